Background: an optimization exercise with open tools, aiming at small area, a short achievable clock period and few clock cycles per item. Do not read the settings as production practice. Where RTL was checked, it was by simulation tests only, not by an equivalence proof against the original. The runs stand in the order in which they began. Some may have run side by side, so a run need not build on the results above it, and the first need not be the original design. Some runs may be left out. An edit can pass the tests and still lose a function that they never use. For run 2, only the layout was checked, not whether the RTL still works. Power and IR drop assume default switching activity.

<file path="flow/config.mk">
export PLATFORM = sky130hd
export DESIGN_NAME = mcmac
export DESIGN_NICKNAME = mcmac
export VERILOG_FILES = /design/flow/design.v
export SDC_FILE = /design/flow/constraint.sdc
export NUM_CORES = 8
export LEC_CHECK = 0
export CAP_MARGIN = 20
export CORE_MARGIN = 2
export CORE_UTILIZATION = 25
export SLEW_MARGIN = 20
</file>
<file path="flow/constraint.sdc">
create_clock -name core_clock -period 8.0 [get_ports {clk}]
set_input_delay 1.6000 -clock core_clock [delete_from_list [all_inputs] [get_ports {clk}]]
set_output_delay 1.6000 -clock core_clock [all_outputs]
set_load 0.01 [all_outputs]
</file>
<file path="flow/design.v">
module mcmac_sbox (
    input  wire [7:0] a,
    output reg  [7:0] y
);
    always @(*) begin
        case (a)
            8'h00: y = 8'h63;
            8'h01: y = 8'h7c;
            8'h02: y = 8'h77;
            8'h03: y = 8'h7b;
            8'h04: y = 8'hf2;
            8'h05: y = 8'h6b;
            8'h06: y = 8'h6f;
            8'h07: y = 8'hc5;
            8'h08: y = 8'h30;
            8'h09: y = 8'h01;
            8'h0a: y = 8'h67;
            8'h0b: y = 8'h2b;
            8'h0c: y = 8'hfe;
            8'h0d: y = 8'hd7;
            8'h0e: y = 8'hab;
            8'h0f: y = 8'h76;
            8'h10: y = 8'hca;
            8'h11: y = 8'h82;
            8'h12: y = 8'hc9;
            8'h13: y = 8'h7d;
            8'h14: y = 8'hfa;
            8'h15: y = 8'h59;
            8'h16: y = 8'h47;
            8'h17: y = 8'hf0;
            8'h18: y = 8'had;
            8'h19: y = 8'hd4;
            8'h1a: y = 8'ha2;
            8'h1b: y = 8'haf;
            8'h1c: y = 8'h9c;
            8'h1d: y = 8'ha4;
            8'h1e: y = 8'h72;
            8'h1f: y = 8'hc0;
            8'h20: y = 8'hb7;
            8'h21: y = 8'hfd;
            8'h22: y = 8'h93;
            8'h23: y = 8'h26;
            8'h24: y = 8'h36;
            8'h25: y = 8'h3f;
            8'h26: y = 8'hf7;
            8'h27: y = 8'hcc;
            8'h28: y = 8'h34;
            8'h29: y = 8'ha5;
            8'h2a: y = 8'he5;
            8'h2b: y = 8'hf1;
            8'h2c: y = 8'h71;
            8'h2d: y = 8'hd8;
            8'h2e: y = 8'h31;
            8'h2f: y = 8'h15;
            8'h30: y = 8'h04;
            8'h31: y = 8'hc7;
            8'h32: y = 8'h23;
            8'h33: y = 8'hc3;
            8'h34: y = 8'h18;
            8'h35: y = 8'h96;
            8'h36: y = 8'h05;
            8'h37: y = 8'h9a;
            8'h38: y = 8'h07;
            8'h39: y = 8'h12;
            8'h3a: y = 8'h80;
            8'h3b: y = 8'he2;
            8'h3c: y = 8'heb;
            8'h3d: y = 8'h27;
            8'h3e: y = 8'hb2;
            8'h3f: y = 8'h75;
            8'h40: y = 8'h09;
            8'h41: y = 8'h83;
            8'h42: y = 8'h2c;
            8'h43: y = 8'h1a;
            8'h44: y = 8'h1b;
            8'h45: y = 8'h6e;
            8'h46: y = 8'h5a;
            8'h47: y = 8'ha0;
            8'h48: y = 8'h52;
            8'h49: y = 8'h3b;
            8'h4a: y = 8'hd6;
            8'h4b: y = 8'hb3;
            8'h4c: y = 8'h29;
            8'h4d: y = 8'he3;
            8'h4e: y = 8'h2f;
            8'h4f: y = 8'h84;
            8'h50: y = 8'h53;
            8'h51: y = 8'hd1;
            8'h52: y = 8'h00;
            8'h53: y = 8'hed;
            8'h54: y = 8'h20;
            8'h55: y = 8'hfc;
            8'h56: y = 8'hb1;
            8'h57: y = 8'h5b;
            8'h58: y = 8'h6a;
            8'h59: y = 8'hcb;
            8'h5a: y = 8'hbe;
            8'h5b: y = 8'h39;
            8'h5c: y = 8'h4a;
            8'h5d: y = 8'h4c;
            8'h5e: y = 8'h58;
            8'h5f: y = 8'hcf;
            8'h60: y = 8'hd0;
            8'h61: y = 8'hef;
            8'h62: y = 8'haa;
            8'h63: y = 8'hfb;
            8'h64: y = 8'h43;
            8'h65: y = 8'h4d;
            8'h66: y = 8'h33;
            8'h67: y = 8'h85;
            8'h68: y = 8'h45;
            8'h69: y = 8'hf9;
            8'h6a: y = 8'h02;
            8'h6b: y = 8'h7f;
            8'h6c: y = 8'h50;
            8'h6d: y = 8'h3c;
            8'h6e: y = 8'h9f;
            8'h6f: y = 8'ha8;
            8'h70: y = 8'h51;
            8'h71: y = 8'ha3;
            8'h72: y = 8'h40;
            8'h73: y = 8'h8f;
            8'h74: y = 8'h92;
            8'h75: y = 8'h9d;
            8'h76: y = 8'h38;
            8'h77: y = 8'hf5;
            8'h78: y = 8'hbc;
            8'h79: y = 8'hb6;
            8'h7a: y = 8'hda;
            8'h7b: y = 8'h21;
            8'h7c: y = 8'h10;
            8'h7d: y = 8'hff;
            8'h7e: y = 8'hf3;
            8'h7f: y = 8'hd2;
            8'h80: y = 8'hcd;
            8'h81: y = 8'h0c;
            8'h82: y = 8'h13;
            8'h83: y = 8'hec;
            8'h84: y = 8'h5f;
            8'h85: y = 8'h97;
            8'h86: y = 8'h44;
            8'h87: y = 8'h17;
            8'h88: y = 8'hc4;
            8'h89: y = 8'ha7;
            8'h8a: y = 8'h7e;
            8'h8b: y = 8'h3d;
            8'h8c: y = 8'h64;
            8'h8d: y = 8'h5d;
            8'h8e: y = 8'h19;
            8'h8f: y = 8'h73;
            8'h90: y = 8'h60;
            8'h91: y = 8'h81;
            8'h92: y = 8'h4f;
            8'h93: y = 8'hdc;
            8'h94: y = 8'h22;
            8'h95: y = 8'h2a;
            8'h96: y = 8'h90;
            8'h97: y = 8'h88;
            8'h98: y = 8'h46;
            8'h99: y = 8'hee;
            8'h9a: y = 8'hb8;
            8'h9b: y = 8'h14;
            8'h9c: y = 8'hde;
            8'h9d: y = 8'h5e;
            8'h9e: y = 8'h0b;
            8'h9f: y = 8'hdb;
            8'ha0: y = 8'he0;
            8'ha1: y = 8'h32;
            8'ha2: y = 8'h3a;
            8'ha3: y = 8'h0a;
            8'ha4: y = 8'h49;
            8'ha5: y = 8'h06;
            8'ha6: y = 8'h24;
            8'ha7: y = 8'h5c;
            8'ha8: y = 8'hc2;
            8'ha9: y = 8'hd3;
            8'haa: y = 8'hac;
            8'hab: y = 8'h62;
            8'hac: y = 8'h91;
            8'had: y = 8'h95;
            8'hae: y = 8'he4;
            8'haf: y = 8'h79;
            8'hb0: y = 8'he7;
            8'hb1: y = 8'hc8;
            8'hb2: y = 8'h37;
            8'hb3: y = 8'h6d;
            8'hb4: y = 8'h8d;
            8'hb5: y = 8'hd5;
            8'hb6: y = 8'h4e;
            8'hb7: y = 8'ha9;
            8'hb8: y = 8'h6c;
            8'hb9: y = 8'h56;
            8'hba: y = 8'hf4;
            8'hbb: y = 8'hea;
            8'hbc: y = 8'h65;
            8'hbd: y = 8'h7a;
            8'hbe: y = 8'hae;
            8'hbf: y = 8'h08;
            8'hc0: y = 8'hba;
            8'hc1: y = 8'h78;
            8'hc2: y = 8'h25;
            8'hc3: y = 8'h2e;
            8'hc4: y = 8'h1c;
            8'hc5: y = 8'ha6;
            8'hc6: y = 8'hb4;
            8'hc7: y = 8'hc6;
            8'hc8: y = 8'he8;
            8'hc9: y = 8'hdd;
            8'hca: y = 8'h74;
            8'hcb: y = 8'h1f;
            8'hcc: y = 8'h4b;
            8'hcd: y = 8'hbd;
            8'hce: y = 8'h8b;
            8'hcf: y = 8'h8a;
            8'hd0: y = 8'h70;
            8'hd1: y = 8'h3e;
            8'hd2: y = 8'hb5;
            8'hd3: y = 8'h66;
            8'hd4: y = 8'h48;
            8'hd5: y = 8'h03;
            8'hd6: y = 8'hf6;
            8'hd7: y = 8'h0e;
            8'hd8: y = 8'h61;
            8'hd9: y = 8'h35;
            8'hda: y = 8'h57;
            8'hdb: y = 8'hb9;
            8'hdc: y = 8'h86;
            8'hdd: y = 8'hc1;
            8'hde: y = 8'h1d;
            8'hdf: y = 8'h9e;
            8'he0: y = 8'he1;
            8'he1: y = 8'hf8;
            8'he2: y = 8'h98;
            8'he3: y = 8'h11;
            8'he4: y = 8'h69;
            8'he5: y = 8'hd9;
            8'he6: y = 8'h8e;
            8'he7: y = 8'h94;
            8'he8: y = 8'h9b;
            8'he9: y = 8'h1e;
            8'hea: y = 8'h87;
            8'heb: y = 8'he9;
            8'hec: y = 8'hce;
            8'hed: y = 8'h55;
            8'hee: y = 8'h28;
            8'hef: y = 8'hdf;
            8'hf0: y = 8'h8c;
            8'hf1: y = 8'ha1;
            8'hf2: y = 8'h89;
            8'hf3: y = 8'h0d;
            8'hf4: y = 8'hbf;
            8'hf5: y = 8'he6;
            8'hf6: y = 8'h42;
            8'hf7: y = 8'h68;
            8'hf8: y = 8'h41;
            8'hf9: y = 8'h99;
            8'hfa: y = 8'h2d;
            8'hfb: y = 8'h0f;
            8'hfc: y = 8'hb0;
            8'hfd: y = 8'h54;
            8'hfe: y = 8'hbb;
            8'hff: y = 8'h16;
            default: y = 8'h00;
        endcase
    end
endmodule
module mcmac_round (
    input  wire [127:0] state,      
    input  wire [127:0] rk,         
    input  wire [7:0]   rcon,       
    input  wire         last,       
    output wire [127:0] state_out,  
    output wire [127:0] rk_out      
);
    function [7:0] xtime;
        input [7:0] b;
        xtime = {b[6:0], 1'b0} ^ (b[7] ? 8'h1b : 8'h00);
    endfunction
    wire [31:0] w0 = rk[127:96];
    wire [31:0] w1 = rk[95:64];
    wire [31:0] w2 = rk[63:32];
    wire [31:0] w3 = rk[31:0];
    wire [31:0] sw;
    mcmac_sbox ks0 (.a(w3[23:16]), .y(sw[31:24]));
    mcmac_sbox ks1 (.a(w3[15:8]),  .y(sw[23:16]));
    mcmac_sbox ks2 (.a(w3[7:0]),   .y(sw[15:8]));
    mcmac_sbox ks3 (.a(w3[31:24]), .y(sw[7:0]));
    wire [31:0] n0 = w0 ^ sw ^ {rcon, 24'h0};
    wire [31:0] n1 = w1 ^ n0;
    wire [31:0] n2 = w2 ^ n1;
    wire [31:0] n3 = w3 ^ n2;
    assign rk_out = {n0, n1, n2, n3};
    wire [127:0] sb;
    genvar i;
    generate
        for (i = 0; i < 16; i = i + 1) begin : g_sub
            mcmac_sbox s (.a(state[127-8*i -: 8]), .y(sb[127-8*i -: 8]));
        end
    endgenerate
    wire [127:0] sr;
    genvar c, r;
    generate
        for (c = 0; c < 4; c = c + 1) begin : g_col
            for (r = 0; r < 4; r = r + 1) begin : g_row
                assign sr[127-8*(4*c+r) -: 8] = sb[127-8*(4*((c+r)%4)+r) -: 8];
            end
        end
    endgenerate
    wire [127:0] mc;
    generate
        for (c = 0; c < 4; c = c + 1) begin : g_mix
            wire [7:0] a0 = sr[127-32*c -: 8];
            wire [7:0] a1 = sr[119-32*c -: 8];
            wire [7:0] a2 = sr[111-32*c -: 8];
            wire [7:0] a3 = sr[103-32*c -: 8];
            assign mc[127-32*c -: 8] = xtime(a0) ^ xtime(a1) ^ a1 ^ a2 ^ a3;
            assign mc[119-32*c -: 8] = a0 ^ xtime(a1) ^ xtime(a2) ^ a2 ^ a3;
            assign mc[111-32*c -: 8] = a0 ^ a1 ^ xtime(a2) ^ xtime(a3) ^ a3;
            assign mc[103-32*c -: 8] = xtime(a0) ^ a0 ^ a1 ^ a2 ^ xtime(a3);
        end
    endgenerate
    assign state_out = (last ? sr : mc) ^ rk_out;
endmodule
module mcmac (
    input  wire         clk,
    input  wire         rst,        
    input  wire         in_valid,
    output wire         in_ready,
    input  wire         in_first,   
    input  wire         in_last,    
    input  wire [4:0]   in_len,     
    input  wire [127:0] in_data,    
    input  wire [127:0] in_key,
    output reg          tag_valid,
    output reg  [127:0] tag
);
    localparam S_IDLE = 2'd0;   
    localparam S_WAIT = 2'd1;   
    localparam S_LOAD = 2'd2;   
    localparam S_RUN  = 2'd3;   
    reg [1:0]   st;
    reg         subkey_phase;   
    reg [3:0]   round;
    reg [7:0]   rcon;
    reg [127:0] key_r;
    reg [127:0] rk;
    reg [127:0] aes_st;
    reg [127:0] chain;
    reg [127:0] l_r;
    reg [127:0] blk;
    reg         blk_last;
    reg [4:0]   blk_len;
    assign in_ready = (st == S_IDLE) || (st == S_WAIT);
    wire accept = in_valid && in_ready;
    wire [127:0] k1 = {l_r[126:0], 1'b0} ^ (l_r[127] ? 128'h87 : 128'h0);
    wire [127:0] k2 = {k1[126:0], 1'b0}  ^ (k1[127]  ? 128'h87 : 128'h0);
    reg [127:0] padded;
    integer j;
    always @(*) begin
        for (j = 0; j < 16; j = j + 1) begin
            if (j < blk_len)
                padded[127-8*j -: 8] = blk[127-8*j -: 8];
            else if (j == blk_len)
                padded[127-8*j -: 8] = 8'h80;
            else
                padded[127-8*j -: 8] = 8'h00;
        end
    end
    wire [127:0] msg_blk = !blk_last          ? blk :
                           (blk_len == 5'd16) ? blk ^ k1 :
                                                padded ^ k2;
    wire [127:0] round_st;
    wire [127:0] round_rk;
    mcmac_round u_round (
        .state    (aes_st),
        .rk       (rk),
        .rcon     (rcon),
        .last     (round == 4'd10),
        .state_out(round_st),
        .rk_out   (round_rk)
    );
    always @(posedge clk) begin
        if (rst) begin
            st           <= S_IDLE;
            subkey_phase <= 1'b0;
            round        <= 4'd0;
            rcon         <= 8'h01;
            key_r        <= 128'h0;
            rk           <= 128'h0;
            aes_st       <= 128'h0;
            chain        <= 128'h0;
            l_r          <= 128'h0;
            blk          <= 128'h0;
            blk_last     <= 1'b0;
            blk_len      <= 5'd0;
            tag_valid    <= 1'b0;
            tag          <= 128'h0;
        end else begin
            tag_valid <= 1'b0;
            case (st)
                S_IDLE, S_WAIT: begin
                    if (accept) begin
                        blk      <= in_data;
                        blk_last <= in_last;
                        blk_len  <= in_len;
                        if (st == S_IDLE) begin
                            key_r        <= in_key;
                            chain        <= 128'h0;
                            aes_st       <= in_key;    
                            rk           <= in_key;
                            rcon         <= 8'h01;
                            round        <= 4'd1;
                            subkey_phase <= 1'b1;
                            st           <= S_RUN;
                        end else begin
                            st <= S_LOAD;
                        end
                    end
                end
                S_LOAD: begin
                    aes_st       <= chain ^ msg_blk ^ key_r;
                    rk           <= key_r;
                    rcon         <= 8'h01;
                    round        <= 4'd1;
                    subkey_phase <= 1'b0;
                    st           <= S_RUN;
                end
                S_RUN: begin
                    aes_st <= round_st;
                    rk     <= round_rk;
                    rcon   <= {rcon[6:0], 1'b0} ^ (rcon[7] ? 8'h1b : 8'h00);
                    round  <= round + 4'd1;
                    if (round == 4'd10) begin
                        if (subkey_phase) begin
                            l_r <= round_st;
                            st  <= S_LOAD;
                        end else begin
                            chain <= round_st;
                            if (blk_last) begin
                                tag       <= round_st;
                                tag_valid <= 1'b1;
                                st        <= S_IDLE;
                            end else begin
                                st <= S_WAIT;
                            end
                        end
                    end
                end
                default: st <= S_IDLE;
            endcase
        end
    end
endmodule
</file>
<file path="flow/run.sh">
#!/bin/bash
# synth_recipe.tcl (not shown) runs the flow's synth.tcl, then flattens the netlist and writes it again
# the make line also repeats each setting of config.mk as NAME=value (left out here)
make -C /OpenROAD-flow-scripts/flow DESIGN_CONFIG=/design/flow/config.mk WORK_HOME=/design/flow/orfs CLKGATE_MAP_FILE= SYNTH_SCRIPT=/design/flow/synth_recipe.tcl finish
</file>
==> impl_metrics.tcl, run 1 <==
set metrics [dict create \
    antenna_found_initial 119 \
    fillCellCount 55400 \
    avgSynthCellArea_sq_um 6.58 \
    cts_tree "done" \
    placed_area_sq_um 138000 \
    min_period_over_period_pct 86.1 \
    maxSlewHeadroom_pct 7.64 \
    setup_ws_ps 1110 \
    clockBufferDepth 4 \
    drc_errors 0 \
    synth_warnings 3 \
    synth_top_cell_area_share_pct 17.3 \
    tightest_slew_ps 1380 \
    end_kind "flip-flop" \
    synth_cell_types 125 \
    drtAntennaViolNets 0 \
    yosys.area_share.simple_pct 24.2 \
    setup_tns_ps 0 \
    report.final.slew_viol_count 0 \
    grt_pass1_vias 149000 \
    cts_buffers 145 \
    place_inst 25100 \
    finalNonFillerCells 25500 \
    min_from "tag[86]" \
    die_area_sq_um 505000 \
    fin_area_sq_um 143000 \
    final_util_pct 28.8 \
    startpoint "in_valid" \
    via_per_inst 6.57 \
    cp.arrival_ps 7730 \
    cts_root_buf "clkbuf_16" \
    crit_required_ps 8840 \
    htreeDepth 4 \
    crit_path_max_incr_delay_ps 620 \
    num_vias 167000 \
    cellPowerDensity_nw_per_um2 443 \
    fin_skew_ps 41.9 \
    dp_slack_ps 743 \
    syn-cell-area_sq_um 125000 \
    final_cell_mix "2,624 x nand2_1, 2,142 x nor2_1, 1,994 x a21oi_1" \
    routed_wl_mm 874 \
    ctsHoldBuffers 0 \
    area_delta_synth_final_pct 14.8 \
    hold_path.class "reg2reg" \
    clkSlewWorstSetupHoldPaths_ps 60 \
    path_cells "clkdlybuf4s50_1 > buf_4 > nand2b_4 > nand2_2 > buf_12 > o31ai_1 > a22oi_1 > nor2_1 > inv_1 > ha_1 > buf_4 > nor2_1 > o21ai_0 > a32oi_1 > o21ai_0 > a211oi_1 > a21oi_1 > o21ai_0 > buf_4" \
    crit_fanout 16 \
    max-cap-violations 0 \
    p_leak_uw 0.0516 \
    die_w_microns 711 \
    dp_hpwl_mm 644 \
    grt_overflow 0 \
    ys_async_sr_fraction_pct 0 \
    cts_sinks 1078 \
    synth_compound_area_share_pct 38.4 \
    synth_comb_area_leader "compound AO/OA/AOI/OAI gates" \
    cts_resized 0 \
    final_hold_viol_count 0 \
    routedWlPerCell_microns 34.3 \
    yosys.area.top_type "dfxtp_1" \
    synth_cells 19000 \
    clock.fmax_ghz 0.145 \
    gp_congestion 1.06 \
    grt_max_degree 156 \
    nets 19100 \
    r2r_start "blk_len[0]" \
    die-height_microns 711 \
    ys.flop_type "dfxtp_1" \
    syn_nets 19500 \
    drive_above_1_share_pct 9.17 \
    synth_edf_count 0 \
    row_count 259 \
    drtPass1Iterations 10 \
    yosys-top-cells-area "dfxtp_1 17%, a21oi_1 8.0%, nand2_1 7.9%" \
    initial_core_util_pct 25.1 \
    fin_crit_ps 6890 \
    finalSetupViolCount 0 \
    seq_area_frac_synth_pct 17.3 \
    grt_first_pass_wirelength_mm 1200 \
    outcome "timing/DRC/antenna clean" \
    grtUsageTotal_pct 32.4 \
    clk_latency_ps 920 \
    synthXorXnorAreaFrac_pct 8.12 \
    peakVddDrop_mv 0.493 \
    io_pins 396 \
    drt_iter0_drc 32700 \
    post_cts_buffers 0 \
    crit_type "in2reg" \
    muxShareOfSynthArea_pct 1.83 \
    final_common_cell "nand2_1" \
    synth_seq_cells 1078 \
    synth-adder-area-share_pct 2.60 \
    io_buffers 394 \
    worstSetupStartpointType "input port" \
    slowest_stage "clkdlybuf4s50_1" \
    core-area_sq_um 498000 \
    rsz0062_at_grt "false" \
]
[through the flow]
step           hold WS, ps  power, uW
2_1_floorplan          436      30100
6_report               459      63600
3_3_place_gp           448      53200
5_1_grt                477      63400
3_5_place_dp           449      52800
4_1_cts                457      59900
[per-layer routing]
layer / routed length [microns] / global-route usage (%) / vias up
met1: 326000 / 41.3 / 79700
li1: - / - / 69500
met4: 74000 / 21.4 / 64
met3: 137000 / 12.9 / 3086
met5: 583 / 0.613 / -
met2: 336000 / 44.4 / 14900
[synthesized netlist by cell type (60+ instances only)]
master,n
a2111oi_0,80
a211o_1,74
a211oi_1,552
a21o_1,118
a21oi_1,1998
a221oi_1,158
a22oi_1,175
a311oi_1,209
a31oi_1,409
a32oi_1,76
and2_1,117
and3_1,108
buf_1,220
buf_2,493
clkbuf_1,1235
dfxtp_1,1078
ha_1,259
inv_1,244
mux2i_1,163
nand2_1,2633
nand2b_1,100
nand3_1,596
nand4_1,115
nor2_1,2154
nor3_1,498
nor3b_1,60
nor4_1,105
o2111ai_1,98
o211ai_1,430
o21a_1,60
o21ai_0,1508
o221ai_1,183
o22ai_1,211
o311ai_0,123
o31ai_1,127
or3_1,143
xnor2_1,528
xnor3_1,106
xor2_1,254
[where the power goes]
group,switching [uW],total [uW],internal (uW)
combinational,34200,48300,14100
sequential,2190,8270,6080
clock,3130,7070,3940
[area by class of cell]
class | count | area [sq um] | share of cell area (%)
clock buffers | 187 | 4080 | 2.84
multi-input cells | 15600 | 94500 | 65.9
well taps | 6655 | 8330 | 5.81
inverters | 312 | 1190 | 0.831
flip-flops and latches | 1078 | 21600 | 15.1
clock inverters | 70 | 764 | 0.533
diodes | 98 | 245 | 0.171
repair buffers | 1460 | 12700 | 8.84
[logic make-up after synthesis]
family          count (synthesis)
simple gates                 6896
fa+ha+maj                     260
flops                        1078
compound gates               7315
xor+xnor                      927
mux                           211
buf+inv                      2311
[state kept, by name, summed over array words and instances (netlist names), 8 cells and up]
signal / cells
u_round.g_mix.a0: 32
u_round.ks1.y: 8
u_round.g_mix.a2: 32
u_round.ks3.y: 8
l_r: 128
key_r: 128
chain: 128
u_round.g_mix.a3: 32
tag: 128
u_round.g_mix.a1: 32
u_round.ks0.y: 8
aes_st: 128
rk: 128
rcon: 8
u_round.ks2.y: 8
blk: 128
[final timing paths]
kind | to | slack [ps] | cells past startpoint
worst max-delay path | u_round.ks0.y[3] | 1110 | 19
worst min-delay path | tag[86] | 460 | 2
worst max register to register | u_round.g_mix[3].a0[4] | 1130 | 15
worst min register to register | tag[86] | 460 | 2
[worst max-delay path: cells and delay by family]
| kind | cells | cell delay (ps) |
|---|---|---|
| compound gates | 8 | 1860 |
| simple gates | 4 | 1740 |
| buf+inv | 6 | 2070 |
| fa+ha+maj | 1 | 360 |
Testbench counts, summed over its fixed seeds: cycles 52,384, blocks 3,698.
==> inputs of run 2 (changes only) <==
==> flow/design.v (replaced) <==
module mcmac_sbox (input wire [7:0] a, output wire [7:0] y);
    wire U0=a[7],U1=a[6],U2=a[5],U3=a[4],U4=a[3],U5=a[2],U6=a[1],U7=a[0];
    wire T1=U0^U3, T2=U0^U5, T3=U0^U6, T4=U3^U5, T5=U4^U6, T6=T1^T5, T7=U1^U2;
    wire T8=U7^T6, T9=U7^T7, T10=T6^T7, T11=U1^U5, T12=U2^U5, T13=T3^T4, T14=T6^T11;
    wire T15=T5^T11, T16=T5^T12, T17=T9^T16, T18=U3^U7, T19=T7^T18, T20=T1^T19;
    wire T21=U6^U7, T22=T7^T21, T23=T2^T22, T24=T2^T10, T25=T20^T17, T26=T3^T16, T27=T1^T12;
    wire M1=T13&T6, M2=T23&T8, M3=T14^M1, M4=T19&U7, M5=M4^M1, M6=T3&T16, M7=T22&T9;
    wire M8=T26^M6, M9=T20&T17, M10=M9^M6, M11=T1&T15, M12=T4&T27, M13=M12^M11;
    wire M14=T2&T10, M15=M14^M11, M16=M3^M2, M17=M5^T24, M18=M8^M7, M19=M10^M15;
    wire M20=M16^M13, M21=M17^M15, M22=M18^M13, M23=M19^T25, M24=M22^M23, M25=M22&M20;
    wire M26=M21^M25, M27=M20^M21, M28=M23^M25, M29=M28&M27, M30=M26&M24, M31=M20&M23;
    wire M32=M27&M31, M33=M27^M25, M34=M21&M22, M35=M24&M34, M36=M24^M25, M37=M21^M29;
    wire M38=M32^M33, M39=M23^M30, M40=M35^M36, M41=M38^M40, M42=M37^M39, M43=M37^M38;
    wire M44=M39^M40, M45=M42^M41;
    wire M46=M44&T6, M47=M40&T8, M48=M39&U7, M49=M43&T16, M50=M38&T9, M51=M37&T17;
    wire M52=M42&T15, M53=M45&T27, M54=M41&T10, M55=M44&T13, M56=M40&T23, M57=M39&T19;
    wire M58=M43&T3, M59=M38&T22, M60=M37&T20, M61=M42&T1, M62=M45&T4, M63=M41&T2;
    wire L0=M61^M62, L1=M50^M56, L2=M46^M48, L3=M47^M55, L4=M54^M58, L5=M49^M61;
    wire L6=M62^L5, L7=M46^L3, L8=M51^M59, L9=M52^M53, L10=M53^L4, L11=M60^L2;
    wire L12=M48^M51, L13=M50^L0, L14=M52^M61, L15=M55^L1, L16=M56^L0, L17=M57^L1;
    wire L18=M58^L8, L19=M63^L4, L20=L0^L1, L21=L1^L7, L22=L3^L12, L23=L18^L2;
    wire L24=L15^L9, L25=L6^L10, L26=L7^L9, L27=L8^L10, L28=L11^L14, L29=L11^L17;
    assign y[7]=L6^L24;
    assign y[6]=~(L16^L26);
    assign y[5]=~(L19^L28);
    assign y[4]=L6^L21;
    assign y[3]=L20^L22;
    assign y[2]=L25^L29;
    assign y[1]=~(L13^L27);
    assign y[0]=~(L6^L23);
endmodule
module mcmac_round (
    input  wire [127:0] state,      
    input  wire [127:0] rk,         
    input  wire [7:0]   rcon,       
    output wire [127:0] sr_out,     
    output wire [127:0] mc_out,     
    output wire [127:0] rk_out      
);
    function [7:0] xtime;
        input [7:0] b;
        xtime = {b[6:0], 1'b0} ^ (b[7] ? 8'h1b : 8'h00);
    endfunction
    wire [31:0] w0 = rk[127:96];
    wire [31:0] w1 = rk[95:64];
    wire [31:0] w2 = rk[63:32];
    wire [31:0] w3 = rk[31:0];
    wire [31:0] sw;
    mcmac_sbox ks0 (.a(w3[23:16]), .y(sw[31:24]));
    mcmac_sbox ks1 (.a(w3[15:8]),  .y(sw[23:16]));
    mcmac_sbox ks2 (.a(w3[7:0]),   .y(sw[15:8]));
    mcmac_sbox ks3 (.a(w3[31:24]), .y(sw[7:0]));
    wire [31:0] t0 = sw ^ {rcon, 24'h0};
    assign rk_out = {t0 ^ w0, t0 ^ (w0 ^ w1), t0 ^ (w0 ^ w1 ^ w2), t0 ^ (w0 ^ w1 ^ w2 ^ w3)};
    wire [127:0] sb;
    genvar i;
    generate
        for (i = 0; i < 16; i = i + 1) begin : g_sub
            mcmac_sbox s (.a(state[127-8*i -: 8]), .y(sb[127-8*i -: 8]));
        end
    endgenerate
    genvar c, r;
    generate
        for (c = 0; c < 4; c = c + 1) begin : g_col
            for (r = 0; r < 4; r = r + 1) begin : g_row
                assign sr_out[127-8*(4*c+r) -: 8] = sb[127-8*(4*((c+r)%4)+r) -: 8];
            end
        end
    endgenerate
    generate
        for (c = 0; c < 4; c = c + 1) begin : g_mix
            wire [7:0] a0 = sr_out[127-32*c -: 8];
            wire [7:0] a1 = sr_out[119-32*c -: 8];
            wire [7:0] a2 = sr_out[111-32*c -: 8];
            wire [7:0] a3 = sr_out[103-32*c -: 8];
            wire [7:0] t  = a0 ^ a1 ^ a2 ^ a3;
            assign mc_out[127-32*c -: 8] = a0 ^ t ^ xtime(a0 ^ a1);
            assign mc_out[119-32*c -: 8] = a1 ^ t ^ xtime(a1 ^ a2);
            assign mc_out[111-32*c -: 8] = a2 ^ t ^ xtime(a2 ^ a3);
            assign mc_out[103-32*c -: 8] = a3 ^ t ^ xtime(a3 ^ a0);
        end
    endgenerate
endmodule
module mcmac (
    input  wire         clk,
    input  wire         rst,        
    input  wire         in_valid,
    output wire         in_ready,
    input  wire         in_first,   
    input  wire         in_last,    
    input  wire [4:0]   in_len,     
    input  wire [127:0] in_data,    
    input  wire [127:0] in_key,
    output reg          tag_valid,
    output wire [127:0] tag
);
    localparam S_IDLE = 3'd0;   
    localparam S_LRUN = 3'd1;   
    localparam S_FIX  = 3'd2;   
    localparam S_BRUN = 3'd3;   
    localparam S_WAIT = 3'd4;   
    reg [2:0]   st;
    reg [3:0]   round;       
    reg         cur_last;    
    reg         m1_last;     
    reg         m1_full;     
    reg [127:0] s;           
    reg [127:0] rk;          
    reg [127:0] k0;          
    reg [127:0] lr;          
    wire last_rnd = (round == 4'd10);
    wire blk_end  = (st == S_BRUN) && last_rnd;
    assign in_ready = (st == S_IDLE) || (st == S_WAIT) || (blk_end && !cur_last);
    wire accept = in_valid && in_ready;
    assign tag = s;
    reg [7:0] rcon;
    always @(*) begin
        case (round)
            4'd1:    rcon = 8'h01;
            4'd2:    rcon = 8'h02;
            4'd3:    rcon = 8'h04;
            4'd4:    rcon = 8'h08;
            4'd5:    rcon = 8'h10;
            4'd6:    rcon = 8'h20;
            4'd7:    rcon = 8'h40;
            4'd8:    rcon = 8'h80;
            4'd9:    rcon = 8'h1b;
            default: rcon = 8'h36;
        endcase
    end
    wire [127:0] k1 = {lr[126:0], 1'b0} ^ (lr[127] ? 128'h87 : 128'h0);
    wire [127:0] k2 = {k1[126:0], 1'b0} ^ (k1[127] ? 128'h87 : 128'h0);
    reg [127:0] padm;
    integer j;
    always @(*) begin
        for (j = 0; j < 16; j = j + 1) begin
            if (!in_last || j < in_len)
                padm[127-8*j -: 8] = in_data[127-8*j -: 8];
            else if (j == in_len)
                padm[127-8*j -: 8] = 8'h80;
            else
                padm[127-8*j -: 8] = 8'h00;
        end
    end
    wire         in_full = (in_len == 5'd16);
    wire [127:0] kx_in   = !in_last ? 128'h0 : in_full ? k1 : k2;
    wire [127:0] d_in    = padm ^ kx_in ^ k0;    
    wire [127:0] kx_m1   = m1_full ? k1 : k2;
    wire [127:0] sr_o, mc_o, rk_n;
    mcmac_round u_round (
        .state (s),
        .rk    (rk),
        .rcon  (rcon),
        .sr_out(sr_o),
        .mc_out(mc_o),
        .rk_out(rk_n)
    );
    wire         take_next = blk_end && !cur_last && in_valid;
    wire [127:0] rnd_out   = (last_rnd ? sr_o : mc_o) ^ (rk_n ^ (take_next ? d_in : 128'h0));
    always @(posedge clk) begin
        if (rst) begin
            st        <= S_IDLE;
            tag_valid <= 1'b0;
        end else begin
            tag_valid <= 1'b0;
            case (st)
                S_IDLE: begin
                    if (in_valid) begin
                        k0      <= in_key;
                        rk      <= in_key;
                        s       <= in_key;           
                        lr      <= padm;
                        m1_last <= in_last;
                        m1_full <= in_full;
                        round   <= 4'd1;
                        st      <= S_LRUN;
                    end
                end
                S_LRUN: begin
                    round <= round + 4'd1;
                    s     <= rnd_out;
                    rk    <= rk_n;
                    if (last_rnd) begin
                        lr       <= rnd_out;         
                        s        <= lr ^ k0;         
                        rk       <= k0;
                        round    <= 4'd1;
                        cur_last <= m1_last;
                        st       <= m1_last ? S_FIX : S_BRUN;
                    end
                end
                S_FIX: begin
                    s  <= s ^ kx_m1;
                    st <= S_BRUN;
                end
                S_BRUN: begin
                    round <= round + 4'd1;
                    s     <= rnd_out;
                    rk    <= rk_n;
                    if (last_rnd) begin
                        rk    <= k0;
                        round <= 4'd1;
                        if (cur_last) begin
                            tag_valid <= 1'b1;
                            st        <= S_IDLE;
                        end else if (in_valid) begin
                            cur_last <= in_last;
                        end else begin
                            st <= S_WAIT;
                        end
                    end
                end
                S_WAIT: begin
                    if (in_valid) begin
                        s        <= s ^ d_in;
                        cur_last <= in_last;
                        st       <= S_BRUN;
                    end
                end
                default: st <= S_IDLE;
            endcase
        end
    end
endmodule
==> impl_metrics.tcl, run 2 <==
set metrics [dict create \
    synth_edf_count 519 \
    worstSetupStartpointType "flip-flop" \
    cts_tree "done" \
    final_cell_mix "1,451 x xnor2_1, 1,174 x nand2_1, 805 x a21oi_1" \
    fin_area_sq_um 97600 \
    seq_area_frac_synth_pct 18.7 \
    die_w_microns 586 \
    crit_type "reg2reg" \
    ctsHoldBuffers 0 \
    end_kind "flip-flop" \
    ys.flop_type "edfxtp_1" \
    max-cap-violations 0 \
    num_vias 81900 \
    clk_latency_ps 710 \
    gp_congestion 0.980 \
    htreeDepth 3 \
    grtUsageTotal_pct 21.9 \
    tightest_slew_ps 1200 \
    outcome "timing/DRC/antenna clean" \
    row_count 213 \
    yosys-top-cells-area "edfxtp_1 18%, xnor2_1 15%, xor2_1 8.1%" \
    synth_warnings 2 \
    rsz0062_at_grt "false" \
    post_cts_buffers 0 \
    cts_sinks 531 \
    min_period_over_period_pct 93.3 \
    maxSlewHeadroom_pct 19.5 \
    placed_area_sq_um 95100 \
    die-height_microns 586 \
    clock.fmax_ghz 0.134 \
    synth_seq_cells 531 \
    dp_hpwl_mm 300 \
    ys_top_cells_by_count "1,456 x xnor2_1, 1,176 x nand2_1, 805 x a21oi_1" \
    yosys.area.top_type "edfxtp_1" \
    drc_errors 0 \
    report.final.slew_viol_count 0 \
    die_area_sq_um 343000 \
    fin_skew_ps 58.8 \
    initial_core_util_pct 25.1 \
    io_buffers 394 \
    drive_above_1_share_pct 9.81 \
    synth_cells 10000 \
    cts_resized 0 \
    drtPass1Iterations 9 \
    grt_pass1_vias 73800 \
    finalSetupViolCount 0 \
    drt_iter0_drc 11400 \
    io_pins 396 \
    setup_tns_ps 0 \
    cp.arrival_ps 7870 \
    crit_required_ps 8400 \
    grt_overflow 0 \
    cts_buffers 70 \
    antenna_found_initial 158 \
    core-area_sq_um 337000 \
    crit_fanout 11 \
    via_per_inst 5.48 \
    grt_first_pass_wirelength_mm 551 \
    grt_max_degree 160 \
    area_delta_synth_final_pct 15.3 \
    synth_top_cell_area_share_pct 18.4 \
    fin_crit_ps 7460 \
    syn_nets 10400 \
    syn-cell-area_sq_um 84700 \
    synth_cell_types 133 \
    routedWlPerCell_microns 26.4 \
    final_common_cell "xnor2_1" \
    clkSlewWorstSetupHoldPaths_ps 70 \
    avgSynthCellArea_sq_um 8.43 \
    routed_wl_mm 395 \
    drtAntennaViolNets 0 \
    ys_async_sr_fraction_pct 0 \
    final_hold_viol_count 0 \
    cts_root_buf "clkbuf_16" \
    synth.most_common_cell "xnor2_1" \
    clockBufferDepth 3 \
    nets 10600 \
    hold_path.class "reg2reg" \
]
[run 2: cell count changes in the layout (fill, tap and decap cells not counted), sizes merged, moves of 431 or more]
cell	before	now
buf	1067	522
nor2	2161	756
xor2	254	829
nand2	2643	1179
o21ai	1562	775
dfxtp	1078	12
edfxtp	0	519
a211oi	558	127
a21oi	1999	810
xnor2	531	1569
[run 2: path summary, 6_finish.rpt]
path | endpoint | depth (start not counted) | slack, ps | start
worst max-delay path | lr[58] | 19 | 540 | s[67]
worst min-delay path | st[0] | 3 | 610 | m1_last
worst min register to register | st[0] | 3 | 610 | m1_last
worst max register to register | lr[58] | 19 | 540 | s[67]
[run 2: stage by stage]
step | worst slack, ps | util, % | std cells | hold slack, ps
2_1_floorplan | 504 | - | 10000 | 553
3_3_place_gp | 714 | 28.2 | 14700 | 617
3_5_place_dp | 752 | 28.2 | 14700 | 619
4_1_cts | 707 | 28.9 | 14900 | 603
5_1_grt | 236 | 29.0 | 14900 | 646
6_report | 537 | 29.0 | 14900 | 612
[run 2: cell families after synthesis]
logic type | Yosys count | synth area share [%]
AO/OA/AOI/OAI | 2762 | 21.0
adder cells (fa/ha/maj) | 55 | 0.786
multiplexers | 299 | 3.60
AND/OR/NAND/NOR | 2788 | 14.6
buffers and inverters | 825 | 4.45
XOR/XNOR | 2781 | 36.8
flip-flops | 531 | 18.7
[run 2: final cells by class]
cell class	instances	area, sq um
Sequential cell	531	15800
Clock buffer	82	1870
Tap cell	4515	5650
Multi-Input combinational cell	8685	65300
Timing Repair Buffer	916	7990
Clock inverter	44	425
Fill cell	35900	239000
Antenna cell	81	203
Inverter	92	360
[run 2: routing by layer]
| layer | track usage (%) | vias to the layer above | share of wire (%) |
|---|---|---|---|
| met1 | 27.6 | 39300 | 38 |
| met5 | 0 | - | 0.15 |
| met3 | 8.21 | 876 | 14 |
| met2 | 31.2 | 5030 | 42 |
| li1 | - | 36600 | - |
| met4 | 14.1 | 96 | 6.4 |
[run 2: worst max-delay path: stages (launching register included)]
cell and delay (ps):
edfxtp_1 460, xor2_2 270, xnor2_1 620, xor2_1 520, inv_1 200, ha_1 360, xnor3_1 480, xnor3_1 650
buf_4 240, nor3_1 70, a221oi_1 270, a21oi_1 110, a21oi_1 320, xnor3_1 430, xnor3_1 780, xnor3_1 380
xnor3_1 270, nor2_1 240, xor2_1 390, o21ai_0 130
Power of run 2 is left out: the tool's default activity adds up to more than one toggle a clock period on the data nets, which glitch-free logic cannot reach.
==> inputs of run 3 (changes only) <==
--- a/flow/design.v
+++ b/flow/design.v
@@ -8,9 +8,24 @@
     wire M8=T26^M6, M9=T20&T17, M10=M9^M6, M11=T1&T15, M12=T4&T27, M13=M12^M11;
     wire M14=T2&T10, M15=M14^M11, M16=M3^M2, M17=M5^T24, M18=M8^M7, M19=M10^M15;
-    wire M20=M16^M13, M21=M17^M15, M22=M18^M13, M23=M19^T25, M24=M22^M23, M25=M22&M20;
-    wire M26=M21^M25, M27=M20^M21, M28=M23^M25, M29=M28&M27, M30=M26&M24, M31=M20&M23;
-    wire M32=M27&M31, M33=M27^M25, M34=M21&M22, M35=M24&M34, M36=M24^M25, M37=M21^M29;
-    wire M38=M32^M33, M39=M23^M30, M40=M35^M36, M41=M38^M40, M42=M37^M39, M43=M37^M38;
-    wire M44=M39^M40, M45=M42^M41;
+    wire M20=M16^M13, M21=M17^M15, M22=M18^M13, M23=M19^T25;
+    wire [3:0] v = {M20, M21, M22, M23};
+    wire [15:0] TBM37 = 16'b1111011001010000;
+    wire M37 = TBM37[v];
+    wire [15:0] TBM38 = 16'b1100100111110000;
+    wire M38 = TBM38[v];
+    wire [15:0] TBM39 = 16'b1000111011001010;
+    wire M39 = TBM39[v];
+    wire [15:0] TBM40 = 16'b1110101000100110;
+    wire M40 = TBM40[v];
+    wire [15:0] TBM41 = 16'b0010001111010110;
+    wire M41 = TBM41[v];
+    wire [15:0] TBM42 = 16'b0111100010011010;
+    wire M42 = TBM42[v];
+    wire [15:0] TBM43 = 16'b0011111110100000;
+    wire M43 = TBM43[v];
+    wire [15:0] TBM44 = 16'b0110010011101100;
+    wire M44 = TBM44[v];
+    wire [15:0] TBM45 = 16'b0101101101001100;
+    wire M45 = TBM45[v];
     wire M46=M44&T6, M47=M40&T8, M48=M39&U7, M49=M43&T16, M50=M38&T9, M51=M37&T17;
     wire M52=M42&T15, M53=M45&T27, M54=M41&T10, M55=M44&T13, M56=M40&T23, M57=M39&T19;
@@ -109,9 +124,15 @@
     reg [127:0] k0;          
     reg [127:0] lr;          
+    wire idle     = (st == S_IDLE);
+    wire lrun     = (st == S_LRUN);
+    wire fix      = (st == S_FIX);
+    wire brun     = (st == S_BRUN);
+    wire wait_blk = (st == S_WAIT);
     wire last_rnd = (round == 4'd10);
-    wire blk_end  = (st == S_BRUN) && last_rnd;
-    assign in_ready = (st == S_IDLE) || (st == S_WAIT) || (blk_end && !cur_last);
-    wire accept = in_valid && in_ready;
+    wire blk_end  = brun && last_rnd;
+    wire l_end    = lrun && last_rnd;
+    assign in_ready = idle || wait_blk || (blk_end && !cur_last);
     assign tag = s;
+    wire take_in = in_valid && (wait_blk || (blk_end && !cur_last));
     reg [7:0] rcon;
     always @(*) begin
@@ -129,13 +150,12 @@
         endcase
     end
-    wire [127:0] k1 = {lr[126:0], 1'b0} ^ (lr[127] ? 128'h87 : 128'h0);
-    wire [127:0] k2 = {k1[126:0], 1'b0} ^ (k1[127] ? 128'h87 : 128'h0);
-    reg [127:0] padm;
+    wire         pass_in = take_in || idle;
+    reg  [127:0] padm;
     integer j;
     always @(*) begin
         for (j = 0; j < 16; j = j + 1) begin
-            if (!in_last || j < in_len)
+            if (pass_in && (!in_last || j < in_len))
                 padm[127-8*j -: 8] = in_data[127-8*j -: 8];
-            else if (j == in_len)
+            else if (pass_in && j == in_len)
                 padm[127-8*j -: 8] = 8'h80;
             else
@@ -143,8 +163,11 @@
         end
     end
-    wire         in_full = (in_len == 5'd16);
-    wire [127:0] kx_in   = !in_last ? 128'h0 : in_full ? k1 : k2;
-    wire [127:0] d_in    = padm ^ kx_in ^ k0;    
-    wire [127:0] kx_m1   = m1_full ? k1 : k2;
+    wire [127:0] k1   = {lr[126:0], 1'b0} ^ (lr[127] ? 128'h87 : 128'h0);
+    wire [127:0] k2   = {k1[126:0], 1'b0} ^ (k1[127] ? 128'h87 : 128'h0);
+    wire         full = fix ? m1_full : (in_len == 5'd16);
+    wire         use_k  = fix || (take_in && in_last);
+    wire         use_k0 = take_in || l_end;
+    wire [127:0] kx   = use_k ? (full ? k1 : k2) : 128'h0;
+    wire [127:0] d = (padm ^ (use_k0 ? k0 : 128'h0)) ^ kx;
     wire [127:0] sr_o, mc_o, rk_n;
     mcmac_round u_round (
@@ -156,7 +179,37 @@
         .rk_out(rk_n)
     );
-    wire         take_next = blk_end && !cur_last && in_valid;
-    wire [127:0] rnd_out   = (last_rnd ? sr_o : mc_o) ^ (rk_n ^ (take_next ? d_in : 128'h0));
+    wire [127:0] rnd_out = (last_rnd ? sr_o : mc_o) ^ (rk_n ^ (l_end ? 128'h0 : d));
+    wire         use_rnd = brun || (lrun && !last_rnd);
     always @(posedge clk) begin
+        if (use_rnd)
+            s <= rnd_out;
+        else if (idle)
+            s <= in_key;                   
+        else
+            s <= (lrun ? lr : s) ^ d;
+        if ((lrun || brun) && !last_rnd)
+            rk <= rk_n;
+        else if (idle)
+            rk <= in_key;
+        else
+            rk <= k0;
+        if (idle)
+            k0 <= in_key;
+        if (idle)
+            lr <= padm;
+        else if (l_end)
+            lr <= rnd_out;                 
+        if ((lrun || brun) && !last_rnd)
+            round <= round + 4'd1;
+        else
+            round <= 4'd1;
+        if (l_end)
+            cur_last <= m1_last;
+        else if (take_in)
+            cur_last <= in_last;
+        if (idle) begin
+            m1_last <= in_last;
+            m1_full <= (in_len == 5'd16);
+        end
         if (rst) begin
             st        <= S_IDLE;
@@ -165,57 +218,16 @@
             tag_valid <= 1'b0;
             case (st)
-                S_IDLE: begin
-                    if (in_valid) begin
-                        k0      <= in_key;
-                        rk      <= in_key;
-                        s       <= in_key;           
-                        lr      <= padm;
-                        m1_last <= in_last;
-                        m1_full <= in_full;
-                        round   <= 4'd1;
-                        st      <= S_LRUN;
-                    end
-                end
-                S_LRUN: begin
-                    round <= round + 4'd1;
-                    s     <= rnd_out;
-                    rk    <= rk_n;
-                    if (last_rnd) begin
-                        lr       <= rnd_out;         
-                        s        <= lr ^ k0;         
-                        rk       <= k0;
-                        round    <= 4'd1;
-                        cur_last <= m1_last;
-                        st       <= m1_last ? S_FIX : S_BRUN;
-                    end
-                end
-                S_FIX: begin
-                    s  <= s ^ kx_m1;
-                    st <= S_BRUN;
-                end
-                S_BRUN: begin
-                    round <= round + 4'd1;
-                    s     <= rnd_out;
-                    rk    <= rk_n;
-                    if (last_rnd) begin
-                        rk    <= k0;
-                        round <= 4'd1;
-                        if (cur_last) begin
-                            tag_valid <= 1'b1;
-                            st        <= S_IDLE;
-                        end else if (in_valid) begin
-                            cur_last <= in_last;
-                        end else begin
-                            st <= S_WAIT;
+                S_IDLE: if (in_valid) st <= S_LRUN;
+                S_LRUN: if (last_rnd) st <= m1_last ? S_FIX : S_BRUN;
+                S_FIX:  st <= S_BRUN;
+                S_BRUN: if (last_rnd) begin
+                            if (cur_last) begin
+                                tag_valid <= 1'b1;
+                                st        <= S_IDLE;
+                            end else if (!in_valid) begin
+                                st <= S_WAIT;
+                            end
                         end
-                    end
-                end
-                S_WAIT: begin
-                    if (in_valid) begin
-                        s        <= s ^ d_in;
-                        cur_last <= in_last;
-                        st       <= S_BRUN;
-                    end
-                end
+                S_WAIT: if (in_valid) st <= S_BRUN;
                 default: st <= S_IDLE;
             endcase
--- a/flow/config.mk
+++ b/flow/config.mk
@@ -9,3 +9,4 @@
 export CORE_MARGIN = 2
 export CORE_UTILIZATION = 25
+export SETUP_SLACK_MARGIN = 2
 export SLEW_MARGIN = 20
==> impl_metrics.tcl, run 3 <==
set metrics [dict create \
    outcome "timing/DRC/antenna clean" \
    die_area_sq_um 295000 \
    via_per_inst 5.26 \
    clk_latency_ps 720 \
    cp_top_family "XOR/XNOR gates" \
    row_count 197 \
    gp_congestion 1.01 \
    drtPass1Iterations 6 \
    die-height_microns 543 \
    max-cap-violations 0 \
    syn_nets 9201 \
    ctsHoldBuffers 0 \
    cp.arrival_ps 6450 \
    cts_root_buf "clkbuf_16" \
    setup_tns_ps 0 \
    crit_required_ps 8410 \
    synth_edf_count 131 \
    cts_sinks 531 \
    path_cells "xnor3_2 > xnor2_2 > ha_1 > xor2_2 > xnor2_2 > xnor2_1 > buf_4 > buf_4 > ha_4 > or3_4 > a31o_4 > a21o_1 > xnor2_2 > xnor3_1 > xnor2_1 > buf_4 > xor3_2 > xor2_2 > buf_4 > xnor2_4 > buf_6 > nand2_4 > xnor2_2 > a21oi_1" \
    cts_tree "done" \
    hold_path.class "reg2reg" \
    clockBufferDepth 3 \
    crit_buf_inv 5 \
    core-area_sq_um 288000 \
    worstSetupStartpointType "flip-flop" \
    crit_fanout 6 \
    cts_buffers 72 \
    final_common_cell "xnor2_1" \
    ys_async_sr_fraction_pct 0 \
    drive_above_1_share_pct 27.9 \
    clock.fmax_ghz 0.166 \
    synth.most_common_cell "xnor2_1" \
    dp_hpwl_mm 266 \
    fin_crit_ps 6040 \
    routedWlPerCell_microns 25.5 \
    drc_errors 0 \
    final_cell_mix "1,225 x xnor2_1, 1,185 x nand2_1, 1,050 x buf_4" \
    grt_first_pass_wirelength_mm 476 \
    min_period_over_period_pct 75.5 \
    clkSlewWorstSetupHoldPaths_ps 60 \
    finalSetupViolCount 0 \
    maxSlewHeadroom_pct 14.2 \
    grt_overflow 0 \
    synth_warnings 2 \
    fin_skew_ps 55.2 \
    io_pins 396 \
    ys_top_cells_by_count "1,593 x xnor2_1, 1,217 x nand2_1, 610 x xor2_1" \
    routed_wl_mm 351 \
    avgSynthCellArea_sq_um 8.29 \
    report.final.slew_viol_count 0 \
    die_w_microns 543 \
    final_hold_viol_count 0 \
    rsz0062_at_grt "true" \
    end_kind "flip-flop" \
    nets 10300 \
    synth_cell_types 112 \
    grt_max_degree 150 \
    synth_top_cell_area_share_pct 19.2 \
    tightest_slew_ps 1270 \
    seq_area_frac_synth_pct 16.5 \
    area_delta_synth_final_pct 38.8 \
    grtUsageTotal_pct 22.2 \
    synth_cells 8749 \
    num_vias 72400 \
    htreeDepth 3 \
    syn-cell-area_sq_um 72600 \
    crit_path_max_incr_delay_ps 510 \
    grt_pass1_vias 65000 \
    synth_seq_cells 531 \
    crit_type "reg2reg" \
    dp_slack_ps 789 \
    drt_iter0_drc 8520 \
    yosys-top-cells-area "xnor2_1 19%, dfxtp_1 11%, xor2_1 7.4%" \
    io_buffers 394 \
    antenna_found_initial 82 \
    final_util_pct 34.9 \
    initial_core_util_pct 25.2 \
    slowest_stage "xnor3_2" \
    ys.flop_type "dfxtp_1" \
    yosys.area.top_type "xnor2_1" \
    drtAntennaViolNets 0 \
    setup_ws_ps 1960 \
]
## run 3: path summary, 6_finish.rpt
check                              start        to  slack, ps  depth (start not counted)
worst max-delay path               s[45]   lr[104]       1960                         24
worst min register to register  round[0]  round[0]        460                          1
worst max register to register     s[45]   lr[104]       1960                         24
worst min-delay path            round[0]  round[0]        460                          1
## run 3: logic make-up after synthesis
logic type	after synthesis	synth area share [%]
xor+xnor	2588	38.3
simple gates	2541	15.8
compound gates	1854	16.7
buf+inv	662	3.68
flops	531	16.5
mux	368	5.53
fa+ha+maj	205	3.47
## run 3: final cells by class
cell class | count | area [sq um]
well taps | 3781 | 4730
clock inverters | 31 | 313
flip-flops and latches | 531 | 12200
clock buffers | 101 | 2000
inverters | 172 | 664
diodes | 50 | 125
repair buffers | 1549 | 13400
fillers | 29100 | 188000
multi-input cells | 7560 | 67300
## run 3: metal layers
| layer | routed length (microns) | vias to the layer above | GRT usage [%] |
|---|---|---|---|
| met5 | 295 | - | 0 |
| met4 | 28000 | 50 | 15.1 |
| met3 | 39100 | 957 | 5.50 |
| met2 | 148000 | 4029 | 32.5 |
| met1 | 136000 | 34900 | 28.5 |
| li1 | - | 32500 | - |
## run 3: timing repair
item | 4_1_cts | 5_1_grt
setup endpoints to repair | 329 | 269
resized for setup | 805 | 902
pin swaps | 275 | 498
setup buffers | 300 | 436
cloned | 2 | 3
## run 3: stage by stage
step	cells	area, sq um	hold WS, ps
after floorplan	8749	73000	412
after global placement	12900	83100	437
after detailed placement	12900	83100	445
after CTS	13300	92100	459
after global routing	13800	101000	479
final	13800	101000	457
Testbench counts for the RTL of run 3, summed over its fixed seeds: cycles 45,886, blocks 3,698.
Power of run 3 is left out for the same reason.
==> inputs of run 4 (changes only) <==
--- a/flow/design.v
+++ b/flow/design.v
@@ -89,9 +89,12 @@
             wire [7:0] a2 = sr_out[111-32*c -: 8];
             wire [7:0] a3 = sr_out[103-32*c -: 8];
-            wire [7:0] t  = a0 ^ a1 ^ a2 ^ a3;
-            assign mc_out[127-32*c -: 8] = a0 ^ t ^ xtime(a0 ^ a1);
-            assign mc_out[119-32*c -: 8] = a1 ^ t ^ xtime(a1 ^ a2);
-            assign mc_out[111-32*c -: 8] = a2 ^ t ^ xtime(a2 ^ a3);
-            assign mc_out[103-32*c -: 8] = a3 ^ t ^ xtime(a3 ^ a0);
+            wire [7:0] t01 = a0 ^ a1;
+            wire [7:0] t12 = a1 ^ a2;
+            wire [7:0] t23 = a2 ^ a3;
+            wire [7:0] t30 = a3 ^ a0;
+            assign mc_out[127-32*c -: 8] = xtime(t01) ^ (t12 ^ a3);
+            assign mc_out[119-32*c -: 8] = xtime(t12) ^ (t23 ^ a0);
+            assign mc_out[111-32*c -: 8] = xtime(t23) ^ (t30 ^ a1);
+            assign mc_out[103-32*c -: 8] = xtime(t30) ^ (t01 ^ a2);
         end
     endgenerate
@@ -117,4 +120,6 @@
     reg [2:0]   st;
     reg [3:0]   round;       
+    reg         first_rnd;   
+    reg         last_rnd;    
     reg         cur_last;    
     reg         m1_last;     
@@ -129,5 +134,4 @@
     wire brun     = (st == S_BRUN);
     wire wait_blk = (st == S_WAIT);
-    wire last_rnd = (round == 4'd10);
     wire blk_end  = brun && last_rnd;
     wire l_end    = lrun && last_rnd;
@@ -173,5 +177,5 @@
     mcmac_round u_round (
         .state (s),
-        .rk    (rk),
+        .rk    (first_rnd ? k0 : rk),
         .rcon  (rcon),
         .sr_out(sr_o),
@@ -188,20 +192,20 @@
         else
             s <= (lrun ? lr : s) ^ d;
-        if ((lrun || brun) && !last_rnd)
-            rk <= rk_n;
-        else if (idle)
-            rk <= in_key;
-        else
-            rk <= k0;
+        rk <= rk_n;
         if (idle)
             k0 <= in_key;
-        if (idle)
+        if (l_end)
+            lr <= rnd_out;                 
+        else if (idle)
             lr <= padm;
-        else if (l_end)
-            lr <= rnd_out;                 
-        if ((lrun || brun) && !last_rnd)
-            round <= round + 4'd1;
-        else
-            round <= 4'd1;
+        if ((lrun || brun) && !last_rnd) begin
+            round     <= round + 4'd1;
+            first_rnd <= 1'b0;
+            last_rnd  <= (round == 4'd9);
+        end else begin
+            round     <= 4'd1;
+            first_rnd <= 1'b1;
+            last_rnd  <= 1'b0;
+        end
         if (l_end)
             cur_last <= m1_last;
--- a/flow/config.mk
+++ b/flow/config.mk
@@ -8,5 +8,5 @@
 export CAP_MARGIN = 20
 export CORE_MARGIN = 2
-export CORE_UTILIZATION = 25
-export SETUP_SLACK_MARGIN = 2
+export CORE_UTILIZATION = 40
+export SETUP_SLACK_MARGIN = 1.5
 export SLEW_MARGIN = 20
==> impl_metrics.tcl, run 4 <==
set metrics [dict create \
    seq_area_frac_synth_pct 18.6 \
    io_pins 396 \
    yosys-top-cells-area "xnor2_1 20%, edfxtp_1 11%, xor2_1 10%" \
    drive_above_1_share_pct 16.4 \
    num_vias 64800 \
    fin_skew_ps 39.6 \
    ctsHoldBuffers 0 \
    drc_errors 0 \
    tightest_slew_ps 1190 \
    grt_overflow 0 \
    synth_cell_types 124 \
    ys.flop_type "dfxtp_1" \
    max-cap-violations 0 \
    ys_async_sr_fraction_pct 0 \
    muxShareOfSynthArea_pct 6.92 \
    hold_path.class "reg2reg" \
    ys_top_cells_by_count "1,631 x xnor2_1, 963 x nand2_1, 823 x xor2_1" \
    antenna_found_initial 12 \
    synth_cells 8247 \
    grtUsageTotal_pct 32.3 \
    drt_iter0_drc 6741 \
    final_common_cell "xnor2_1" \
    cp.arrival_ps 6870 \
    synth.most_common_cell "xnor2_1" \
    syn-cell-area_sq_um 71100 \
    cts_sinks 533 \
    yosys.area_share.simple_pct 12.8 \
    min_period_over_period_pct 80.5 \
    yosys.area.top_type "xnor2_1" \
    synth_warnings 2 \
    fillCellCount 16900 \
    rsz0062_at_grt "true" \
    synth_compound_area_share_pct 14.9 \
    die_w_microns 426 \
    gp_congestion 1.01 \
    maxSlewHeadroom_pct 20.1 \
    clkSlewWorstSetupHoldPaths_ps 60 \
    clk_latency_ps 710 \
    synth-adder-area-share_pct 3.40 \
    worstSetupStartpointType "flip-flop" \
    synth_edf_count 259 \
    outcome "timing/DRC/antenna clean" \
    via_per_inst 5.77 \
    core-area_sq_um 176000 \
    final_cell_mix "1,447 x xnor2_1, 953 x nand2_1, 750 x xor2_1" \
    end_kind "flip-flop" \
    fin_crit_ps 6440 \
    synth_comb_area_leader "XOR/XNOR gates" \
    synthXorXnorAreaFrac_pct 39.7 \
    grt_max_degree 86 \
    routedWlPerCell_microns 27.2 \
    drtAntennaViolNets 0 \
    die_area_sq_um 181000 \
    report.final.slew_viol_count 0 \
    grt_pass1_vias 60700 \
    clock.fmax_ghz 0.155 \
    clockBufferDepth 3 \
    cts_buffers 69 \
    crit_type "reg2reg" \
    drtPass1Iterations 6 \
    die-height_microns 426 \
    htreeDepth 3 \
    finalSetupViolCount 0 \
    dp_hpwl_mm 240 \
    routed_wl_mm 306 \
    initial_core_util_pct 40.3 \
    synth_top_cell_area_share_pct 20.1 \
    area_delta_synth_final_pct 21.9 \
    row_count 154 \
    avgSynthCellArea_sq_um 8.62 \
    nets 9288 \
    synth_seq_cells 533 \
    cts_tree "done" \
    io_buffers 394 \
    crit_required_ps 8430 \
    syn_nets 8699 \
    cts_root_buf "clkbuf_16" \
    final_hold_viol_count 0 \
    crit_fanout 12 \
    grt_first_pass_wirelength_mm 429 \
    setup_tns_ps 0 \
]
-- run 4: metal layers --
metal,part of all wire (%),vias to the layer above,wire (microns),track usage (%)
li1,-,29500,-,-
met1,39,31600,120000,40.9
met2,45,3002,137000,50.8
met3,7.5,736,22900,4.04
met4,8.4,0,25700,22.9
met5,0,-,0,0
-- run 4: area by class of cell --
type / count / area, sq um / area share [%]
clock inverter: 23 / 258 / 0.297
clock buffer: 104 / 1980 / 2.28
sequential: 533 / 13300 / 15.4
timing repair buffer: 940 / 8420 / 9.71
tap: 2340 / 2930 / 3.38
multi-input combinational: 7090 / 59000 / 68.0
inverter: 202 / 766 / 0.883
antenna: 10 / 25.0 / 0.0289
-- run 4: per-stage QoR --
stage,instance area (sq um),cells,hold slack [ps],setup slack (ps),utilization [%]
after detailed placement,79000,10900,428,472,44.8
after floorplan,71100,8247,426,1510,-
after global placement,79000,10900,424,461,44.8
after global routing,86700,11200,482,1380,49.1
after CTS,83600,11100,433,1450,47.3
final,86700,11200,437,1560,49.1
-- run 4: kinds of logic after synthesis --
family,Yosys count
AO/OA/AOI/OAI,1629
XOR/XNOR,2772
adder cells (fa/ha/maj),195
buffers and inverters,624
AND/OR/NAND/NOR,2047
flip-flops,533
multiplexers,447
-- run 4: worst max-delay path: stages, from the launching register on --
cell,delay (ps)
dfxtp_4,440
buf_16,210
mux2i_4,290
buf_4,190
xnor2_4,150
xnor2_1,130
ha_1,340
xnor2_2,170
o21a_1,130
a211o_1,280
and2_1,250
inv_1,140
ha_1,240
inv_1,80
mux4_2,560
a31o_1,220
o221a_2,300
xor3_2,480
xor2_4,190
buf_12,150
xnor2_4,140
buf_12,150
xnor2_2,130
buf_4,180
xnor2_4,280
xnor2_2,180
o21ai_0,100
-- run 4: path summary, 6_finish.rpt --
| kind | start | slack [ps] | endpoint | depth (start not counted) |
|---|---|---|---|---|
| max | first_rnd | 1560 | lr[12] | 26 |
| min reg2reg | round[3] | 440 | last_rnd | 2 |
| min | round[3] | 440 | last_rnd | 2 |
| max reg2reg | first_rnd | 1560 | lr[12] | 26 |
-- run 4: repair_timing --
| item | 4_1_cts | 5_1_grt |
|---|---|---|
| gates resized for setup | 296 | 325 |
| endpoints found under the setup margin | 236 | 214 |
| setup buffers | 50 | 155 |
| cloned | 1 | 1 |
| pin swaps | 47 | 99 |
| hold endpoints to repair | 0 | 0 |
Testbench counts for the RTL of run 4, summed over its fixed seeds: cycles 45,886, blocks 3,698.
Power of run 4 is left out for the same reason.
==> inputs of run 5 (changes only) <==
==> flow/design.v (replaced) <==
module mcmac_sbox (input wire [7:0] a, output wire [7:0] y);
    wire U0=a[7],U1=a[6],U2=a[5],U3=a[4],U4=a[3],U5=a[2],U6=a[1],U7=a[0];
    wire T1 = U0^U3;
    wire T2 = U0^U5;
    wire T3 = U0^U6;
    wire T4 = U3^U5;
    wire T5 = U4^U6;
    wire T6 = T1^T5;
    wire T7 = U1^U2;
    wire T8 = U7^T6;
    wire T9 = U7^T7;
    wire T10 = T6^T7;
    wire T11 = U1^U5;
    wire T12 = U2^U5;
    wire T13 = T3^T4;
    wire T14 = T6^T11;
    wire T15 = T5^T11;
    wire T16 = T5^T12;
    wire T17 = T9^T16;
    wire T18 = U3^U7;
    wire T19 = T7^T18;
    wire T20 = T1^T19;
    wire T21 = U6^U7;
    wire T22 = T7^T21;
    wire T23 = T2^T22;
    wire T24 = T2^T10;
    wire T25 = T20^T17;
    wire T26 = T3^T16;
    wire T27 = T1^T12;
    wire M1 = T13&T6;
    wire M2 = T23&T8;
    wire M3 = T14^M1;
    wire M4 = T19&U7;
    wire M5 = M4^M1;
    wire M6 = T3&T16;
    wire M7 = T22&T9;
    wire M8 = T26^M6;
    wire M9 = T20&T17;
    wire M10 = M9^M6;
    wire M11 = T1&T15;
    wire M12 = T4&T27;
    wire M13 = M12^M11;
    wire M14 = T2&T10;
    wire M15 = M14^M11;
    wire M16 = M3^M2;
    wire M17 = M5^T24;
    wire M18 = M8^M7;
    wire M19 = M10^M15;
    wire M20 = M16^M13;
    wire M21 = M17^M15;
    wire M22 = M18^M13;
    wire M23 = M19^T25;
    wire [3:0] v = {M20, M21, M22, M23};
    wire [15:0] TBM37 = 16'b1111011001010000;
    wire M37 = TBM37[v];
    wire [15:0] TBM38 = 16'b1100100111110000;
    wire M38 = TBM38[v];
    wire [15:0] TBM39 = 16'b1000111011001010;
    wire M39 = TBM39[v];
    wire [15:0] TBM40 = 16'b1110101000100110;
    wire M40 = TBM40[v];
    assign y[0] = ~((M37 & (U1 ^ U2 ^ U5 ^ U6 ^ U7)) ^ (M38 & (U0 ^ U1 ^ U3 ^ U4 ^ U6 ^ U7)) ^ (M39 & (U3 ^ U4 ^ U5 ^ U6 ^ U7)) ^ (M40 & (U0 ^ U4 ^ U5 ^ U6)));
    assign y[1] = ~((M37 & (U0 ^ U1 ^ U2 ^ U3 ^ U4 ^ U5 ^ U7)) ^ (M38 & (U0 ^ U1 ^ U3 ^ U4 ^ U6)) ^ (M39 & (U2 ^ U3)) ^ (M40 & (U1 ^ U3 ^ U4 ^ U6)));
    assign y[2] = (M37 & (U1 ^ U2 ^ U3 ^ U4 ^ U5 ^ U7)) ^ (M38 & (U0 ^ U3 ^ U5 ^ U6 ^ U7)) ^ (M39 & (U0 ^ U1 ^ U3 ^ U4 ^ U6)) ^ (M40 & (U2 ^ U5 ^ U6 ^ U7));
    assign y[3] = (M37 & (U0 ^ U1 ^ U4 ^ U6 ^ U7)) ^ (M38 & (U1 ^ U2 ^ U3 ^ U5 ^ U7)) ^ (M39 & (U3 ^ U6 ^ U7)) ^ (M40 & (U0 ^ U1 ^ U2 ^ U3 ^ U4 ^ U5 ^ U6));
    assign y[4] = (M37 & (U0 ^ U2 ^ U4 ^ U6)) ^ (M38 & (U1 ^ U3 ^ U4 ^ U6 ^ U7)) ^ (M39 & (U0 ^ U4)) ^ (M40 & (U1 ^ U2 ^ U5));
    assign y[5] = ~((M37 & (U0 ^ U2 ^ U3 ^ U4 ^ U5 ^ U7)) ^ (M38 & (U0 ^ U1 ^ U2 ^ U3 ^ U4 ^ U5)) ^ (M39 & (U1 ^ U5 ^ U7)) ^ (M40 & (U0 ^ U1 ^ U2 ^ U5)));
    assign y[6] = ~((M37 & (U1 ^ U2 ^ U3 ^ U4 ^ U5 ^ U6)) ^ (M38 & (U0 ^ U2)) ^ (M39 & (U1 ^ U2 ^ U3 ^ U6)) ^ (M40 & (U0 ^ U1 ^ U3)));
    assign y[7] = (M37 & (U1 ^ U3)) ^ (M38 & (U0 ^ U1 ^ U2 ^ U4 ^ U5 ^ U6 ^ U7)) ^ (M39 & (U0 ^ U1 ^ U2 ^ U4)) ^ (M40 & (U0 ^ U1 ^ U3 ^ U7));
endmodule
module mcmac_round (
    input  wire [127:0] state,      
    input  wire [127:0] kin,        
    input  wire [7:0]   rcon,       
    output wire [127:0] sr_out,     
    output wire [127:0] mc_out,     
    output wire [127:0] kout        
);
    function [7:0] xtime;
        input [7:0] b;
        xtime = {b[6:0], 1'b0} ^ (b[7] ? 8'h1b : 8'h00);
    endfunction
    wire [31:0] w0 = kin[127:96];
    wire [31:0] w1 = kin[95:64];
    wire [31:0] w2 = kin[63:32];
    wire [31:0] w3 = kin[31:0];
    wire [31:0] sw;
    mcmac_sbox ks0 (.a(w3[23:16]), .y(sw[31:24]));
    mcmac_sbox ks1 (.a(w3[15:8]),  .y(sw[23:16]));
    mcmac_sbox ks2 (.a(w3[7:0]),   .y(sw[15:8]));
    mcmac_sbox ks3 (.a(w3[31:24]), .y(sw[7:0]));
    wire [31:0] t0 = sw ^ {rcon, 24'h0};
    assign kout = {t0 ^ w0, t0 ^ (w0 ^ w1), t0 ^ (w0 ^ w1 ^ w2), t0 ^ (w0 ^ w1 ^ w2 ^ w3)};
    wire [127:0] sb;
    genvar i;
    generate
        for (i = 0; i < 16; i = i + 1) begin : g_sub
            mcmac_sbox s (.a(state[127-8*i -: 8]), .y(sb[127-8*i -: 8]));
        end
    endgenerate
    genvar c, r;
    generate
        for (c = 0; c < 4; c = c + 1) begin : g_col
            for (r = 0; r < 4; r = r + 1) begin : g_row
                assign sr_out[127-8*(4*c+r) -: 8] = sb[127-8*(4*((c+r)%4)+r) -: 8];
            end
        end
    endgenerate
    generate
        for (c = 0; c < 4; c = c + 1) begin : g_mix
            wire [7:0] a0 = sr_out[127-32*c -: 8];
            wire [7:0] a1 = sr_out[119-32*c -: 8];
            wire [7:0] a2 = sr_out[111-32*c -: 8];
            wire [7:0] a3 = sr_out[103-32*c -: 8];
            wire [7:0] t01 = a0 ^ a1;
            wire [7:0] t12 = a1 ^ a2;
            wire [7:0] t23 = a2 ^ a3;
            wire [7:0] t30 = a3 ^ a0;
            wire [7:0] ta  = t01 ^ t23;
            assign mc_out[127-32*c -: 8] = xtime(t01) ^ ta;
            assign mc_out[119-32*c -: 8] = xtime(t12) ^ ta;
            assign mc_out[111-32*c -: 8] = xtime(t23) ^ ta;
            assign mc_out[103-32*c -: 8] = xtime(t30) ^ ta;
        end
    endgenerate
endmodule
module mcmac (
    input  wire         clk,
    input  wire         rst,        
    input  wire         in_valid,
    output wire         in_ready,
    input  wire         in_first,   
    input  wire         in_last,    
    input  wire [4:0]   in_len,     
    input  wire [127:0] in_data,    
    input  wire [127:0] in_key,
    output reg          tag_valid,
    output wire [127:0] tag
);
    localparam S_IDLE = 3'd0;   
    localparam S_PREP = 3'd1;   
    localparam S_LRUN = 3'd2;   
    localparam S_FIX  = 3'd3;   
    localparam S_BRUN = 3'd4;   
    localparam S_WAIT = 3'd5;   
    reg [2:0]   st;
    reg [3:0]   round;       
    reg         last_rnd;    
    reg         step_rk;     
    reg         use_rnd;     
    reg         cur_last;    
    reg         m1_last;     
    reg         m1_full;     
    reg [127:0] s;           
    reg [127:0] rk;          
    reg [127:0] k0;          
    reg [127:0] lr;          
    wire idle     = (st == S_IDLE);
    wire prep     = (st == S_PREP);
    wire lrun     = (st == S_LRUN);
    wire fix      = (st == S_FIX);
    wire brun     = (st == S_BRUN);
    wire wait_blk = (st == S_WAIT);
    wire blk_end  = brun && last_rnd;
    wire l_end    = lrun && last_rnd;
    assign in_ready = idle || wait_blk || (blk_end && !cur_last);
    assign tag = s;
    wire take_in = in_valid && (wait_blk || (blk_end && !cur_last));
    reg  [7:0] rc;
    wire [7:0] rc2  = {rc[6:0], 1'b0} ^ (rc[7] ? 8'h1b : 8'h00);
    wire [7:0] rcon = step_rk ? rc2 : 8'h01;
    wire         pass_in = take_in || idle;
    reg  [127:0] padm;
    integer j;
    always @(*) begin
        for (j = 0; j < 16; j = j + 1) begin
            if (pass_in && (!in_last || j < in_len))
                padm[127-8*j -: 8] = in_data[127-8*j -: 8];
            else if (pass_in && j == in_len)
                padm[127-8*j -: 8] = 8'h80;
            else
                padm[127-8*j -: 8] = 8'h00;
        end
    end
    wire [127:0] k1   = {lr[126:0], 1'b0} ^ (lr[127] ? 128'h87 : 128'h0);
    wire [127:0] k2   = {k1[126:0], 1'b0} ^ (k1[127] ? 128'h87 : 128'h0);
    wire         full = fix ? m1_full : (in_len == 5'd16);
    wire         use_k  = fix || (take_in && in_last);
    wire         use_k0 = take_in || l_end || prep;
    wire [127:0] kx   = use_k ? (full ? k1 : k2) : 128'h0;
    wire [127:0] d = (padm ^ (use_k0 ? k0 : 128'h0)) ^ kx;
    wire [127:0] sr_o, mc_o, rk_n;
    mcmac_round u_round (
        .state (s),
        .kin   (step_rk ? rk : k0),
        .rcon  (rcon),
        .sr_out(sr_o),
        .mc_out(mc_o),
        .kout  (rk_n)
    );
    wire start_rnd = prep || fix || (wait_blk && in_valid) ||
                     (l_end && !m1_last) || (blk_end && !cur_last && in_valid);
    wire [127:0] a_src = lrun ? lr : prep ? 128'h0 : s;
    wire [127:0] s_nxt = ((use_rnd ? sr_o : a_src) ^ ((use_rnd ? rk : 128'h0) ^ d)) ^
                         (step_rk ? mc_o : 128'h0);
    always @(posedge clk) begin
        s <= s_nxt;
        rk <= rk_n;
        if (idle)
            k0 <= in_key;
        if (l_end)
            lr <= sr_o ^ rk;               
        else if (idle)
            lr <= padm;
        rc <= rcon;
        if (step_rk) begin
            round    <= round + 4'd1;
            last_rnd <= (round == 4'd9);
            step_rk  <= (round != 4'd9);
            use_rnd  <= (round != 4'd9) || brun;
        end else begin
            round    <= 4'd1;
            last_rnd <= 1'b0;
            step_rk  <= start_rnd;
            use_rnd  <= start_rnd;
        end
        if (rst) begin
            step_rk <= 1'b0;
            use_rnd <= 1'b0;
        end
        if (l_end)
            cur_last <= m1_last;
        else if (take_in)
            cur_last <= in_last;
        if (idle) begin
            m1_last <= in_last;
            m1_full <= (in_len == 5'd16);
        end
        if (rst) begin
            st        <= S_IDLE;
            tag_valid <= 1'b0;
        end else begin
            tag_valid <= 1'b0;
            case (st)
                S_IDLE: if (in_valid) st <= S_PREP;
                S_PREP: st <= S_LRUN;
                S_LRUN: if (last_rnd) st <= m1_last ? S_FIX : S_BRUN;
                S_FIX:  st <= S_BRUN;
                S_BRUN: if (last_rnd) begin
                            if (cur_last) begin
                                tag_valid <= 1'b1;
                                st        <= S_IDLE;
                            end else if (!in_valid) begin
                                st <= S_WAIT;
                            end
                        end
                S_WAIT: if (in_valid) st <= S_BRUN;
                default: st <= S_IDLE;
            endcase
        end
    end
endmodule
==> flow/flow/run.sh (new file) <==
#!/bin/bash
# Layout flow: the standard flow (standard.sh), except that the synthesis maps
# the logic with an area-oriented ABC script (flow/abc_area.script) in place of
# ORFS's delay-oriented one; OpenROAD's repair then sizes the critical paths.
# Synthesis is synth_recipe.tcl itself, with a wrapper that hands every abc call
# the script above; registers, names, flattening and renaming are unchanged.
# Each tool's output goes to a log of its own in the work folder.
set -euo pipefail
W=$(pwd)
{
  head -n 1 synth_recipe.tcl
  cat <<'EOT'
proc abc {args} {
  set i [lsearch -exact $args -script]
  if {$i >= 0} { lset args [expr {$i + 1}] $::env(FLOW_ABC_SCRIPT) }
  yosys abc {*}$args
}
EOT
  tail -n +2 synth_recipe.tcl
} > flow_synth.tcl
export FLOW_ABC_SCRIPT="$W/flow/abc_area.script"
bash standard.sh SYNTH_SCRIPT="$W/flow_synth.tcl" synth > "$W/flow_synth.log" 2>&1
bash standard.sh finish > "$W/flow_layout.log" 2>&1
test -f out/final.def
==> flow/flow/abc_area.script (new file) <==
strash
dch
map -a
topo
stime -c
==> flow/standard.sh (new file) <==
#!/bin/bash
# synth_recipe.tcl (not shown) runs the flow's synth.tcl, then flattens the netlist and writes it again
# the make line also repeats each setting of config.mk as NAME=value (left out here)
make -C /OpenROAD-flow-scripts/flow DESIGN_CONFIG=/design/flow/config.mk WORK_HOME=/design/flow/orfs CLKGATE_MAP_FILE= SYNTH_SCRIPT=/design/flow/synth_recipe.tcl "${@:-finish}"
--- a/flow/config.mk
+++ b/flow/config.mk
@@ -8,5 +8,5 @@
 export CAP_MARGIN = 20
 export CORE_MARGIN = 2
-export CORE_UTILIZATION = 40
-export SETUP_SLACK_MARGIN = 1.5
+export CORE_UTILIZATION = 55
+export SETUP_SLACK_MARGIN = 2.5
 export SLEW_MARGIN = 20
removed: flow/run.sh
==> impl_metrics.tcl, run 5 <==
set metrics [dict create \
    dp_hpwl_mm 184 \
    ys.flop_type "dfxtp_1" \
    cts_sinks 534 \
    grt_max_degree 159 \
    syn_nets 8628 \
    seq_area_frac_synth_pct 22.6 \
    avgSynthCellArea_sq_um 7.12 \
    synth_cell_types 33 \
    die_w_microns 331 \
    synth.most_common_cell "nand2_1" \
    max-cap-violations 0 \
    gp_congestion 1.03 \
    place_inst 10200 \
    finalSetupViolCount 0 \
    clkSlewWorstSetupHoldPaths_ps 60 \
    met3_usage_pct 10.2 \
    finalNonFillerCells 10700 \
    worstSetupStartpointType "flip-flop" \
    multi_input_area_sq_um 47400 \
    hold_path.class "reg2reg" \
    fin_crit_ps 5570 \
    yosys-top-cells-area "xor2_1 27%, nand2_1 15%, edfxtp_1 13%" \
    crit_fanout 8 \
    synth_seq_cells 534 \
    final_common_cell "nand2_1" \
    final_cell_mix "2,142 x nand2_1, 1,618 x xor2_1, 642 x xnor2_1" \
    io_pins 396 \
    reg2reg_to "rk[22]" \
    core-area_sq_um 106000 \
    yosys.area.top_type "xor2_1" \
    fin_skew_ps 33.6 \
    io_buffers 394 \
    synth_edf_count 259 \
    ctsHoldBuffers 0 \
    final_hold_viol_count 0 \
    setup_ws_ps 2430 \
    die_area_sq_um 110000 \
    antenna_found_initial 9 \
    outcome "timing/DRC/antenna clean" \
    groute.layer.met1.usage_pct 56.5 \
    holdPathStages 2 \
    row_count 119 \
    routedWlPerCell_microns 23.5 \
    synth_top_cell_area_share_pct 27.2 \
    drt_iter0_drc 7702 \
    drtPass1Iterations 7 \
    cts_root_buf "clkbuf_16" \
    final_util_pct 72.1 \
    crit_required_ps 8600 \
    slowest_stage "dfxtp_4" \
    clockBufferDepth 3 \
    cp_top_family "XOR/XNOR gates" \
    top_usage_layer "met2" \
    report.final.slew_viol_count 0 \
    via_per_inst 5.80 \
    tightest_slew_ps 1160 \
    crit_type "reg2reg" \
    met2_usage_pct 64.2 \
    crit_path_max_incr_delay_ps 360 \
    rr_worst_depth 27 \
    final-seq-area_sq_um 13500 \
    hold_end "rc[5]" \
    drc_errors 0 \
    num_vias 61800 \
    ys_async_sr_fraction_pct 0 \
    grt_first_pass_wirelength_mm 354 \
    cts_tree "done" \
    grtUsageTotal_pct 43.4 \
    nets 9571 \
    crit_buf_inv 7 \
    routed_wl_mm 251 \
    min_period_over_period_pct 69.6 \
    fillCellCount 8522 \
    min_from "rc[4]" \
    clk_latency_ps 690 \
    die-height_microns 331 \
    ys_top_cells_by_count "2,287 x nand2_1, 1,825 x xor2_1, 766 x clkinv_1, 766 x xnor2_1, 550 x nor2_1" \
    area_delta_synth_final_pct 29.5 \
    clock.fmax_ghz 0.180 \
    maxSlewHeadroom_pct 22.5 \
    synth_cells 8257 \
    dp_slack_ps 915 \
    synth_warnings 2 \
    drive_above_1_share_pct 16.6 \
    grt_overflow 0 \
    grt_pass1_vias 56000 \
    syn-cell-area_sq_um 58800 \
    reg2reg_setup_slack_ps 2430 \
    cts_buffers 74 \
    cp.arrival_ps 6170 \
    initial_core_util_pct 55.6 \
    drtAntennaViolNets 0 \
    crit_top_cell "xor2_1" \
    rsz0062_at_grt "true" \
    end_kind "flip-flop" \
    r2r_start "step_rk" \
    htreeDepth 3 \
]
==> run 5: changes by cell type after synthesis, moves of 198 or more <==
cell,before,now
inv_1,198,0
clkinv_1,2,766
xnor2_1,1631,766
clkbuf_1,238,0
mux2i_1,353,8
xor2_1,823,1825
nand2_1,963,2287
==> run 5: how the worst max path moves through the flow <==
stage                        end  depth (start not counted)     from
after floorplan            rk[0]                         25  step_rk
after global placement    rk[25]                         24  step_rk
after detailed placement  rk[25]                         24  step_rk
after CTS                 rk[12]                         31  step_rk
after global routing      rk[21]                         31  step_rk
final                     rk[22]                         27  step_rk
==> run 5: what timing repair did <==
item | 4_1_cts | 5_1_grt
setup buffers | 94 | 200
cloned | 0 | 6
setup endpoints to repair | 302 | 196
pin swaps | 78 | 150
resized for setup | 549 | 460
==> run 5: tightest hold or removal path, stage by stage (launching register included) <==
cell	delay, ps
dfxtp_1	300
clkinv_1	40
nor2_1	50
==> run 5: metrics by stage <==
stage / hold slack, ps / setup TNS (ps) / cell area, sq um
after global placement: 413 / 0 / 66500
after detailed placement: 417 / 0 / 66500
after global routing: 456 / 0 / 76200
after CTS: 427 / 0 / 72400
final: 427 / 0 / 76200
after floorplan: 401 / -129460 / 59400
==> run 5: layout make-up <==
type	instances	share of cell area, %
antenna	1	0.00328
clock buffer	107	2.82
clock inverter	31	0.389
inverter	766	4.15
multi-input combinational	6957	62.2
sequential	534	17.8
tap	1391	2.28
timing repair buffer	865	10.4
timing repair inverter	2	0.0296
==> run 5: layer usage <==
metal / vias up / wire [microns]
met5: - / 52
met4: 8 / 20800
met3: 950 / 31300
met2: 4097 / 105000
met1: 28600 / 93900
li1: 28100 / -
==> run 5: kinds of logic (layout without fill, tap and decap cells) <==
family	Yosys count	in the layout	synth area share, %
flip-flops	534	534	22.6
AND/OR/NAND/NOR	3086	3086	20.5
adder cells (fa/ha/maj)	105	105	2.23
multiplexers	8	8	0.136
AO/OA/AOI/OAI	1167	1167	11.1
buffers and inverters	766	1771	4.89
other	0	1	0
XOR/XNOR	2591	2591	38.6
Testbench counts for the RTL of run 5, summed over its fixed seeds: cycles 46,686, blocks 3,698.
Power of run 5 is left out for the same reason.
==> inputs of run 6 (changes only) <==
--- a/flow/design.v
+++ b/flow/design.v
@@ -148,4 +148,5 @@
     reg         last_rnd;    
     reg         step_rk;     
+    reg         step_ks;     
     reg         use_rnd;     
     reg         cur_last;    
@@ -193,5 +194,5 @@
     mcmac_round u_round (
         .state (s),
-        .kin   (step_rk ? rk : k0),
+        .kin   ({step_rk ? rk[127:32] : k0[127:32], step_ks ? rk[31:0] : k0[31:0]}),
         .rcon  (rcon),
         .sr_out(sr_o),
@@ -218,4 +219,5 @@
             last_rnd <= (round == 4'd9);
             step_rk  <= (round != 4'd9);
+            step_ks  <= (round != 4'd9);
             use_rnd  <= (round != 4'd9) || brun;
         end else begin
@@ -223,4 +225,5 @@
             last_rnd <= 1'b0;
             step_rk  <= start_rnd;
+            step_ks  <= start_rnd;
             use_rnd  <= start_rnd;
         end
==> flow/flow/abc_area.script (replaced) <==
strash
&get -n
&b
&put
dch
map -a
topo
stime -c
--- a/flow/config.mk
+++ b/flow/config.mk
@@ -9,4 +9,5 @@
 export CORE_MARGIN = 2
 export CORE_UTILIZATION = 55
+export PLACE_DENSITY = 0.7
 export SETUP_SLACK_MARGIN = 2.5
 export SLEW_MARGIN = 20
==> impl_metrics.tcl, run 6 <==
set metrics [dict create \
    synth_top_cell_area_share_pct 28.2 \
    gp_congestion 1.09 \
    reg2reg_to "s[10]" \
    routed_wl_mm 245 \
    rsz0062_at_grt "true" \
    dp_hpwl_mm 183 \
    report.final.slew_viol_count 0 \
    drtPass1Iterations 8 \
    cts_buffers 71 \
    clkSlewWorstSetupHoldPaths_ps 60 \
    core-area_sq_um 107000 \
    fin_skew_ps 27.1 \
    synth_edf_count 259 \
    htreeDepth 3 \
    synth_seq_cells 535 \
    grt_pass1_vias 55800 \
    die_area_sq_um 111000 \
    io_buffers 394 \
    drtAntennaViolNets 0 \
    cts_root_buf "clkbuf_16" \
    cp.arrival_ps 6020 \
    seq_area_frac_synth_pct 22.4 \
    via_per_inst 5.71 \
    maxSlewHeadroom_pct 15.3 \
    final_cell_mix "2,220 x nand2_1, 1,760 x xor2_1, 657 x xnor2_1" \
    synth.most_common_cell "nand2_1" \
    cts_tree "done" \
    clk_latency_ps 670 \
    avgSynthCellArea_sq_um 7.13 \
    clockBufferDepth 3 \
    slowest_stage "xor2_1" \
    grt_max_degree 158 \
    finalSetupViolCount 0 \
    grtUsageTotal_pct 42.3 \
    ys_top_cells_by_count "2,348 x nand2_1, 1,914 x xor2_1, 748 x xnor2_1" \
    max-cap-violations 0 \
    drc_errors 0 \
    crit_required_ps 8510 \
    setup_tns_ps 0 \
    tightest_slew_ps 1260 \
    yosys-top-cells-area "xor2_1 28%, nand2_1 15%, edfxtp_1 13%" \
    crit_fanout 8 \
    crit_type "reg2reg" \
    hold_end "rc[7]" \
    crit_top_cell "xnor2_1" \
    rr_worst_depth 21 \
    hold_path.class "reg2reg" \
    end_kind "flip-flop" \
    drt_iter0_drc 6933 \
    final_hold_viol_count 0 \
    drive_above_1_share_pct 14.4 \
    min_period_over_period_pct 68.8 \
    io_pins 396 \
    nets 9539 \
    die-height_microns 333 \
    ys_async_sr_fraction_pct 0 \
    worstSetupStartpointType "flip-flop" \
    fin_crit_ps 5510 \
    syn_nets 8702 \
    num_vias 60700 \
    synth_cell_types 33 \
    row_count 120 \
    synth_cells 8331 \
    initial_core_util_pct 55.5 \
    path_cells "xor2_1 > xnor2_1 > ha_1 > xor2_1 > xnor2_1 > xor2_1 > ha_1 > or2_2 > nand2_1 > o21ai_0 > o21ai_2 > buf_4 > nand2_1 > xnor2_1 > xor2_2 > xnor2_1 > xnor2_1 > buf_4 > a21oi_1 > o21ai_1 > xor2_1" \
    antenna_found_initial 8 \
    holdPathStages 2 \
    cts_sinks 535 \
    ys.flop_type "dfxtp_1" \
    ctsHoldBuffers 0 \
    outcome "timing/DRC/antenna clean" \
    syn-cell-area_sq_um 59400 \
    area_delta_synth_final_pct 25.3 \
    routedWlPerCell_microns 23.1 \
    die_w_microns 333 \
    yosys.area.top_type "xor2_1" \
    clock.fmax_ghz 0.182 \
    final_common_cell "nand2_1" \
    grt_first_pass_wirelength_mm 353 \
    reg2reg_setup_slack_ps 2490 \
    grt_overflow 0 \
    r2r_start "s[77]" \
    synth_warnings 2 \
    min_from "rc[6]" \
    crit_path_max_incr_delay_ps 630 \
]
==> run 6: changes by cell type in the layout (fill, tap and decap cells not counted), sizes merged, moves of 32 or more <==
cell    change
a21oi      +56
a31oi      +44
buf        -98
clkinv     -69
nand2      +61
nor2       -65
nor3       +52
o211ai    -109
o21ai      +52
o22ai      -87
o31ai      +40
or2        +32
xor2       +89
==> run 6: stage by stage <==
| stage | utilization [%] | setup slack, ps | hold slack (ps) | cell area, sq um | instances |
|---|---|---|---|---|---|
| final | 69.6 | 2490 | 430 | 74500 | 10600 |
| after global routing | 69.6 | 2350 | 453 | 74500 | 10600 |
| after CTS | 66.8 | 2500 | 433 | 71500 | 10500 |
| after global placement | 62.3 | 1190 | 416 | 66700 | 10300 |
| after detailed placement | 62.3 | 1000 | 420 | 66700 | 10300 |
| after floorplan | - | 1250 | 401 | 59500 | 8331 |
==> run 6: what timing repair did <==
item / in CTS / in global routing
setup endpoints to repair: 267 / 204
gates cloned: 0 / 1
pin swaps: 37 / 96
setup buffers: 68 / 119
gates resized for setup: 495 / 441
==> run 6: routing by layer <==
metal	part of all wire (%)	up-vias	global-route usage, %	wire, microns
li1	-	28100	-	-
met1	38	28400	54.7	93400
met2	42	3415	62.7	104000
met3	12	734	9.51	28300
met4	7.9	2	28.6	19300
met5	0.0053	-	0	13
==> run 6: how the worst max path moves through the flow <==
| stage | start | endpoint | slack, ps | cells after the start |
|---|---|---|---|---|
| 6_report | s[77] | s[10] | 2490 | 21 |
| 5_1_grt | s[73] | s[13] | 2350 | 27 |
| 4_1_cts | step_ks | rk[16] | 2500 | 25 |
| 3_5_place_dp | step_ks | rk[23] | 1000 | 23 |
| 3_3_place_gp | step_ks | rk[23] | 1190 | 22 |
| 2_1_floorplan | in_len[1] | s[7] | 1250 | 11 |
==> run 6: logic make-up (layout without fill, tap and decap cells) <==
logic type	after synthesis	after routing	share of synthesized area, %
AO/OA/AOI/OAI	1163	1163	10.6
XOR/XNOR	2662	2662	39.2
adder cells (fa/ha/maj)	105	105	2.21
buffers and inverters	694	1588	4.38
flip-flops	535	535	22.4
multiplexers	14	14	0.236
other	0	2	0
AND/OR/NAND/NOR	3158	3158	20.9
==> run 6: final cells by class <==
cell class	instances	area [sq um]
multi-input combinational	7102	47100
fill	9166	32600
sequential	535	13600
timing repair buffer	764	6860
inverter	694	2820
clock buffer	94	2020
tap	1403	1760
clock inverter	36	344
antenna	2	5.00
==> run 6: worst max-delay path, delay by kind of cell (launching register included) <==
family / cells / cell delay (ps)
adder cells (fa/ha/maj): 2 / 610
XOR/XNOR: 10 / 2750
buffers and inverters: 2 / 360
AND/OR/NAND/NOR: 3 / 460
flip-flops: 1 / 400
AO/OA/AOI/OAI: 4 / 730
Testbench counts for the RTL of run 6, summed over its fixed seeds: cycles 46,686, blocks 3,698.
Power of run 6 is left out for the same reason.
==> inputs of run 7 (changes only) <==
--- a/flow/flow/run.sh
+++ b/flow/flow/run.sh
@@ -5,4 +5,5 @@
 # Synthesis is synth_recipe.tcl itself, with a wrapper that hands every abc call
 # the script above; registers, names, flattening and renaming are unchanged.
+# Port buffers are buf_1 cells (ORFS picks a larger delay buffer by default).
 # Each tool's output goes to a log of its own in the work folder.
 set -euo pipefail
@@ -21,4 +22,5 @@
 export FLOW_ABC_SCRIPT="$W/flow/abc_area.script"
 bash standard.sh SYNTH_SCRIPT="$W/flow_synth.tcl" synth > "$W/flow_synth.log" 2>&1
+export BUFFER_PORTS_ARGS="-buffer_cell sky130_fd_sc_hd__buf_1"
 bash standard.sh finish > "$W/flow_layout.log" 2>&1
 test -f out/final.def
==> impl_metrics.tcl, run 7 <==
set metrics [dict create \
    clockBufferDepth 3 \
    initial_core_util_pct 55.5 \
    synth.most_common_cell "nand2_1" \
    yosys-top-cells-area "xor2_1 28%, nand2_1 15%, edfxtp_1 13%" \
    io_pins 396 \
    core-area_sq_um 107000 \
    via_per_inst 5.70 \
    crit_fanout 8 \
    endpoint "s[99]" \
    io_buffers 394 \
    worstSetupStartpointType "flip-flop" \
    synth_edf_count 259 \
    dp_hpwl_mm 180 \
    row_count 120 \
    path_depth 26 \
    clk_latency_ps 670 \
    grt_overflow 0 \
    r2r_start "s[5]" \
    cp.arrival_ps 5950 \
    outcome "timing/DRC/antenna clean" \
    drt_iter0_drc 6767 \
    cts_root_buf "clkbuf_16" \
    grt_max_degree 160 \
    avgSynthCellArea_sq_um 7.13 \
    die_area_sq_um 111000 \
    cts_tree "done" \
    drc_errors 0 \
    rsz0062_at_grt "true" \
    ys_top_cells_by_count "2,348 x nand2_1, 1,914 x xor2_1, 748 x xnor2_1" \
    startpoint "s[5]" \
    min_period_over_period_pct 67.7 \
    nets 9526 \
    synth_warnings 2 \
    synth_cell_types 33 \
    area_delta_synth_final_pct 21.2 \
    syn-cell-area_sq_um 59400 \
    maxSlewHeadroom_pct 22.5 \
    slowest_stage "dfxtp_2" \
    final_cell_mix "2,216 x nand2_1, 1,759 x xor2_1, 657 x xnor2_1" \
    drtAntennaViolNets 0 \
    synth_top_cell_area_share_pct 28.2 \
    crit_type "reg2reg" \
    grt_first_pass_wirelength_mm 349 \
    reg2reg_setup_slack_ps 2590 \
    end_kind "flip-flop" \
    cp_top_family "XOR/XNOR gates" \
    crit_buf_inv 5 \
    setup_tns_ps 0 \
    clock.fmax_ghz 0.185 \
    report.final.slew_viol_count 0 \
    cts_sinks 535 \
    ctsHoldBuffers 0 \
    final_common_cell "nand2_1" \
    clkSlewWorstSetupHoldPaths_ps 60 \
    cts_buffers 72 \
    die-height_microns 333 \
    antenna_found_initial 8 \
    hold_path.class "reg2reg" \
    fin_crit_ps 5410 \
    drtPass1Iterations 6 \
    finalSetupViolCount 0 \
    drive_above_1_share_pct 14.2 \
    seq_area_frac_synth_pct 22.4 \
    synth_seq_cells 535 \
    syn_nets 8702 \
    ys_async_sr_fraction_pct 0 \
    rr_worst_depth 26 \
    routed_wl_mm 242 \
    grtUsageTotal_pct 41.7 \
    htreeDepth 3 \
    num_vias 60500 \
    tightest_slew_ps 1160 \
    routedWlPerCell_microns 22.8 \
    synth_cells 8331 \
    fin_skew_ps 37.3 \
    yosys.area.top_type "xor2_1" \
    reg2reg_to "s[99]" \
    crit_required_ps 8530 \
    ys.flop_type "dfxtp_1" \
    final_hold_viol_count 0 \
    die_w_microns 333 \
    max-cap-violations 0 \
    grt_pass1_vias 55700 \
    crit_path_max_incr_delay_ps 460 \
    gp_congestion 1.05 \
]
[run 7: cell families (layout without fill, tap and decap cells)]
logic type                 after synthesis  count (layout)  share of synthesized area (%)
buffers and inverters                  694            1575                           4.38
xor gates and xnor gates              2662            2662                           39.2
and+or+nand+nor                       3158            3158                           20.9
other                                    0               5                              0
muxes                                   14              14                          0.236
adders and majority gates              105             105                           2.21
AOI/OAI and AO/OA                     1163            1163                           10.6
DFF                                    535             535                           22.4
[run 7: metal layers]
layer	vias to the layer above	routed length, microns	global-route usage (%)
met1	28200	92500	54.0
li1	28100	-	-
met5	-	23	0
met3	741	26900	7.90
met4	4	18800	27.3
met2	3408	103000	63.4
[run 7: worst min-delay path by stage]
| stage | slack [ps] | depth (start not counted) | from | to |
|---|---|---|---|---|
| final | 440 | 1 | round[0] | round[0] |
| after global routing | 470 | 2 | rc[5] | rc[6] |
| after floorplan | 400 | 1 | round[0] | round[0] |
| after global placement | 410 | 1 | round[0] | round[0] |
| after detailed placement | 430 | 1 | round[0] | round[0] |
| after CTS | 440 | 1 | round[0] | round[0] |
[run 7: layout make-up]
| cell class | count | area, sq um |
|---|---|---|
| timing repair buffer | 750 | 4260 |
| clock inverter | 39 | 488 |
| multi-input combinational | 7102 | 47100 |
| clock buffer | 92 | 2050 |
| fill | 9512 | 35000 |
| antenna | 5 | 12.5 |
| inverter | 694 | 2810 |
| tap | 1403 | 1760 |
| sequential | 535 | 13600 |
[run 7: timing repair]
action | 4_1_cts | 5_1_grt
resized for setup | 493 | 424
endpoints found under the hold margin | 0 | 0
pin swaps | 31 | 73
setup buffers | 79 | 96
endpoints found under the setup margin | 271 | 201
[run 7: metrics by stage]
step | cell area, sq um | util, % | setup slack (ps) | hold WS, ps | std cells
5_1_grt | 72000 | 67.3 | 2350 | 471 | 10600
6_report | 72100 | 67.3 | 2590 | 444 | 10600
3_5_place_dp | 64200 | 60.0 | 999 | 426 | 10300
4_1_cts | 69400 | 64.8 | 2470 | 440 | 10500
3_3_place_gp | 64200 | 60.0 | 1020 | 412 | 10300
2_1_floorplan | 59500 | - | 1250 | 401 | 8331
Power of run 7 is left out for the same reason.
==> inputs of run 8 (changes only) <==
--- a/flow/design.v
+++ b/flow/design.v
@@ -165,11 +165,12 @@
     wire blk_end  = brun && last_rnd;
     wire l_end    = lrun && last_rnd;
-    assign in_ready = idle || wait_blk || (blk_end && !cur_last);
-    assign tag = s;
+    wire msg_end  = blk_end && cur_last;       
+    assign in_ready = idle || wait_blk || blk_end;
+    assign tag = lr;
     wire take_in = in_valid && (wait_blk || (blk_end && !cur_last));
     reg  [7:0] rc;
     wire [7:0] rc2  = {rc[6:0], 1'b0} ^ (rc[7] ? 8'h1b : 8'h00);
     wire [7:0] rcon = step_rk ? rc2 : 8'h01;
-    wire         pass_in = take_in || idle;
+    wire         pass_in = take_in || idle || msg_end;
     reg  [127:0] padm;
     integer j;
@@ -202,5 +203,5 @@
     wire start_rnd = prep || fix || (wait_blk && in_valid) ||
                      (l_end && !m1_last) || (blk_end && !cur_last && in_valid);
-    wire [127:0] a_src = lrun ? lr : prep ? 128'h0 : s;
+    wire [127:0] a_src = lrun ? lr : (prep || idle || msg_end) ? 128'h0 : s;
     wire [127:0] s_nxt = ((use_rnd ? sr_o : a_src) ^ ((use_rnd ? rk : 128'h0) ^ d)) ^
                          (step_rk ? mc_o : 128'h0);
@@ -208,10 +209,10 @@
         s <= s_nxt;
         rk <= rk_n;
-        if (idle)
+        if (idle || msg_end)
             k0 <= in_key;
-        if (l_end)
+        if (l_end || msg_end)
             lr <= sr_o ^ rk;               
-        else if (idle)
-            lr <= padm;
+        else if (prep)
+            lr <= s;                       
         rc <= rcon;
         if (step_rk) begin
@@ -220,5 +221,5 @@
             step_rk  <= (round != 4'd9);
             step_ks  <= (round != 4'd9);
-            use_rnd  <= (round != 4'd9) || brun;
+            use_rnd  <= (round != 4'd9) || (brun && !cur_last);
         end else begin
             round    <= 4'd1;
@@ -236,5 +237,5 @@
         else if (take_in)
             cur_last <= in_last;
-        if (idle) begin
+        if (idle || msg_end) begin
             m1_last <= in_last;
             m1_full <= (in_len == 5'd16);
@@ -253,5 +254,5 @@
                             if (cur_last) begin
                                 tag_valid <= 1'b1;
-                                st        <= S_IDLE;
+                                st        <= in_valid ? S_PREP : S_IDLE;
                             end else if (!in_valid) begin
                                 st <= S_WAIT;
==> impl_metrics.tcl, run 8 <==
set metrics [dict create \
    synth_warnings 2 \
    final-seq-area_sq_um 13500 \
    grt_first_pass_wirelength_mm 351 \
    fin_crit_ps 5480 \
    clkSlewWorstSetupHoldPaths_ps 60 \
    grt_overflow 0 \
    grtUsageTotal_pct 42.0 \
    via_per_inst 5.66 \
    nets 9580 \
    dp_hpwl_mm 183 \
    hold_path.class "reg2reg" \
    cts_tree "done" \
    crit_type "reg2reg" \
    grt_max_degree 144 \
    synth_cells 8340 \
    drive_above_1_share_pct 13.8 \
    setup_tns_ps 0 \
    final_hold_viol_count 0 \
    ys_top_cells_by_count "2,321 x nand2_1, 1,897 x xor2_1, 764 x xnor2_1" \
    fin_skew_ps 25.8 \
    final_cell_mix "2,191 x nand2_1, 1,756 x xor2_1, 680 x xnor2_1" \
    route.met2.wl_mm 102 \
    crit_path_max_incr_delay_ps 430 \
    drtPass1Iterations 6 \
    report.final.slew_viol_count 0 \
    cts_sinks 535 \
    synth.most_common_cell "nand2_1" \
    end_kind "flip-flop" \
    yosys-top-cells-area "xor2_1 28%, nand2_1 15%, edfxtp_1 13%" \
    die-height_microns 333 \
    ctsHoldBuffers 0 \
    final_common_cell "nand2_1" \
    avgSynthCellArea_sq_um 7.12 \
    seq_area_frac_synth_pct 22.4 \
    routedWlPerCell_microns 22.8 \
    synth_seq_cells 535 \
    holdPathStages 1 \
    worstSetupStartpointType "flip-flop" \
    drt_iter0_drc 6896 \
    placed_area_sq_um 64100 \
    syn_nets 8711 \
    cp.arrival_ps 6060 \
    cts_root_buf "clkbuf_16" \
    place_inst 10300 \
    finalSetupViolCount 0 \
    drt-met1-wl_mm 95.9 \
    multi_input_area_sq_um 46900 \
    drtAntennaViolNets 0 \
    num_vias 60400 \
    rsz0062_at_grt "true" \
    grt_pass1_vias 55400 \
    routed_wl_mm 244 \
    setup_ws_ps 2520 \
    fin_area_sq_um 72000 \
    synth_cell_types 32 \
    slowest_stage "dfxtp_4" \
    row_count 120 \
    antenna_found_initial 7 \
    ys.flop_type "dfxtp_1" \
    ys_async_sr_fraction_pct 0 \
    area_delta_synth_final_pct 21.2 \
    synth_top_cell_area_share_pct 28.0 \
    cts_buffers 72 \
    yosys.area.top_type "xor2_1" \
    die_area_sq_um 111000 \
    min_period_over_period_pct 68.6 \
    outcome "timing/DRC/antenna clean" \
    dp_slack_ps 1070 \
    finalNonFillerCells 10700 \
    clockBufferDepth 3 \
    maxSlewHeadroom_pct 22.0 \
    io_buffers 394 \
    clock.fmax_ghz 0.182 \
    max-cap-violations 0 \
    io_pins 396 \
    synth_edf_count 259 \
    wl_met3_mm 26.8 \
    tightest_slew_ps 1170 \
    crit_required_ps 8580 \
    initial_core_util_pct 55.5 \
    syn-cell-area_sq_um 59400 \
    fillCellCount 9511 \
    gp_congestion 1.04 \
    crit_fanout 27 \
    core-area_sq_um 107000 \
    die_w_microns 333 \
    rr_worst_depth 29 \
    drc_errors 0 \
    clk_latency_ps 670 \
    htreeDepth 3 \
    top_layer_used "met5" \
]
run 8: cell types whose count changed after synthesis, sizes merged, moves of 16 or more:
cell	previous run	this run
nor3	68	38
nor2	485	575
o31ai	44	19
xnor2	748	764
o21ai	542	586
nand3	112	148
xor2	1914	1897
a31oi	52	74
a21oi	415	336
or2	132	109
nand2	2348	2321
run 8: path summary, 6_finish.rpt:
kind / from / to / slack [ps]
hold / removal: round[0] / round[0] / 450
hold reg to reg: round[0] / round[0] / 450
setup reg to reg: step_ks / rk[29] / 2520
setup / recovery: step_ks / rk[29] / 2520
run 8: area by class of cell:
| cell class | instances | share of cell area [%] |
|---|---|---|
| Tap cell | 1403 | 2.44 |
| Clock buffer | 93 | 2.66 |
| Antenna cell | 3 | 0.0104 |
| Timing Repair Buffer | 795 | 6.45 |
| Inverter | 688 | 3.84 |
| Sequential cell | 535 | 18.8 |
| Multi-Input combinational cell | 7117 | 65.1 |
| Clock inverter | 40 | 0.706 |
run 8: what timing repair did:
item                                    CTS  global route
setup buffers                           107           110
pin swaps                                50            73
endpoints found under the hold margin     0             0
endpoints found under the setup margin  282           201
resized for setup                       454           388
run 8: critical path, delay by kind of cell (launching register included):
family          cells  cell delay [ps]
flops               1              430
buf+inv             9             1520
fa+ha+maj           1              290
compound gates      3              380
xor+xnor            9             1760
simple gates        7              950
run 8: cell families (layout without fill, tap and decap cells):
kind of cell             count (synthesis)  in the layout  synth area share (%)
buffers and inverters                  688           1616                  4.35
AND/OR/NAND/NOR                       3204           3204                  21.2
adder cells (fa/ha/maj)                105            105                  2.21
flip-flops                             535            535                  22.4
XOR/XNOR                              2661           2661                  39.3
AO/OA/AOI/OAI                         1133           1133                  10.4
other                                    0              3                     0
multiplexers                            14             14                 0.236
run 8: metrics by stage:
step	hold WS, ps	util [%]
5_1_grt	465	67.2
6_report	448	67.2
2_1_floorplan	401	-
3_5_place_dp	435	59.9
3_3_place_gp	422	59.9
4_1_cts	444	65.0
run 8: routing by layer:
metal	vias up	track usage, %
li1	28200	-
met1	28300	55.1
met2	3238	62.8
met3	679	9.28
met4	6	26.2
met5	-	0
Testbench counts for the RTL of run 8, summed over its fixed seeds: cycles 45,894, blocks 3,698.
Power of run 8 is left out for the same reason.
==> inputs of run 9 (changes only) <==
==> flow/flow/abc_area.script (replaced) <==
strash
&get -n
&b
&dch
&nf -a
&put
topo
stime -c
==> impl_metrics.tcl, run 9 <==
set metrics [dict create \
    outcome "timing/DRC/antenna clean" \
    hold_path.class "reg2reg" \
    cp.arrival_ps 5910 \
    fin_area_sq_um 70500 \
    crit_type "reg2reg" \
    synth.most_common_cell "xnor2_1" \
    reg2reg_setup_slack_ps 2620 \
    final_hold_viol_count 0 \
    clock.fmax_ghz 0.186 \
    tightest_slew_ps 1160 \
    synth_top_cell_area_share_pct 32.1 \
    yosys-top-cells-area "xnor2_1 32%, edfxtp_1 13%, xor2_1 12%" \
    htreeDepth 3 \
    fin_crit_ps 5380 \
    startpoint "s[76]" \
    clockBufferDepth 3 \
    antenna_found_initial 9 \
    grt_first_pass_wirelength_mm 330 \
    cts_root_buf "clkbuf_16" \
    synth_edf_count 259 \
    grt_pass1_vias 50600 \
    drtAntennaViolNets 0 \
    max-cap-violations 0 \
    fillCellCount 8947 \
    grt_overflow 0 \
    holdPathStages 1 \
    grt_max_degree 166 \
    area_delta_synth_final_pct 18.9 \
    gp_congestion 1.00 \
    initial_core_util_pct 55.4 \
    ys_top_cells_by_count "2,173 x xnor2_1, 900 x nand2_1, 825 x xor2_1" \
    maxSlewHeadroom_pct 22.2 \
    min_period_over_period_pct 67.3 \
    drc_errors 0 \
    grtUsageTotal_pct 39.3 \
    crit_path_max_incr_delay_ps 650 \
    worstSetupStartpointType "flip-flop" \
    min_from "round[0]" \
    nets 7890 \
    crit_buf_inv 2 \
    drive_above_1_share_pct 11.5 \
    via_per_inst 6.07 \
    reg2reg_to "s[9]" \
    ys.flop_type "dfxtp_1" \
    io_buffers 394 \
    report.final.slew_viol_count 0 \
    setup_tns_ps 0 \
    placed_area_sq_um 64300 \
    crit_required_ps 8520 \
    cp_top_family "XOR/XNOR gates" \
    final_cell_mix "1,965 x xnor2_1, 898 x nand2_1, 755 x xor2_1" \
    path_cells "buf_4 > xor2_1 > xnor2_1 > xnor2_1 > ha_1 > xnor2_1 > xnor3_2 > or2_0 > a221oi_1 > xnor2_1 > xnor2_1 > buf_4 > xor2_2 > xor2_4 > o21ai_0 > xnor2_1" \
    crit_top_cell "xnor2_1" \
    rr_worst_depth 16 \
    crit_fanout 11 \
    syn-cell-area_sq_um 59300 \
    dp_slack_ps 1270 \
    cts_sinks 535 \
    die_w_microns 332 \
    io_pins 396 \
    clk_latency_ps 670 \
    core-area_sq_um 107000 \
    final_common_cell "xnor2_1" \
    synth_seq_cells 535 \
    ys_async_sr_fraction_pct 0 \
    r2r_start "s[76]" \
    synth_cell_types 49 \
    finalSetupViolCount 0 \
    synth_warnings 2 \
    drt_iter0_drc 6865 \
    routedWlPerCell_microns 25.3 \
    hold_end "round[0]" \
    fin_skew_ps 23.0 \
    drtPass1Iterations 7 \
    rsz0062_at_grt "true" \
    slowest_stage "xnor3_2" \
    cts_buffers 70 \
    routed_wl_mm 227 \
    die-height_microns 332 \
    dp_hpwl_mm 169 \
    ctsHoldBuffers 0 \
    setup_ws_ps 2620 \
    syn_nets 7161 \
    avgSynthCellArea_sq_um 8.74 \
    seq_area_frac_synth_pct 22.4 \
    die_area_sq_um 111000 \
    yosys.area.top_type "xnor2_1" \
    row_count 120 \
    end_kind "flip-flop" \
    cts_tree "done" \
    synth_cells 6790 \
    clkSlewWorstSetupHoldPaths_ps 60 \
    num_vias 54600 \
]
[run 9: cell count changes after synthesis, moves of 109 or more]
cell      change
nand2_1    -1421
xnor2_1    +1409
xor2_1     -1072
clkinv_1    -583
o21ai_0     -508
a21oi_1     +296
mux2i_1     +199
nor2_1      -190
o211ai_1    +109
or2_2       -109
[run 9: worst max path at each step]
stage                     cells after the start     end
after CTS                                    21  rk[30]
after detailed placement                     18  rk[27]
after floorplan                               6   s[60]
after global placement                       19   s[47]
final                                        16    s[9]
after global routing                         19   s[60]
[run 9: cell families after synthesis]
kind of cell	share of synthesized area, %
xor+xnor	47.8
simple gates	10.8
compound gates	12.3
flops	22.4
mux	3.82
buf+inv	0.664
fa+ha+maj	2.21
[run 9: worst reg2reg max path, stage by stage, from the launching register on]
cell,delay (ps)
dfxtp_1,320
buf_4,270
xor2_1,400
xnor2_1,280
xnor2_1,120
ha_1,210
xnor2_1,340
xnor3_2,650
or2_0,420
a221oi_1,380
xnor2_1,220
xnor2_1,170
buf_4,220
xor2_2,340
xor2_4,180
o21ai_0,550
xnor2_1,170
[run 9: area by class of cell]
class | count | area, sq um | share of cell area [%]
multi-input cells | 6150 | 49200 | 69.7
flip-flops and latches | 535 | 13400 | 19.1
repair buffers | 657 | 3560 | 5.04
clock buffers | 91 | 1880 | 2.67
well taps | 1403 | 1760 | 2.49
inverters | 105 | 394 | 0.559
clock inverters | 39 | 343 | 0.486
diodes | 4 | 10.0 | 0.0142
[run 9: repair_timing]
| action | in CTS | in global routing |
|---|---|---|
| gates resized for setup | 329 | 258 |
| endpoints found under the setup margin | 262 | 191 |
| pin swaps | 12 | 46 |
| endpoints found under the hold margin | 0 | 0 |
| setup buffers | 11 | 53 |
[run 9: metal layers]
metal / global-route usage (%) / up-vias / routed length, microns
li1: - / 24500 / -
met1: 52.3 / 26100 / 88000
met2: 57.2 / 3344 / 95100
met3: 11.3 / 604 / 28800
met4: 21.8 / 6 / 15000
met5: 0 / - / 45
[run 9: through the flow]
| stage | hold WS (ps) | instances | util, % |
|---|---|---|---|
| floorplan | 401 | 6790 | - |
| global placement | 414 | 8785 | 60.1 |
| detailed placement | 432 | 8786 | 60.1 |
| CTS | 445 | 8927 | 64.2 |
| global route | 469 | 8980 | 65.9 |
| finish | 451 | 8984 | 65.9 |
Power of run 9 is left out for the same reason.
==> inputs of run 10 (changes only) <==
--- a/flow/config.mk
+++ b/flow/config.mk
@@ -10,4 +10,4 @@
 export CORE_UTILIZATION = 55
 export PLACE_DENSITY = 0.7
-export SETUP_SLACK_MARGIN = 2.5
+export SETUP_SLACK_MARGIN = 2.75
 export SLEW_MARGIN = 20
==> impl_metrics.tcl, run 10 <==
set metrics [dict create \
    drc_errors 0 \
    rr_worst_depth 17 \
    clock.fmax_ghz 0.192 \
    area_delta_synth_final_pct 23.7 \
    die_w_microns 332 \
    min_period_over_period_pct 65.0 \
    clkSlewWorstSetupHoldPaths_ps 60 \
    drt_iter0_drc 6931 \
    num_vias 55600 \
    cts_buffers 70 \
    via_per_inst 6.09 \
    placed_area_sq_um 64400 \
    finalSetupViolCount 0 \
    ys_top_cells_by_count "2,173 x xnor2_1, 900 x nand2_1, 825 x xor2_1" \
    yosys.area.top_type "xnor2_1" \
    die-height_microns 332 \
    endpoint "s[6]" \
    maxSlewHeadroom_pct 21.6 \
    max-cap-violations 0 \
    cts_tree "done" \
    ys_async_sr_fraction_pct 0 \
    grt_first_pass_wirelength_mm 336 \
    rsz0062_at_grt "true" \
    synth_top_cell_area_share_pct 32.1 \
    io_buffers 394 \
    ys.flop_type "dfxtp_1" \
    clk_latency_ps 670 \
    htreeDepth 3 \
    routedWlPerCell_microns 25.7 \
    synth_edf_count 259 \
    ctsHoldBuffers 0 \
    row_count 120 \
    routed_wl_mm 235 \
    synth_cell_types 49 \
    final_hold_viol_count 0 \
    synth_cells 6790 \
    final_cell_mix "1,890 x xnor2_1, 897 x nand2_1, 720 x xor2_1" \
    cp.arrival_ps 5710 \
    grt_overflow 0 \
    die_area_sq_um 111000 \
    grt_max_degree 133 \
    synth_warnings 2 \
    seq_area_frac_synth_pct 22.4 \
    crit_fanout 10 \
    cts_root_buf "clkbuf_16" \
    crit_type "reg2reg" \
    fin_area_sq_um 73400 \
    cts_sinks 535 \
    antenna_found_initial 12 \
    drtPass1Iterations 6 \
    end_kind "flip-flop" \
    fin_skew_ps 32.4 \
    fin_crit_ps 5200 \
    clockBufferDepth 3 \
    yosys-top-cells-area "xnor2_1 32%, edfxtp_1 13%, xor2_1 12%" \
    startpoint "s[33]" \
    report.final.slew_viol_count 0 \
    drive_above_1_share_pct 15.7 \
    grtUsageTotal_pct 40.1 \
    synth_seq_cells 535 \
    initial_core_util_pct 55.4 \
    synth.most_common_cell "xnor2_1" \
    reg2reg_setup_slack_ps 2800 \
    avgSynthCellArea_sq_um 8.74 \
    tightest_slew_ps 1170 \
    grt_pass1_vias 51500 \
    syn_nets 7161 \
    reg2reg_to "s[6]" \
    fillCellCount 8490 \
    outcome "timing/DRC/antenna clean" \
    gp_congestion 1.06 \
    r2r_start "s[33]" \
    drtAntennaViolNets 0 \
    hold_path.class "reg2reg" \
    syn-cell-area_sq_um 59300 \
    dp_hpwl_mm 171 \
    nets 8037 \
    io_pins 396 \
    crit_required_ps 8520 \
    core-area_sq_um 107000 \
    final_common_cell "xnor2_1" \
    worstSetupStartpointType "flip-flop" \
]
run 10: cell count changes in the layout (fill, tap and decap cells not counted), moves of 16 or more:
cell | before | now
buf_4 | 254 | 387
xnor2_1 | 1965 | 1890
xnor2_2 | 181 | 236
xor2_1 | 755 | 720
xnor3_1 | 55 | 26
xnor3_2 | 22 | 50
xnor2_4 | 27 | 47
xor2_2 | 42 | 61
dfxtp_4 | 8 | 26
o21ai_0 | 61 | 45
xor2_4 | 28 | 44
run 10: layout make-up:
cell class | count | area, sq um | area share [%]
Multi-Input combinational cell | 6150 | 50600 | 69.0
Sequential cell | 535 | 13500 | 18.4
Timing Repair Buffer | 804 | 4820 | 6.57
Clock buffer | 99 | 2030 | 2.77
Tap cell | 1403 | 1760 | 2.39
Inverter | 105 | 394 | 0.537
Clock inverter | 30 | 260 | 0.355
Antenna cell | 3 | 7.51 | 0.0102
run 10: stage by stage:
step | hold WS, ps | setup slack (ps) | instances | util (%) | TNS, ps
global route | 443 | 2670 | 9127 | 68.5 | 0
global placement | 413 | 1460 | 8789 | 60.2 | 0
finish | 431 | 2800 | 9129 | 68.6 | 0
floorplan | 401 | -1490 | 6790 | - | -177820
CTS | 430 | 2690 | 8982 | 65.5 | 0
detailed placement | 418 | 1310 | 8789 | 60.2 | 0
run 10: routing by layer:
layer	GRT usage, %	wire (microns)	share of wire [%]
met5	0	67	0.029
met4	22.7	16200	6.9
met3	10.6	29500	13
met2	58.6	99300	42
met1	53.4	89600	38
run 10: worst min path at each step:
stage	start	endpoint	slack, ps	depth (start not counted)
finish	round[0]	round[0]	430	1
global route	round[0]	round[0]	440	1
CTS	round[0]	round[0]	430	1
detailed placement	round[0]	round[0]	420	1
global placement	round[0]	round[0]	410	1
floorplan	round[0]	round[0]	400	1
run 10: cells by family (layout without fill, tap and decap cells):
logic type      after synthesis  count (layout)  share of synthesized area (%)
compound gates             1175            1175                           12.3
xor+xnor                   3090            3090                           47.8
flops                       535             535                           22.4
buf+inv                     105            1038                          0.664
other cells                   0               3                              0
fa+ha+maj                   105             105                           2.21
mux                         225             225                           3.82
simple gates               1555            1555                           10.8
run 10: critical path, cell delays in order, from the launching register on:
cell and delay (ps):
dfxtp_1 320, buf_4 230, xor2_4 310, buf_12 160
xnor2_2 150, xnor2_1 160, ha_1 180, xor2_1 290
xnor3_2 610, or2_0 450, a221oi_1 450, xor2_1 200
xnor2_1 80, buf_4 170, xnor2_1 340, xnor2_2 190
o21ai_0 590, xnor2_1 160
run 10: timing repair:
item | in CTS | in global routing
endpoints found under the setup margin | 311 | 194
setup buffers | 64 | 143
gates resized for setup | 509 | 344
pin swaps | 60 | 115
gates cloned | 0 | 1
Power of run 10 is left out for the same reason.

==> static timing again, ports no longer ideal <==
The results above use ideal ports. As a check the final layouts listed here were re-extracted and re-timed, cells and wires unchanged.
Step 1 assumes that a clkbuf_16 drives the clock port and a buf_2 every other input.
Step 2 adds t to the input delays and takes it off the output delays; t is the mean of the earliest and latest rising clock arrival at the registers after step 1. Input paths then give back, and output paths get back, about the clock's delay inside the block.
Slacks: no drivers / after step 1 / after step 2; pairs: no drivers / after step 1.
run	t (ns)	slack for setup (ns)	worst setup path after step 2	worst slew at a driven data input, ns	cell pins on the clock port's net
run 1	1.020	1.112 / 1.131 / 0.193	input to register	0.58	1
run 2	0.778	0.537 / 0.537 / 0.537	register to register	0.33	1
run 3	0.788	1.960 / 1.960 / 1.287	input to register	0.28	1
run 4	0.774	1.559 / 1.559 / 1.559	register to register	0.15	1
run 5	0.759	2.431 / 2.431 / 1.816	input to register	0.13	1
run 6	0.730	2.495 / 2.495 / 1.959	input to register	0.13	1
run 7	0.729	2.585 / 2.585 / 2.421	input to register	0.16	1
run 8	0.740	2.516 / 2.516 / 2.142	input to register	0.20	1
run 9	0.736	2.618 / 2.618 / 2.377	input to register	0.11	1
run 10	0.730	2.803 / 2.803 / 2.732	input to register	0.10	1
After both steps every run listed still meets setup and hold. For run 1, which loses most, drivers alone change the setup slack by +0.019 ns; drivers and shift together by -0.919 ns.
